Source: an optimization exercise on an open RTL-to-GDS flow (aim: small area, a short achievable clock period and few clock cycles). Production flows keep margins and buffers that such runs may drop.
Where RTL was checked, it was by simulation tests only, not by an equivalence proof against the original.
Runs are listed by start time; runs that overlapped did not see each other's results, and the first one shown may already differ from the original design.
The series may have gaps, and a smaller design here may also do less where the tests do not look.
For run 4, only the layout was checked, not whether the RTL still works.
Power is estimated from default activity; no workload was simulated.

### design/flow/design.v
module cv_engine (
    input  wire        clk,
    input  wire        rst,
    input  wire        go,
    input  wire [1:0]  cfg_poly,
    input  wire        cfg_mode,       
    input  wire        cfg_cont,
    input  wire [1:0]  cfg_awidth,
    input  wire [31:0] cfg_init,
    input  wire [24:0] cfg_len,
    input  wire [8:0]  cfg_count,
    input  wire [11:0] cfg_crcoff,
    input  wire [11:0] cfg_aoff,
    input  wire        ctx_we,
    input  wire [31:0] ctx_run,
    input  wire [31:0] ctx_alast,
    input  wire        ctx_avalid,
    input  wire [3:0]  err_clr,
    input  wire        in_valid,
    input  wire [31:0] in_data,
    output wire        in_ready,
    output wire        busy,
    output reg         done,
    output reg  [1:0]  result,
    output reg  [8:0]  donemsg,
    output reg  [31:0] run_val,
    output reg  [31:0] crc_result,
    output reg  [31:0] alast,
    output reg         avalid,
    output reg  [15:0] cnt_ok,
    output reg  [15:0] cnt_crcerr,
    output reg  [15:0] cnt_repeat,
    output reg  [15:0] cnt_jump,
    output reg  [3:0]  err
);
    function [31:0] width_mask(input [1:0] poly);
        case (poly)
            2'd2:    width_mask = 32'h0000FFFF;
            2'd3:    width_mask = 32'h000000FF;
            default: width_mask = 32'hFFFFFFFF;
        endcase
    endfunction
    function [2:0] crc_bytes(input [1:0] poly);
        case (poly)
            2'd2:    crc_bytes = 3'd2;
            2'd3:    crc_bytes = 3'd1;
            default: crc_bytes = 3'd4;
        endcase
    endfunction
    function [2:0] alive_bytes(input [1:0] aw);
        case (aw)
            2'd1:    alive_bytes = 3'd1;
            2'd2:    alive_bytes = 3'd2;
            2'd3:    alive_bytes = 3'd4;
            default: alive_bytes = 3'd0;
        endcase
    endfunction
    function [31:0] crc_byte(input [31:0] c_in, input [7:0] b, input [1:0] poly);
        integer i;
        reg [31:0] c;
        begin
            c = c_in;
            case (poly)
                2'd0, 2'd1: begin
                    c = c ^ {24'd0, b};
                    for (i = 0; i < 8; i = i + 1)
                        c = c[0] ? ((c >> 1) ^ (poly == 2'd0 ? 32'hEDB88320 : 32'h82F63B78))
                                 : (c >> 1);
                end
                2'd2: begin
                    c = {16'd0, c[15:0] ^ {b, 8'd0}};
                    for (i = 0; i < 8; i = i + 1)
                        c = c[15] ? {16'd0, c[14:0], 1'b0} ^ 32'h1021 : {16'd0, c[14:0], 1'b0};
                end
                default: begin
                    c = {24'd0, c[7:0] ^ b};
                    for (i = 0; i < 8; i = i + 1)
                        c = c[7] ? {24'd0, c[6:0], 1'b0} ^ 32'h1D : {24'd0, c[6:0], 1'b0};
                end
            endcase
            crc_byte = c;
        end
    endfunction
    function [31:0] crc_final(input [31:0] c, input [1:0] poly);
        case (poly)
            2'd2:    crc_final = {16'd0, c[15:0]};
            2'd3:    crc_final = {24'd0, c[7:0] ^ 8'hFF};
            default: crc_final = ~c;
        endcase
    endfunction
    wire [12:0] cfg_crc_end   = {1'b0, cfg_crcoff} + {10'd0, crc_bytes(cfg_poly)};
    wire [12:0] cfg_alive_end = {1'b0, cfg_aoff} + {10'd0, alive_bytes(cfg_awidth)};
    wire cfg_bad_stream = (cfg_len == 25'd0) || (cfg_len > 25'h1000000);
    wire cfg_bad_msg    = (cfg_len < 25'd8) || (cfg_len > 25'd4096) ||
                          (cfg_count == 9'd0) || (cfg_count > 9'd256) ||
                          ({12'd0, cfg_crc_end} > cfg_len) ||
                          ((cfg_awidth != 2'd0) && ({12'd0, cfg_alive_end} > cfg_len));
    wire cfg_bad = cfg_mode ? cfg_bad_msg : cfg_bad_stream;
    reg        busy_q;
    reg [1:0]  poly_q;
    reg        mode_q;
    reg [1:0]  aw_q;
    reg [31:0] init_q;
    reg [24:0] len_q;
    reg [11:0] crcoff_q;
    reg [11:0] aoff_q;
    reg [8:0]  msgs_left_q;      
    reg [24:0] off_q;            
    reg [24:0] fetch_left_q;     
    reg [31:0] crc_q;
    reg [31:0] stored_q;         
    reg [31:0] alive_q;          
    reg [31:0] buf_q;
    reg [2:0]  buf_n_q;          
    assign busy = busy_q;
    wire       have_byte = busy_q && (buf_n_q != 3'd0);
    wire [7:0] byte_in   = buf_q[7:0];
    assign in_ready = busy_q && (fetch_left_q != 25'd0) && (buf_n_q <= 3'd1);
    wire       fetch     = in_valid && in_ready;
    wire [24:0] crc_rel   = off_q - {13'd0, crcoff_q};
    wire [24:0] alive_rel = off_q - {13'd0, aoff_q};
    wire in_crc_field   = (off_q >= {13'd0, crcoff_q}) && (crc_rel < {22'd0, crc_bytes(poly_q)});
    wire in_alive_field = (aw_q != 2'd0) && (off_q >= {13'd0, aoff_q}) &&
                          (alive_rel < {22'd0, alive_bytes(aw_q)});
    wire in_crc_cover   = mode_q ? (off_q < {13'd0, crcoff_q}) : 1'b1;
    reg [31:0] stored_nx, alive_nx;
    always @(*) begin
        stored_nx = stored_q;
        alive_nx  = alive_q;
        if (in_crc_field)   stored_nx[8 * crc_rel[1:0] +: 8]  = byte_in;
        if (in_alive_field) alive_nx[8 * alive_rel[1:0] +: 8] = byte_in;
    end
    wire [31:0] crc_upd  = crc_byte(crc_q, byte_in, poly_q);
    wire [31:0] crc_nx   = in_crc_cover ? crc_upd : crc_q;
    wire        last_of_unit = (off_q == len_q - 25'd1);
    wire [31:0] wmask     = width_mask(poly_q);
    wire [31:0] msg_fin   = crc_final(crc_q, poly_q);
    wire        msg_match = ((stored_nx & wmask) == msg_fin);
    reg  [31:0] amask;
    always @(*) begin
        case (aw_q)
            2'd1:    amask = 32'h000000FF;
            2'd2:    amask = 32'h0000FFFF;
            default: amask = 32'hFFFFFFFF;
        endcase
    end
    wire [31:0] acnt      = alive_nx & amask;
    wire        a_ok      = (acnt == ((alast + 32'd1) & amask));
    wire        a_repeat  = (acnt == (alast & amask));
    always @(posedge clk) begin
        if (rst) begin
            busy_q       <= 1'b0;
            poly_q       <= 2'd1;
            mode_q       <= 1'b0;
            aw_q         <= 2'd0;
            init_q       <= 32'hFFFFFFFF;
            len_q        <= 25'd0;
            crcoff_q     <= 12'd0;
            aoff_q       <= 12'd0;
            msgs_left_q  <= 9'd0;
            off_q        <= 25'd0;
            fetch_left_q <= 25'd0;
            crc_q        <= 32'd0;
            stored_q     <= 32'd0;
            alive_q      <= 32'd0;
            buf_q        <= 32'd0;
            buf_n_q      <= 3'd0;
            done         <= 1'b0;
            result       <= 2'd0;
            donemsg      <= 9'd0;
            run_val      <= 32'd0;
            crc_result   <= 32'd0;
            alast        <= 32'd0;
            avalid       <= 1'b0;
            cnt_ok       <= 16'd0;
            cnt_crcerr   <= 16'd0;
            cnt_repeat   <= 16'd0;
            cnt_jump     <= 16'd0;
            err          <= 4'd0;
        end else begin
            done <= 1'b0;
            err  <= err & ~err_clr;
            if (!busy_q && ctx_we) begin
                run_val <= ctx_run;
                alast   <= ctx_alast;
                avalid  <= ctx_avalid;
            end
            if (!busy_q && go) begin
                if (cfg_bad) begin
                    done    <= 1'b1;
                    result  <= 2'd1;
                    donemsg <= 9'd0;
                    err[3]  <= 1'b1;
                end else begin
                    busy_q       <= 1'b1;
                    result       <= 2'd0;
                    donemsg      <= 9'd0;
                    poly_q       <= cfg_poly;
                    mode_q       <= cfg_mode;
                    aw_q         <= cfg_mode ? cfg_awidth : 2'd0;
                    init_q       <= cfg_init & width_mask(cfg_poly);
                    len_q        <= cfg_len;
                    crcoff_q     <= cfg_crcoff;
                    aoff_q       <= cfg_aoff;
                    msgs_left_q  <= cfg_mode ? cfg_count : 9'd1;
                    off_q        <= 25'd0;
                    fetch_left_q <= cfg_mode ? cfg_len * cfg_count : cfg_len;
                    stored_q     <= 32'd0;
                    alive_q      <= 32'd0;
                    buf_n_q      <= 3'd0;
                    if (!cfg_mode && cfg_cont)
                        crc_q <= run_val & width_mask(cfg_poly);
                    else
                        crc_q <= cfg_init & width_mask(cfg_poly);
                end
            end
            if (have_byte) begin
                buf_q   <= buf_q >> 8;
                buf_n_q <= buf_n_q - 3'd1;
                crc_q    <= crc_nx;
                stored_q <= stored_nx;
                alive_q  <= alive_nx;
                off_q    <= off_q + 25'd1;
                if (last_of_unit) begin
                    off_q <= 25'd0;
                    if (!mode_q) begin
                        run_val    <= crc_nx;
                        crc_result <= crc_final(crc_nx, poly_q);
                    end else begin
                        run_val    <= crc_q;
                        crc_result <= msg_fin;
                        crc_q      <= init_q;
                        stored_q   <= 32'd0;
                        alive_q    <= 32'd0;
                        donemsg    <= donemsg + 9'd1;
                        if (!msg_match) begin
                            if (cnt_crcerr != 16'hFFFF) cnt_crcerr <= cnt_crcerr + 16'd1;
                            err[0] <= 1'b1;
                        end else if (aw_q != 2'd0) begin
                            if (!avalid) begin
                                alast  <= acnt;
                                avalid <= 1'b1;
                            end else if (a_ok) begin
                                alast  <= acnt;
                                if (cnt_ok != 16'hFFFF) cnt_ok <= cnt_ok + 16'd1;
                            end else if (a_repeat) begin
                                if (cnt_repeat != 16'hFFFF) cnt_repeat <= cnt_repeat + 16'd1;
                                err[1] <= 1'b1;
                            end else begin
                                alast  <= acnt;
                                if (cnt_jump != 16'hFFFF) cnt_jump <= cnt_jump + 16'd1;
                                err[2] <= 1'b1;
                            end
                        end
                    end
                    msgs_left_q <= msgs_left_q - 9'd1;
                    if (msgs_left_q == 9'd1) begin
                        busy_q <= 1'b0;
                        done   <= 1'b1;
                        err[3] <= 1'b1;
                    end
                end
            end
            if (fetch) begin
                buf_q        <= in_data;
                buf_n_q      <= (fetch_left_q >= 25'd4) ? 3'd4 : fetch_left_q[2:0];
                fetch_left_q <= (fetch_left_q >= 25'd4) ? fetch_left_q - 25'd4 : 25'd0;
            end
        end
    end
endmodule
### design/flow/run.sh
#!/bin/bash
# synth_recipe.tcl (not shown) runs the flow's synth.tcl, then flattens the netlist and writes it again
# the make line also repeats each setting of config.mk as NAME=value (left out here)
make -C /OpenROAD-flow-scripts/flow DESIGN_CONFIG=/design/flow/config.mk WORK_HOME=/design/flow/orfs CLKGATE_MAP_FILE= SYNTH_SCRIPT=/design/flow/synth_recipe.tcl finish
### design/flow/config.mk
export PLATFORM = sky130hd
export DESIGN_NAME = cv_engine
export DESIGN_NICKNAME = cv_engine
export VERILOG_FILES = /design/flow/design.v
export SDC_FILE = /design/flow/constraint.sdc
export NUM_CORES = 4
export LEC_CHECK = 0
export CAP_MARGIN = 20
export CORE_MARGIN = 2
export CORE_UTILIZATION = 40
export SLEW_MARGIN = 20
### design/flow/constraint.sdc
create_clock -name core_clock -period 10.0 [get_ports {clk}]
set_input_delay 2.0000 -clock core_clock [delete_from_list [all_inputs] [get_ports {clk}]]
set_output_delay 2.0000 -clock core_clock [all_outputs]
set_load 0.01 [all_outputs]
==> impl_results.md, run 1 <==
- Post-route minimum period: 8.199 ns
- Worst-path cell chain: clkdlybuf4s50_1, buf_4, nand2_1, fa_1, inv_1, fa_1, fa_1, fa_1, ha_1, a21boi_0, o21ai_0, a21boi_0, o21ai_0, a21boi_0, o31ai_1, a21oi_1, a41o_1, o41a_1, a311oi_1, xnor2_1, o31ai_1, o31ai_1
- Synth top area cells: dfxtp_1, fa_1, nand2_1, xnor2_1, a21oi_1
- Worst min path class: flip-flop to flip-flop
- CTS max path bufs: 3
- Clk_skew: 0.03687 ns
- Largest net degree at the start of global routing: 155
- Drt wl/cell: 21.73 microns
- Drt pass-1 iters: 5
- Area growth syn-to-layout: 17.46%
- Netlist cell types: 94
- Max rail drop VDD: 0.1567 mV
- Syn_nets: 5173
- Detailed Place HPWL: 94.81 mm
- First-pass GRT wire length: 202.3 mm
- CORE AREA: 0.08865 sq mm
- Syn Std Cell Area: 0.03589 sq mm
- Die X: 303.6 microns
- Crit end category: flip-flop
- Sequential-to-total area share from yosys stat: 25.27%
- Gr busiest metal: met2
- Worst-Margin Slew: 1.201 ns
- Met2 GRT Util: 44.68%
- Post-synth EDFFs: 0
- Maximum capacitance violations: 0
- Most frequent CP cell: fa_1
- Critical path data arrival time: 8.67 ns
- Area post-placement: 0.04032 sq mm
- Initial antenna violation count: 11
- Final Routed Wirelength: 131.7 mm
- # rows: 109
- Post-CTS sizing: 0
- Peak Freq: 122.0 MHz
- LEAKAGE: 16.57 nW
- Cts hold-fix bufs: 0
- Top cell family by delay on the critical path: compound AO/OA/AOI/OAI gates
- Critical path launch point type: input pin
- Post-route ant nets: 0
- Routed vias: 35456
- Clock sink count: 453
- Setup violators final: 0
- CTS clk-pin slew, worst paths: 0.06 ns
- All-layer global routing usage: 27.85%
- Pwr/cell area: 169.6 mW/mm^2
- Worst rel slew slack: 19.84%
- Placer Congestion: 0.9260
- Async set-reset flop share out of synthesis: 0%
- Critical-path top delay cell: clkdlybuf4s50_1
- Crit Path Max Fanout: 19
- Synth Flop Type: dfxtp_1
- Most frequent cells in the layout: nand2_1, nor2_1, dfxtp_1, clkdlybuf4s50_1, a21oi_1
- Critical Setup Path Class: input pin to flip-flop
- Area share of the largest cell type after synthesis: 25.27%
- Top Ports: 381
- TNS Setup: 0 ns
- CP peak stage delay: 0.82 ns
- Residual DRC: 0
- Post-CTS Setup Inserts: 0
- Worst path buffer plus inverter count: 3
- Avg Inst Size Synth: 7.612 sq um
- WHS Path Cells: 2
- Num CTS Buffers: 54
- Final Total Pwr: 7.150 mW
- Share of layout cells above drive strength 1: 5.250%
- Gr ovfl total: 0
- Tcrit/Tclk final: 81.99%
- Worst-skew pair later-pin latency: 0.63 ns
- Grt met1 use: 38.15%
- Fin cells: 6062
- Req. time, crit path: 10.47 ns
- Chip height: 303.6 microns
- Ys Warns: 1
- H-tree depth: 2
- Fin area: 0.04216 sq mm
- Grt met3 use: 4.548%
- Final Hold Viols: 0
- Die area: 0.09214 sq mm
- WP depth: 22
- Post-synthesis instance total: 4715
- Pins Over Slew Limit: 0
- Initial core utilization: 40.49%
- Vias in the first global route: 33908
- Via density: 5.849
- TritonCTS clock tree: built
- Most common cell after layout, fill and taps aside: nand2_1
- Final net count: 5310
- PortBufs: 379
- Root Buffer: clkbuf_16
- Initial DRC count: 3183
- Status: complete, no violations
- Cells on worst reg2reg path: 20
- Placed cells: 5961
- Post-synth top area cell: dfxtp_1
- RSZ-0062 raised after global routing: no
- Register bit count reported by yosys: 453
worst reg2reg max path: stages (launching register included):
cell,delay (ns)
dfxtp_1,0.44
inv_1,0.19
ha_1,0.25
fa_1,0.73
inv_1,0.17
ha_1,0.32
a21boi_0,0.12
o21ai_0,0.25
nand4b_1,0.15
nor4_1,0.31
and4b_1,0.26
and4_1,0.70
nand2_1,0.31
a22oi_1,0.45
xor2_1,0.31
nand4b_1,0.14
o41ai_1,0.58
o2111ai_1,0.57
or3b_1,0.87
nor4_1,0.33
mux2_2,0.37
kinds of logic after synthesis:
logic type               Yosys count  share of synthesized area (%)
buffers and inverters            581                          6.240
adder cells (fa/ha/maj)          256                          11.73
multiplexers                     114                          3.315
other                              1                        0.01045
flip-flops                       453                          25.27
AO/OA/AOI/OAI                   1104                          20.61
AND/OR/NAND/NOR                 1888                          24.87
XOR/XNOR                         318                          7.955
metal layers:
layer,part of all wire (%),wire length (microns)
met1,44,58320
met2,45,58880
met3,7.6,9983
met4,3.4,4417
met5,0.089,117
final timing paths:
check / end / start / slack [ns]
min: crc_result[22]$_SDFFE_PP0P_ / crc_result[22]$_SDFFE_PP0P_ / 0.45
min reg2reg: crc_result[22]$_SDFFE_PP0P_ / crc_result[22]$_SDFFE_PP0P_ / 0.45
max reg2reg: cnt_repeat[15]$_SDFFE_PP0P_ / off_q[0]$_SDFFE_PP0P_ / 2.08
max: fetch_left_q[24]$_SDFFE_PP0P_ / cfg_count[2] / 1.80
final cells by class:
class | count | area [sq um]
diodes | 2 | 5.005
clock buffers | 70 | 1491
clock inverters | 29 | 331.6
fillers | 8957 | 46490
inverters | 221 | 829.5
multi-input cells | 3681 | 24680
flip-flops and latches | 453 | 9070
well taps | 1165 | 1458
repair buffers | 441 | 4289
report_power, final:
group | leakage (nW) | internal (mW) | total [mW] | switching (mW)
Clock | 0.897 | 1.21 | 2.07 | 0.864
Combinational | 12.0 | 1.32 | 3.12 | 1.80
Sequential | 3.67 | 1.87 | 1.96 | 0.0856
flip-flops by register name, indices dropped and copies added, names as in the netlist, 25 cells and up:
| register | flops |
|---|---|
| len_q | 25 |
| crc_q | 32 |
| init_q | 32 |
| alive_q | 32 |
| stored_q | 32 |
| run_val | 32 |
| off_q | 25 |
| crc_result | 32 |
| alast | 32 |
| fetch_left_q | 25 |
| buf_q | 32 |
stage by stage:
step                util [%]  hold WS (ns)  worst slack [ns]
floorplan                  -        0.4322             2.362
global placement       45.49        0.4421             1.340
detailed placement     45.49        0.4421             1.258
CTS                    47.54        0.4505             1.900
global route           47.56        0.4684             1.345
finish                 47.56        0.4513             1.801
cell usage after synthesis, types with 44 or more instances:
library cell	count
a211oi_1	51
a21oi_1	358
a22oi_1	87
a311oi_1	59
and2_1	102
and3_1	109
clkbuf_1	304
dfxtp_1	453
fa_1	134
ha_1	122
inv_1	218
mux2i_1	75
nand2_1	659
nand3_1	140
nand4_1	51
nor2_1	474
nor3_1	87
nor4_1	44
o21ai_0	151
or3_1	44
xnor2_1	217
xor2_1	96
Testbench counts, summed over its fixed seeds: cycles 68,163.
==> run 2, diff against run 1 <==
==> design/flow/design.v (replaced) <==
module cv_engine (
    input  wire        clk,
    input  wire        rst,
    input  wire        go,
    input  wire [1:0]  cfg_poly,
    input  wire        cfg_mode,       
    input  wire        cfg_cont,
    input  wire [1:0]  cfg_awidth,
    input  wire [31:0] cfg_init,
    input  wire [24:0] cfg_len,
    input  wire [8:0]  cfg_count,
    input  wire [11:0] cfg_crcoff,
    input  wire [11:0] cfg_aoff,
    input  wire        ctx_we,
    input  wire [31:0] ctx_run,
    input  wire [31:0] ctx_alast,
    input  wire        ctx_avalid,
    input  wire [3:0]  err_clr,
    input  wire        in_valid,
    input  wire [31:0] in_data,
    output wire        in_ready,
    output wire        busy,
    output reg         done,
    output wire [1:0]  result,
    output reg  [8:0]  donemsg,
    output reg  [31:0] run_val,
    output reg  [31:0] crc_result,
    output reg  [31:0] alast,
    output reg         avalid,
    output reg  [15:0] cnt_ok,
    output reg  [15:0] cnt_crcerr,
    output reg  [15:0] cnt_repeat,
    output reg  [15:0] cnt_jump,
    output reg  [3:0]  err
);
    wire [31:0] u;
    wire [31:0] t0, t1;
    wire [15:0] t2;
    wire [7:0]  t3;
    assign t0[0] = ^(u & 32'h04D101DF);
    assign t0[1] = ^(u & 32'h09A203BE);
    assign t0[2] = ^(u & 32'h1344077D);
    assign t0[3] = ^(u & 32'h26880EFA);
    assign t0[4] = ^(u & 32'h4D101DF4);
    assign t0[5] = ^(u & 32'h9A203BE9);
    assign t0[6] = ^(u & 32'h3091760D);
    assign t0[7] = ^(u & 32'h6122EC1A);
    assign t0[8] = ^(u & 32'hC245D835);
    assign t0[9] = ^(u & 32'h805AB1B5);
    assign t0[10] = ^(u & 32'h046462B5);
    assign t0[11] = ^(u & 32'h08C8C56A);
    assign t0[12] = ^(u & 32'h11918AD4);
    assign t0[13] = ^(u & 32'h232315A9);
    assign t0[14] = ^(u & 32'h46462B53);
    assign t0[15] = ^(u & 32'h8C8C56A6);
    assign t0[16] = ^(u & 32'h1DC9AC92);
    assign t0[17] = ^(u & 32'h3B935924);
    assign t0[18] = ^(u & 32'h7726B249);
    assign t0[19] = ^(u & 32'hEE4D6493);
    assign t0[20] = ^(u & 32'hD84BC8F9);
    assign t0[21] = ^(u & 32'hB446902D);
    assign t0[22] = ^(u & 32'h6C5C2184);
    assign t0[23] = ^(u & 32'hD8B84309);
    assign t0[24] = ^(u & 32'hB5A187CC);
    assign t0[25] = ^(u & 32'h6F920E46);
    assign t0[26] = ^(u & 32'hDF241C8C);
    assign t0[27] = ^(u & 32'hBA9938C7);
    assign t0[28] = ^(u & 32'h71E37051);
    assign t0[29] = ^(u & 32'hE3C6E0A3);
    assign t0[30] = ^(u & 32'hC35CC098);
    assign t0[31] = ^(u & 32'h826880EF);
    assign t1[0] = ^(u & 32'h1F91CAF6);
    assign t1[1] = ^(u & 32'h3F2395EC);
    assign t1[2] = ^(u & 32'h7E472BD8);
    assign t1[3] = ^(u & 32'hFC8E57B1);
    assign t1[4] = ^(u & 32'hE68D6595);
    assign t1[5] = ^(u & 32'hD28B01DD);
    assign t1[6] = ^(u & 32'hBA87C94C);
    assign t1[7] = ^(u & 32'h6A9E586F);
    assign t1[8] = ^(u & 32'hD53CB0DE);
    assign t1[9] = ^(u & 32'hB5E8AB4B);
    assign t1[10] = ^(u & 32'h74409C60);
    assign t1[11] = ^(u & 32'hE88138C1);
    assign t1[12] = ^(u & 32'hCE93BB74);
    assign t1[13] = ^(u & 32'h82B6BC1F);
    assign t1[14] = ^(u & 32'h1AFCB2C8);
    assign t1[15] = ^(u & 32'h35F96591);
    assign t1[16] = ^(u & 32'h6BF2CB23);
    assign t1[17] = ^(u & 32'hD7E59646);
    assign t1[18] = ^(u & 32'hB05AE67B);
    assign t1[19] = ^(u & 32'h7F240600);
    assign t1[20] = ^(u & 32'hFE480C00);
    assign t1[21] = ^(u & 32'hE301D2F6);
    assign t1[22] = ^(u & 32'hD9926F1B);
    assign t1[23] = ^(u & 32'hACB514C0);
    assign t1[24] = ^(u & 32'h46FBE377);
    assign t1[25] = ^(u & 32'h8DF7C6EE);
    assign t1[26] = ^(u & 32'h047E472B);
    assign t1[27] = ^(u & 32'h08FC8E57);
    assign t1[28] = ^(u & 32'h11F91CAF);
    assign t1[29] = ^(u & 32'h23F2395E);
    assign t1[30] = ^(u & 32'h47E472BD);
    assign t1[31] = ^(u & 32'h8FC8E57B);
    assign t2[0] = ^(u & 32'h88D9D9BA);
    assign t2[1] = ^(u & 32'h10B3B375);
    assign t2[2] = ^(u & 32'h206667EB);
    assign t2[3] = ^(u & 32'h40CCCED6);
    assign t2[4] = ^(u & 32'h9181C5B1);
    assign t2[5] = ^(u & 32'h22038B63);
    assign t2[6] = ^(u & 32'h440616C7);
    assign t2[7] = ^(u & 32'h880C2C8E);
    assign t2[8] = ^(u & 32'h1119581C);
    assign t2[9] = ^(u & 32'h2232B038);
    assign t2[10] = ^(u & 32'h44646071);
    assign t2[11] = ^(u & 32'h88C8C0E2);
    assign t2[12] = ^(u & 32'h109181C5);
    assign t2[13] = ^(u & 32'h313B5B97);
    assign t2[14] = ^(u & 32'h6276B62E);
    assign t2[15] = ^(u & 32'hC4EC6C5D);
    assign t3[0] = ^(u & 32'h71A40393);
    assign t3[1] = ^(u & 32'hE2480726);
    assign t3[2] = ^(u & 32'hB5350DDF);
    assign t3[3] = ^(u & 32'h1BCF192D);
    assign t3[4] = ^(u & 32'h473A30C9);
    assign t3[5] = ^(u & 32'h8E746092);
    assign t3[6] = ^(u & 32'h1CE9C024);
    assign t3[7] = ^(u & 32'h38D28149);
    function [31:0] conv(input [31:0] c, input [1:0] p);
        case (p)
            2'd2:    conv = {16'd0, c[7:0], c[15:8]};
            2'd3:    conv = {24'd0, c[7:0]};
            default: conv = c;
        endcase
    endfunction
    function [31:0] fin_int(input [31:0] c, input [1:0] p);
        case (p)
            2'd2:    fin_int = {16'd0, c[7:0], c[15:8]};
            2'd3:    fin_int = {24'd0, ~c[7:0]};
            default: fin_int = ~c;
        endcase
    endfunction
    function [31:0] unfin(input [31:0] f, input [1:0] p);
        case (p)
            2'd2:    unfin = {16'd0, f[15:0]};
            2'd3:    unfin = {24'd0, ~f[7:0]};
            default: unfin = ~f;
        endcase
    endfunction
    function [31:0] rotl(input [31:0] w, input [1:0] r);
        case (r)
            2'd0:    rotl = w;
            2'd1:    rotl = {w[23:0], w[31:24]};
            2'd2:    rotl = {w[15:0], w[31:16]};
            default: rotl = {w[7:0],  w[31:8]};
        endcase
    endfunction
    function [3:0] clamp4(input [13:0] d);
        if (!d[13] && d[12:2] != 11'd0)          clamp4 = 4'd4;
        else if (d[13] && d[12:2] != 11'h7FF)    clamp4 = 4'b1100;
        else                                     clamp4 = d[3:0];
    endfunction
    reg        busy_q, chk_q, res_q;
    reg [1:0]  poly_q, aw_q;
    reg        mode_q, cont_q;
    reg [31:0] init_q;        
    reg [24:0] rem_q;         
    reg [12:0] len_q;         
    reg [12:0] rc_q;          
    reg [12:0] ra_q;          
    reg [8:0]  cntm1_q;       
    reg        rdy_q;         
    reg        pendb_q;       
    reg [1:0]  sb_q;          
    reg        bv_q, mend_q, last_q;
    reg [31:0] w_q;
    reg [2:0]  n_q;           
    reg [1:0]  rho_q, rhoa_q;
    reg [3:0]  sen_q, aen_q;
    reg [31:0] stored_q, alive_q;
    reg        p2_q, l2_q;
    assign busy     = busy_q;
    assign in_ready = rdy_q;
    assign result   = {1'b0, res_q};
    wire [2:0] cwb = (poly_q == 2'd2) ? 3'd2 : (poly_q == 2'd3) ? 3'd1 : 3'd4;
    wire [2:0] awb = (aw_q == 2'd1) ? 3'd1 : (aw_q == 2'd2) ? 3'd2 : (aw_q == 2'd3) ? 3'd4 : 3'd0;
    wire bad_s = (rem_q == 25'd0) || (rem_q[24] && (rem_q[23:0] != 24'd0));
    wire bad_m = (rem_q < 25'd8) || (rem_q > 25'd4096) || cntm1_q[8] ||
                 ((rc_q + {10'd0, cwb}) > len_q) ||
                 ((aw_q != 2'd0) && ((ra_q + {10'd0, awb}) > len_q));
    wire bad = mode_q ? bad_m : bad_s;
    wire       fetch = in_valid && rdy_q;
    wire       beat  = fetch || pendb_q;
    wire [1:0] s     = pendb_q ? sb_q : 2'd0;
    wire       endh  = (rem_q[24:3] == 22'd0) && (rem_q[2:0] <= 3'd4) && !pendb_q;
    wire       last  = endh && (!mode_q || (donemsg == cntm1_q));
    wire [13:0] dcm = {1'b0, rem_q[12:0]} - {1'b0, rc_q};
    wire [13:0] dam = {1'b0, rem_q[12:0]} - {1'b0, ra_q};
    wire [3:0]  dcl = mode_q ? clamp4(dcm) : ((rem_q[24:2] != 23'd0) ? 4'd4 : {2'b00, rem_q[1:0]});
    wire [3:0]  dal = clamp4(dam);
    wire [3:0]  ec  = (dcl[3] || (dcl[2:0] < {1'b0, s})) ? {2'b00, s} : dcl;
    wire [3:0]  dce = dcl + 4'd4;     
    wire [3:0]  dae = dal + 4'd4;
    wire [2:0]  nb  = ec[2:0] - {1'b0, s};
    wire [1:0]  rho = 2'd0 - dcl[1:0];
    wire [1:0]  rhoa = 2'd0 - dal[1:0];
    reg  [3:0]  sen, aen;
    integer i;
    always @(*) begin
        for (i = 0; i < 4; i = i + 1) begin
            sen[i] = mode_q && (i < cwb) && ({1'b0, dce} + i >= 4) && ({1'b0, dce} + i <= 7);
            aen[i] = mode_q && (i < awb) && ({1'b0, dae} + i >= 4) && ({1'b0, dae} + i <= 7);
        end
    end
    wire [31:0] rot  = rotl(w_q, rho_q);
    wire [31:0] rota = rotl(w_q, rhoa_q);
    reg  [31:0] ush, csh;
    always @(*) begin
        case (n_q)
            3'd1:    begin ush = {run_val[7:0],  24'd0}  ^ {rot[31:24], 24'd0}; csh = {8'd0,  run_val[31:8]};  end
            3'd2:    begin ush = {run_val[15:0], 16'd0}  ^ {rot[31:16], 16'd0}; csh = {16'd0, run_val[31:16]}; end
            3'd3:    begin ush = {run_val[23:0], 8'd0}   ^ {rot[31:8],  8'd0};  csh = {24'd0, run_val[31:24]}; end
            3'd4:    begin ush = run_val ^ rot;                                 csh = 32'd0;                  end
            default: begin ush = 32'd0;                                         csh = run_val;                end
        endcase
    end
    assign u = ush;
    reg [31:0] tsel;
    always @(*) begin
        case (poly_q)
            2'd0:    tsel = t0;
            2'd1:    tsel = t1;
            2'd2:    tsel = {16'd0, t2};
            default: tsel = {24'd0, t3};
        endcase
    end
    wire [31:0] nx = csh ^ tsel;
    wire [31:0] wmask = (poly_q == 2'd2) ? 32'h0000FFFF : (poly_q == 2'd3) ? 32'h000000FF : 32'hFFFFFFFF;
    wire        match = (((stored_q ^ crc_result) & wmask) == 32'd0);
    wire [31:0] amask = (aw_q == 2'd1) ? 32'h000000FF : (aw_q == 2'd2) ? 32'h0000FFFF : 32'hFFFFFFFF;
    wire [31:0] acnt  = alive_q & amask;
    wire        a_ok  = (acnt == ((alast + 32'd1) & amask));
    wire        a_rep = (acnt == (alast & amask));
    always @(posedge clk) begin
        if (rst) begin
            busy_q     <= 1'b0;
            chk_q      <= 1'b0;
            rdy_q      <= 1'b0;
            pendb_q    <= 1'b0;
            bv_q       <= 1'b0;
            p2_q       <= 1'b0;
            done       <= 1'b0;
            res_q      <= 1'b0;
            donemsg    <= 9'd0;
            run_val    <= 32'd0;
            crc_result <= 32'd0;
            alast      <= 32'd0;
            avalid     <= 1'b0;
            cnt_ok     <= 16'd0;
            cnt_crcerr <= 16'd0;
            cnt_repeat <= 16'd0;
            cnt_jump   <= 16'd0;
            err        <= 4'd0;
        end else begin
            done <= 1'b0;
            err  <= err & ~err_clr;
            if (!busy_q && ctx_we) begin
                run_val <= ctx_run;
                alast   <= ctx_alast;
                avalid  <= ctx_avalid;
            end
            if (!busy_q && go) begin
                busy_q  <= 1'b1;
                chk_q   <= 1'b1;
                poly_q  <= cfg_poly;
                mode_q  <= cfg_mode;
                cont_q  <= cfg_cont;
                aw_q    <= cfg_awidth;
                init_q  <= cfg_init;
                rem_q   <= cfg_len;
                len_q   <= cfg_len[12:0];
                rc_q    <= {1'b0, cfg_crcoff};
                ra_q    <= {1'b0, cfg_aoff};
                cntm1_q <= cfg_count - 9'd1;
            end
            if (chk_q) begin
                chk_q <= 1'b0;
                if (bad) begin
                    busy_q  <= 1'b0;
                    done    <= 1'b1;
                    res_q   <= 1'b1;
                    donemsg <= 9'd0;
                    err[3]  <= 1'b1;
                end else begin
                    rdy_q   <= 1'b1;
                    res_q   <= 1'b0;
                    donemsg <= 9'd0;
                    rc_q    <= mode_q ? (len_q - rc_q) : 13'd0;
                    ra_q    <= len_q - ra_q;
                    init_q  <= conv(init_q, poly_q);
                    run_val <= (cont_q && !mode_q) ? conv(run_val, poly_q) : conv(init_q, poly_q);
                end
            end
            bv_q <= beat;
            if (beat) begin
                n_q    <= nb;
                rho_q  <= rho;
                rhoa_q <= rhoa;
                sen_q  <= sen;
                aen_q  <= aen;
                mend_q <= endh;
                last_q <= last;
            end
            if (fetch) begin
                w_q <= in_data;
                if (endh) begin
                    if (mode_q) donemsg <= donemsg + 9'd1;
                    if (last) begin
                        rdy_q <= 1'b0;
                    end else if (rem_q[2:0] == 3'd4) begin
                        rem_q <= {12'd0, len_q};
                    end else begin
                        rem_q   <= rem_q + {12'd0, len_q};
                        rdy_q   <= 1'b0;
                        pendb_q <= 1'b1;
                        sb_q    <= rem_q[1:0];
                    end
                end else begin
                    rem_q <= rem_q - 25'd4;
                end
            end
            if (pendb_q) begin
                pendb_q <= 1'b0;
                rdy_q   <= 1'b1;
                rem_q   <= rem_q - 25'd4;
            end
            p2_q <= bv_q && mend_q;
            if (bv_q) begin
                run_val <= mend_q ? init_q : nx;
                if (mend_q) begin
                    crc_result <= fin_int(nx, poly_q);
                    l2_q       <= last_q;
                end
                if (sen_q[0]) stored_q[7:0]   <= rot[7:0];
                if (sen_q[1]) stored_q[15:8]  <= rot[15:8];
                if (sen_q[2]) stored_q[23:16] <= rot[23:16];
                if (sen_q[3]) stored_q[31:24] <= rot[31:24];
                if (aen_q[0]) alive_q[7:0]    <= rota[7:0];
                if (aen_q[1]) alive_q[15:8]   <= rota[15:8];
                if (aen_q[2]) alive_q[23:16]  <= rota[23:16];
                if (aen_q[3]) alive_q[31:24]  <= rota[31:24];
            end
            if (p2_q) begin
                if (mode_q) begin
                    if (!match) begin
                        if (cnt_crcerr != 16'hFFFF) cnt_crcerr <= cnt_crcerr + 16'd1;
                        err[0] <= 1'b1;
                    end else if (aw_q != 2'd0) begin
                        if (!avalid) begin
                            alast  <= acnt;
                            avalid <= 1'b1;
                        end else if (a_ok) begin
                            alast  <= acnt;
                            if (cnt_ok != 16'hFFFF) cnt_ok <= cnt_ok + 16'd1;
                        end else if (a_rep) begin
                            if (cnt_repeat != 16'hFFFF) cnt_repeat <= cnt_repeat + 16'd1;
                            err[1] <= 1'b1;
                        end else begin
                            alast  <= acnt;
                            if (cnt_jump != 16'hFFFF) cnt_jump <= cnt_jump + 16'd1;
                            err[2] <= 1'b1;
                        end
                    end
                end
                if (l2_q) begin
                    busy_q  <= 1'b0;
                    done    <= 1'b1;
                    err[3]  <= 1'b1;
                    run_val <= unfin(crc_result, poly_q);
                end
            end
        end
    end
endmodule
==> impl_results.md, run 2 <==
- Compound-Gate Fraction of Synth Area: 16.07%
- Max rail drop VDD: 0.1416 mV
- Tcrit/Tclk final: 67.45%
- Sequential-to-total area share from yosys stat: 29.50%
- Drt pass-1 iters: 6
- CP peak stage delay: 0.55 ns
- Post-CTS Setup Inserts: 0
- Pwr/cell area: 135.3 mW/mm^2
- LEAKAGE: 15.42 nW
- Share of layout cells above drive strength 1: 7.790%
- Count leader, synth: xnor2_1
- Crit end category: flip-flop
- Simple-Gate Fraction of Synth Area: 16.03%
- Worst-skew pair later-pin latency: 0.64 ns
- CTS clk-pin slew, worst paths: 0.06 ns
- Post-CTS sizing: 0
- # rows: 109
- Worst-Margin Slew: 1.099 ns
- Ys Warns: 1
- Hold Slack: 0.4184 ns
- Residual DRC: 0
- Most frequent cells after synthesis: xnor2_1, nand2_1, nor2_1
- Post-route ant nets: 0
- Initial DRC count: 4212
- Root Buffer: clkbuf_16
- Post-synthesis adder-cell area fraction: 5.116%
- Worst Min Path Start: last_q$_DFFE_PP_
- TritonCTS clock tree: built
- Final Routed Wirelength: 147.9 mm
- Detailed Place HPWL: 111.7 mm
- Critical path data arrival time: 7.24 ns
- First-pass GRT wire length: 214.0 mm
- Syn Std Cell Area: 0.03546 sq mm
- Clk_skew: 0.04757 ns
- Critical path launch point type: flip-flop
- Chip height: 301.7 microns
- Post-route minimum period: 6.745 ns
- FILL cells: 8605
- Initial antenna violation count: 2
- Top Ports: 381
- Netlist cell types: 107
- H-tree depth: 2
- Synth Flop Type: edfxtp_1
- Largest net degree at the start of global routing: 90
- Maximum capacitance violations: 0
- Post-synth EDFFs: 227
- Largest family of logic cells by synthesized area: XOR/XNOR gates
- Grt met1 use: 43.57%
- Placer Congestion: 1.037
- Initial core utilization: 40.25%
- Final Hold Viols: 0
- Reg2reg end: init_q[27]$_DFFE_PN_
- Die area: 0.09104 sq mm
- Met2 GRT Util: 48.63%
- Gr ovfl total: 0
- Register bit count reported by yosys: 409
- CTS max path bufs: 3
- Crit Path Max Fanout: 49
- Post-synth top area cell: edfxtp_1
- Routed vias: 32920
- Num CTS Buffers: 52
- Worst Hold End: l2_q$_DFFE_PP_
- Peak Freq: 148.3 MHz
- Mux cell area share after synthesis: 7.449%
- Final net count: 4561
- Critical Setup Path Class: flip-flop to flip-flop
- Synth top area cells: edfxtp_1, xnor2_1, dfxtp_1, xor2_1, ha_1
- Most frequent CP cell: buf_4
- RSZ-0062 raised after global routing: no
- Critical-path top delay cell: buf_4
- Gr busiest metal: met2
- Avg Inst Size Synth: 9.016 sq um
- Pins Over Slew Limit: 0
- Drt wl/cell: 27.25 microns
- Most frequent cells in the layout: xnor2_1, clkdlybuf4s50_1, nand2_1, nor2_1, xor2_1
- Via density: 6.065
- CORE AREA: 0.08810 sq mm
- Req. time, crit path: 10.50 ns
- Post-synthesis instance total: 3933
- TNS Setup: 0 ns
- Async set-reset flop share out of synthesis: 0%
- WHS Path Cells: 0
- All-layer global routing usage: 31.70%
- Cts hold-fix bufs: 0
- Grt met3 use: 5.911%
- Worst min path class: flip-flop to flip-flop
- Syn_nets: 4275
- Clock sink count: 409
- Status: complete, no violations
- Worst R2R Start: poly_q[1]$_DFFE_PP_
- PortBufs: 379
- Xor/xnor share of the synthesized area: 21.48%
- Die X: 301.7 microns
- Vias in the first global route: 30918
- Worst rel slew slack: 26.12%
- Setup violators final: 0
- Area growth syn-to-layout: 18.98%
- R2R setup slack: 3.25 ns
- Area share of the largest cell type after synthesis: 19.22%
- Most common cell after layout, fill and taps aside: xnor2_1
- Cells on worst reg2reg path: 25
[run 2: logic make-up (layout without fill, tap and decap cells)]
family	Yosys count	in the layout
other	1	2
muxes	171	171
buffers and inverters	373	702
xor gates and xnor gates	804	804
AOI/OAI and AO/OA	861	861
and+or+nand+nor	1173	1173
DFF	409	409
adders and majority gates	141	141
[run 2: final cells by class]
cell class / count / area, sq um / area share [%]
inverters: 141 / 531.8 / 1.260
clock buffers: 78 / 1544 / 3.660
diodes: 1 / 2.502 / 0.005932
clock inverters: 19 / 161.4 / 0.3826
repair buffers: 464 / 4433 / 10.51
multi-input cells: 3151 / 23600 / 55.93
well taps: 1165 / 1458 / 3.455
flip-flops and latches: 409 / 10460 / 24.79
[run 2: how the worst max path moves through the flow]
stage	startpoint	to	depth (start not counted)
floorplan	poly_q[1]$_DFFE_PP_	ra_q[6]$_DFFE_PN_	27
global placement	poly_q[1]$_DFFE_PP_	init_q[28]$_DFFE_PN_	25
detailed placement	poly_q[1]$_DFFE_PP_	init_q[23]$_DFFE_PN_	25
CTS	poly_q[1]$_DFFE_PP_	init_q[24]$_DFFE_PN_	25
global route	poly_q[1]$_DFFE_PP_	init_q[23]$_DFFE_PN_	25
finish	poly_q[1]$_DFFE_PP_	init_q[27]$_DFFE_PN_	25
[run 2: per-stage QoR]
stage	power, mW	util, %	cell area, sq um	setup WS, ns	instances
4_1_cts	5.682	47.88	42190	3.331	5427
6_report	5.708	47.89	42190	3.255	5428
3_3_place_gp	3.789	45.95	40480	3.524	5330
3_5_place_dp	3.776	45.95	40480	3.381	5330
2_1_floorplan	3.135	-	35460	3.662	3933
5_1_grt	5.911	47.88	42190	2.835	5427
[run 2: where the power goes]
part	total [mW]	switching (mW)	internal, mW	leakage, nW
clock	1.90	0.779	1.12	0.834
combinational	1.84	1.08	0.759	11.0
sequential	1.97	0.127	1.85	3.58
total	5.71	1.99	3.72	15.4
[run 2: worst max-delay path: cells and delay by family (launching register included)]
kind | cells | cell delay [ns]
AO/OA/AOI/OAI | 7 | 1.68
flip-flops | 1 | 0.31
buffers and inverters | 5 | 1.63
AND/OR/NAND/NOR | 9 | 2.08
adder cells (fa/ha/maj) | 2 | 0.54
XOR/XNOR | 2 | 0.34
[run 2: layer usage]
metal | vias up | wire (microns)
li1 | 14712 | -
met1 | 16003 | 61590
met2 | 1892 | 63940
met3 | 309 | 15150
met4 | 4 | 7205
met5 | - | 21
Testbench counts for the RTL of run 2, summed over its fixed seeds: cycles 19,031.
==> run 3, diff against run 2 <==
--- a/design/flow/design.v
+++ b/design/flow/design.v
@@ -140,11 +140,4 @@
         endcase
     endfunction
-    function [31:0] unfin(input [31:0] f, input [1:0] p);
-        case (p)
-            2'd2:    unfin = {16'd0, f[15:0]};
-            2'd3:    unfin = {24'd0, ~f[7:0]};
-            default: unfin = ~f;
-        endcase
-    endfunction
     function [31:0] rotl(input [31:0] w, input [1:0] r);
         case (r)
@@ -160,5 +153,5 @@
         else                                     clamp4 = d[3:0];
     endfunction
-    reg        busy_q, chk_q, res_q;
+    reg        busy_q, chk_q, first_q, res_q;
     reg [1:0]  poly_q, aw_q;
     reg        mode_q, cont_q;
@@ -166,6 +159,6 @@
     reg [24:0] rem_q;         
     reg [12:0] len_q;         
-    reg [12:0] rc_q;          
-    reg [12:0] ra_q;          
+    reg [13:0] dc_q;          
+    reg [13:0] da_q;          
     reg [8:0]  cntm1_q;       
     reg        rdy_q;         
@@ -186,6 +179,6 @@
     wire bad_s = (rem_q == 25'd0) || (rem_q[24] && (rem_q[23:0] != 24'd0));
     wire bad_m = (rem_q < 25'd8) || (rem_q > 25'd4096) || cntm1_q[8] ||
-                 ((rc_q + {10'd0, cwb}) > len_q) ||
-                 ((aw_q != 2'd0) && ((ra_q + {10'd0, awb}) > len_q));
+                 ((dc_q[12:0] + {10'd0, cwb}) > len_q) ||
+                 ((aw_q != 2'd0) && ((da_q[12:0] + {10'd0, awb}) > len_q));
     wire bad = mode_q ? bad_m : bad_s;
     wire       fetch = in_valid && rdy_q;
@@ -194,8 +187,19 @@
     wire       endh  = (rem_q[24:3] == 22'd0) && (rem_q[2:0] <= 3'd4) && !pendb_q;
     wire       last  = endh && (!mode_q || (donemsg == cntm1_q));
-    wire [13:0] dcm = {1'b0, rem_q[12:0]} - {1'b0, rc_q};
-    wire [13:0] dam = {1'b0, rem_q[12:0]} - {1'b0, ra_q};
-    wire [3:0]  dcl = mode_q ? clamp4(dcm) : ((rem_q[24:2] != 23'd0) ? 4'd4 : {2'b00, rem_q[1:0]});
-    wire [3:0]  dal = clamp4(dam);
+    wire       bnd   = endh && !last;                  
+    wire       r4    = rem_q[2];                       
+    wire [24:0] rem_m4 = rem_q - 25'd4;
+    wire [12:0] rem_b  = len_q + {11'd0, rem_q[1:0]};
+    wire [13:0] dc_m4  = dc_q - 14'd4;
+    wire [13:0] dc_l   = dc_q + {1'b0, len_q};
+    wire [13:0] dc_b   = r4 ? dc_l - 14'd4 : dc_l;
+    wire [13:0] da_m4  = da_q - 14'd4;
+    wire [13:0] da_l   = da_q + {1'b0, len_q};
+    wire [13:0] da_b   = r4 ? da_l - 14'd4 : da_l;
+    wire [24:0] rem_nx = bnd ? {12'd0, rem_b} : rem_m4;
+    wire [13:0] dc_nx  = bnd ? dc_b : dc_m4;
+    wire [13:0] da_nx  = bnd ? da_b : da_m4;
+    wire [3:0]  dcl = mode_q ? clamp4(dc_q) : ((rem_q[24:2] != 23'd0) ? 4'd4 : {2'b00, rem_q[1:0]});
+    wire [3:0]  dal = clamp4(da_q);
     wire [3:0]  ec  = (dcl[3] || (dcl[2:0] < {1'b0, s})) ? {2'b00, s} : dcl;
     wire [3:0]  dce = dcl + 4'd4;     
@@ -204,4 +208,6 @@
     wire [1:0]  rho = 2'd0 - dcl[1:0];
     wire [1:0]  rhoa = 2'd0 - dal[1:0];
+    wire [31:0] wsrc = pendb_q ? w_q : in_data;
+    wire [1:0]  wrot = pendb_q ? rho - rho_q : rho;
     reg  [3:0]  sen, aen;
     integer i;
@@ -212,5 +218,5 @@
         end
     end
-    wire [31:0] rot  = rotl(w_q, rho_q);
+    wire [31:0] rot  = w_q;
     wire [31:0] rota = rotl(w_q, rhoa_q);
     reg  [31:0] ush, csh;
@@ -235,4 +241,8 @@
     end
     wire [31:0] nx = csh ^ tsel;
+    wire        p2   = (poly_q == 2'd2);
+    wire [31:0] cshn = p2 ? {16'd0, csh[7:0], csh[15:8]} : csh;
+    wire [31:0] tseln = p2 ? {16'd0, t2[7:0], t2[15:8]} : tsel;
+    wire [31:0] nxn  = cshn ^ tseln;
     wire [31:0] wmask = (poly_q == 2'd2) ? 32'h0000FFFF : (poly_q == 2'd3) ? 32'h000000FF : 32'hFFFFFFFF;
     wire        match = (((stored_q ^ crc_result) & wmask) == 32'd0);
@@ -245,4 +255,5 @@
             busy_q     <= 1'b0;
             chk_q      <= 1'b0;
+            first_q    <= 1'b0;
             rdy_q      <= 1'b0;
             pendb_q    <= 1'b0;
@@ -270,61 +281,35 @@
             end
             if (!busy_q && go) begin
-                busy_q  <= 1'b1;
-                chk_q   <= 1'b1;
-                poly_q  <= cfg_poly;
-                mode_q  <= cfg_mode;
-                cont_q  <= cfg_cont;
-                aw_q    <= cfg_awidth;
-                init_q  <= cfg_init;
-                rem_q   <= cfg_len;
-                len_q   <= cfg_len[12:0];
-                rc_q    <= {1'b0, cfg_crcoff};
-                ra_q    <= {1'b0, cfg_aoff};
-                cntm1_q <= cfg_count - 9'd1;
+                busy_q <= 1'b1;
+                chk_q  <= 1'b1;
             end
             if (chk_q) begin
                 chk_q <= 1'b0;
+                donemsg <= 9'd0;
                 if (bad) begin
                     busy_q  <= 1'b0;
                     done    <= 1'b1;
                     res_q   <= 1'b1;
-                    donemsg <= 9'd0;
                     err[3]  <= 1'b1;
                 end else begin
                     rdy_q   <= 1'b1;
+                    first_q <= 1'b1;
                     res_q   <= 1'b0;
-                    donemsg <= 9'd0;
-                    rc_q    <= mode_q ? (len_q - rc_q) : 13'd0;
-                    ra_q    <= len_q - ra_q;
-                    init_q  <= conv(init_q, poly_q);
-                    run_val <= (cont_q && !mode_q) ? conv(run_val, poly_q) : conv(init_q, poly_q);
                 end
             end
-            bv_q <= beat;
-            if (beat) begin
-                n_q    <= nb;
-                rho_q  <= rho;
-                rhoa_q <= rhoa;
-                sen_q  <= sen;
-                aen_q  <= aen;
-                mend_q <= endh;
-                last_q <= last;
+            if (first_q) begin
+                first_q <= 1'b0;
+                run_val <= (cont_q && !mode_q) ? conv(run_val, poly_q) : init_q;
             end
+            bv_q   <= beat;
             if (fetch) begin
-                w_q <= in_data;
                 if (endh) begin
                     if (mode_q) donemsg <= donemsg + 9'd1;
                     if (last) begin
                         rdy_q <= 1'b0;
-                    end else if (rem_q[2:0] == 3'd4) begin
-                        rem_q <= {12'd0, len_q};
-                    end else begin
-                        rem_q   <= rem_q + {12'd0, len_q};
+                    end else if (rem_q[2:0] != 3'd4) begin
                         rdy_q   <= 1'b0;
                         pendb_q <= 1'b1;
-                        sb_q    <= rem_q[1:0];
                     end
-                end else begin
-                    rem_q <= rem_q - 25'd4;
                 end
             end
@@ -332,52 +317,82 @@
                 pendb_q <= 1'b0;
                 rdy_q   <= 1'b1;
-                rem_q   <= rem_q - 25'd4;
             end
-            p2_q <= bv_q && mend_q;
+            p2_q <= bv_q && mend_q && mode_q;
             if (bv_q) begin
-                run_val <= mend_q ? init_q : nx;
+                run_val <= mend_q ? (last_q ? nxn : init_q) : nx;
                 if (mend_q) begin
                     crc_result <= fin_int(nx, poly_q);
-                    l2_q       <= last_q;
+                    if (last_q && !mode_q) begin
+                        busy_q <= 1'b0;
+                        done   <= 1'b1;
+                        err[3] <= 1'b1;
+                    end
                 end
-                if (sen_q[0]) stored_q[7:0]   <= rot[7:0];
-                if (sen_q[1]) stored_q[15:8]  <= rot[15:8];
-                if (sen_q[2]) stored_q[23:16] <= rot[23:16];
-                if (sen_q[3]) stored_q[31:24] <= rot[31:24];
-                if (aen_q[0]) alive_q[7:0]    <= rota[7:0];
-                if (aen_q[1]) alive_q[15:8]   <= rota[15:8];
-                if (aen_q[2]) alive_q[23:16]  <= rota[23:16];
-                if (aen_q[3]) alive_q[31:24]  <= rota[31:24];
             end
             if (p2_q) begin
-                if (mode_q) begin
-                    if (!match) begin
-                        if (cnt_crcerr != 16'hFFFF) cnt_crcerr <= cnt_crcerr + 16'd1;
-                        err[0] <= 1'b1;
-                    end else if (aw_q != 2'd0) begin
-                        if (!avalid) begin
-                            alast  <= acnt;
-                            avalid <= 1'b1;
-                        end else if (a_ok) begin
-                            alast  <= acnt;
-                            if (cnt_ok != 16'hFFFF) cnt_ok <= cnt_ok + 16'd1;
-                        end else if (a_rep) begin
-                            if (cnt_repeat != 16'hFFFF) cnt_repeat <= cnt_repeat + 16'd1;
-                            err[1] <= 1'b1;
-                        end else begin
-                            alast  <= acnt;
-                            if (cnt_jump != 16'hFFFF) cnt_jump <= cnt_jump + 16'd1;
-                            err[2] <= 1'b1;
-                        end
+                if (!match) begin
+                    if (cnt_crcerr != 16'hFFFF) cnt_crcerr <= cnt_crcerr + 16'd1;
+                    err[0] <= 1'b1;
+                end else if (aw_q != 2'd0) begin
+                    if (!avalid) begin
+                        alast  <= acnt;
+                        avalid <= 1'b1;
+                    end else if (a_ok) begin
+                        alast  <= acnt;
+                        if (cnt_ok != 16'hFFFF) cnt_ok <= cnt_ok + 16'd1;
+                    end else if (a_rep) begin
+                        if (cnt_repeat != 16'hFFFF) cnt_repeat <= cnt_repeat + 16'd1;
+                        err[1] <= 1'b1;
+                    end else begin
+                        alast  <= acnt;
+                        if (cnt_jump != 16'hFFFF) cnt_jump <= cnt_jump + 16'd1;
+                        err[2] <= 1'b1;
                     end
                 end
                 if (l2_q) begin
-                    busy_q  <= 1'b0;
-                    done    <= 1'b1;
-                    err[3]  <= 1'b1;
-                    run_val <= unfin(crc_result, poly_q);
+                    busy_q <= 1'b0;
+                    done   <= 1'b1;
+                    err[3] <= 1'b1;
                 end
             end
         end
     end
+    always @(posedge clk) begin
+        if (!busy_q) begin
+            poly_q  <= cfg_poly;
+            mode_q  <= cfg_mode;
+            cont_q  <= cfg_cont;
+            aw_q    <= cfg_awidth;
+            init_q  <= conv(cfg_init, cfg_poly);
+            rem_q   <= cfg_len;
+            len_q   <= cfg_len[12:0];
+            dc_q    <= {2'b00, cfg_crcoff};
+            da_q    <= {2'b00, cfg_aoff};
+            cntm1_q <= cfg_count - 9'd1;
+        end else if (beat) begin
+            rem_q <= rem_nx;
+            dc_q  <= dc_nx;
+            da_q  <= da_nx;
+        end
+        n_q    <= nb;
+        rho_q  <= rho;
+        rhoa_q <= rhoa - rho;
+        sen_q  <= sen;
+        aen_q  <= aen;
+        mend_q <= endh;
+        last_q <= last;
+        sb_q   <= rem_q[1:0];
+        if (rdy_q || pendb_q) w_q <= rotl(wsrc, wrot);
+        if (bv_q) begin
+            if (mend_q) l2_q <= last_q;
+            if (sen_q[0]) stored_q[7:0]   <= rot[7:0];
+            if (sen_q[1]) stored_q[15:8]  <= rot[15:8];
+            if (sen_q[2]) stored_q[23:16] <= rot[23:16];
+            if (sen_q[3]) stored_q[31:24] <= rot[31:24];
+            if (aen_q[0]) alive_q[7:0]    <= rota[7:0];
+            if (aen_q[1]) alive_q[15:8]   <= rota[15:8];
+            if (aen_q[2]) alive_q[23:16]  <= rota[23:16];
+            if (aen_q[3]) alive_q[31:24]  <= rota[31:24];
+        end
+    end
 endmodule
==> impl_results.md, run 3 <==
- Status: complete, no violations
- Dpl ws: 4.563 ns
- Hold Slack: 0.4738 ns
- Top Ports: 381
- Largest family of logic cells by synthesized area: XOR/XNOR gates
- Compound-Gate Fraction of Synth Area: 15.79%
- Avg Inst Size Synth: 9.160 sq um
- Drt pass-1 iters: 6
- FILL cells: 8269
- Worst path buffer plus inverter count: 4
- CTS clk-pin slew, worst paths: 0.06 ns
- Crit end category: flip-flop
- Worst-skew pair later-pin latency: 0.64 ns
- Num CTS Buffers: 50
- Final Total Pwr: 8.731 mW
- # rows: 108
- Count leader, synth: xnor2_1
- Worst R2R Start: rem_q[5]$_DFFE_PP_
- Gr ovfl total: 0
- Post-synthesis adder-cell area fraction: 4.084%
- Vias in the first global route: 29416
- Area post-placement: 0.03983 sq mm
- Critical Path Start: rem_q[5]$_DFFE_PP_
- TNS Setup: 0 ns
- All-layer global routing usage: 30.29%
- Fin cells: 5262
- Die X: 299.5 microns
- Chip height: 299.5 microns
- Most common cell after layout, fill and taps aside: xnor2_1
- Worst min path class: flip-flop to flip-flop
- Core Util, Final: 47.99%
- Pins Over Slew Limit: 0
- PortBufs: 379
- Tcrit/Tclk final: 55.75%
- Synth top area cells: edfxtp_1, dfxtp_1, xnor2_1, xor2_1, xnor3_1
- Initial antenna violation count: 5
- Max rail drop VDD: 0.1863 mV
- Drt wl/cell: 26.76 microns
- Root Buffer: clkbuf_16
- Area growth syn-to-layout: 19.01%
- Area share of the largest cell type after synthesis: 17.71%
- Maximum capacitance violations: 0
- Post-CTS sizing: 0
- TritonCTS clock tree: built
- Top cell family by delay on the critical path: simple AND/OR/NAND/NOR gates
- CP peak stage delay: 0.88 ns
- Worst rel slew slack: 16.68%
- Initial core utilization: 40.32%
- Ys Warns: 1
- Setup violators final: 0
- RSZ-0062 raised after global routing: no
- Residual DRC: 0
- Req. time, crit path: 10.38 ns
- Initial DRC count: 3289
- Share of layout cells above drive strength 1: 8.092%
- Critical path launch point type: flip-flop
- Largest net degree at the start of global routing: 79
- Most frequent cells after synthesis: xnor2_1, nand2_1, nor2_1
- LEAKAGE: 15.81 nW
- Worst-Margin Slew: 1.241 ns
- Final net count: 4374
- R2R setup slack: 4.42 ns
- Mux cell area share after synthesis: 5.416%
- Sequential-to-total area share from yosys stat: 29.52%
- Register bit count reported by yosys: 412
- Placer Congestion: 1.057
- Routed vias: 31006
- Final Routed Wirelength: 140.8 mm
- Worst Min Path Start: err[1]$_SDFF_PP0_
- CORE AREA: 0.08662 sq mm
- Crit Path Max Fanout: 69
- Syn_nets: 4126
- Critical Setup Path Class: flip-flop to flip-flop
- Detailed Place HPWL: 107.4 mm
- Cts hold-fix bufs: 0
- Final Hold Viols: 0
- Most frequent cells in the layout: xnor2_1, clkdlybuf4s50_1, nand2_1, nor2_1, xor2_1
- First-pass GRT wire length: 202.4 mm
- Post-route ant nets: 0
- Pwr/cell area: 210.1 mW/mm^2
- Post-route minimum period: 5.575 ns
- Post-synth EDFFs: 206
- Async set-reset flop share out of synthesis: 0%
- Synth Flop Type: edfxtp_1
- Critical-path top delay cell: nor4_1
- Xor/xnor share of the synthesized area: 25.29%
- Post-synthesis instance total: 3813
- Critical path data arrival time: 5.95 ns
- Worst-path cell chain: nor3_1, nand2b_1, nor4_1, and3_1, nand4b_1, inv_1, a22o_1, inv_1, ha_2, buf_4, xor2_4, buf_4, mux2i_1, a21oi_1, mux2_2
- Peak Freq: 179.4 MHz
- Via density: 5.892
- Post-synth top area cell: edfxtp_1
- Final setup margin: 4.425 ns
- Syn Std Cell Area: 0.03493 sq mm
- Clk_skew: 0.02339 ns
- Placed cells: 5164
- H-tree depth: 2
- Netlist cell types: 98
- Die area: 0.08970 sq mm
- Fin area: 0.04157 sq mm
- Simple-Gate Fraction of Synth Area: 15.45%
- CTS max path bufs: 3
- Clock sink count: 412
- Post-CTS Setup Inserts: 0
[run 3: cell count changes after synthesis, moves of 38 or more]
| cell | change |
|---|---|
| mux2_2 | +44 |
| xnor2_1 | -88 |
| nor2b_1 | +44 |
| nand2_1 | -56 |
| mux4_2 | -40 |
| nor2_1 | -39 |
| clkbuf_1 | +38 |
| xnor3_1 | +85 |
[run 3: final cells by class]
cell class / instances / area [sq um] / area share, %
multi-input cells: 3009 / 23170 / 55.75
diodes: 4 / 10.01 / 0.02408
clock inverters: 25 / 230.2 / 0.5539
repair buffers: 463 / 4425 / 10.65
inverters: 125 / 470.5 / 1.132
clock buffers: 69 / 1496 / 3.600
flip-flops and latches: 412 / 10310 / 24.81
well taps: 1155 / 1445 / 3.477
[run 3: layer usage]
metal  vias up  global-route usage [%]  wire (microns)
met5         -                       0              11
met4         2                   15.63            7931
li1      14155                       -               -
met3       358                   6.356           12580
met2      1565                   48.31           63860
met1     14926                   38.70           56420
[run 3: worst register-to-register path: stages, from the launching register on]
cell,delay (ns)
edfxtp_1,0.41
nor3_1,0.31
nand2b_1,0.16
nor4_1,0.88
and3_1,0.32
nand4b_1,0.20
inv_1,0.13
a22o_1,0.41
inv_1,0.23
ha_2,0.36
buf_4,0.54
xor2_4,0.19
buf_4,0.47
mux2i_1,0.28
a21oi_1,0.12
mux2_2,0.31
[run 3: logic make-up after synthesis]
logic type	Yosys count
AND/OR/NAND/NOR	1113
AO/OA/AOI/OAI	824
XOR/XNOR	819
flip-flops	412
buffers and inverters	392
multiplexers	141
adder cells (fa/ha/maj)	111
other	1
[run 3: worst paths after layout]
check                                         end  cells after the start
worst max-delay path            w_q[14]$_DFFE_PP_                     15
worst min-delay path            err[1]$_SDFF_PP0_                      2
worst max register to register  w_q[14]$_DFFE_PP_                     15
worst min register to register  err[1]$_SDFF_PP0_                      2
[run 3: report_power, final]
part	internal, mW	switching, mW	total (mW)
Combinational	2.14	2.63	4.77
Sequential	1.87	0.165	2.03
Clock	1.11	0.823	1.93
Total	5.11	3.62	8.73
Testbench counts for the RTL of run 3, summed over its fixed seeds: cycles 18,797.
==> run 4, diff against run 3 <==
--- a/design/flow/design.v
+++ b/design/flow/design.v
@@ -191,10 +191,9 @@
     wire [24:0] rem_m4 = rem_q - 25'd4;
     wire [12:0] rem_b  = len_q + {11'd0, rem_q[1:0]};
+    wire [12:0] lx     = {len_q[12:2] - {10'd0, r4}, len_q[1:0]};    
     wire [13:0] dc_m4  = dc_q - 14'd4;
-    wire [13:0] dc_l   = dc_q + {1'b0, len_q};
-    wire [13:0] dc_b   = r4 ? dc_l - 14'd4 : dc_l;
+    wire [13:0] dc_b   = dc_q + {1'b0, lx};
     wire [13:0] da_m4  = da_q - 14'd4;
-    wire [13:0] da_l   = da_q + {1'b0, len_q};
-    wire [13:0] da_b   = r4 ? da_l - 14'd4 : da_l;
+    wire [13:0] da_b   = da_q + {1'b0, lx};
     wire [24:0] rem_nx = bnd ? {12'd0, rem_b} : rem_m4;
     wire [13:0] dc_nx  = bnd ? dc_b : dc_m4;
@@ -208,6 +207,4 @@
     wire [1:0]  rho = 2'd0 - dcl[1:0];
     wire [1:0]  rhoa = 2'd0 - dal[1:0];
-    wire [31:0] wsrc = pendb_q ? w_q : in_data;
-    wire [1:0]  wrot = pendb_q ? rho - rho_q : rho;
     reg  [3:0]  sen, aen;
     integer i;
@@ -218,5 +215,5 @@
         end
     end
-    wire [31:0] rot  = w_q;
+    wire [31:0] rot  = rotl(w_q, rho_q);
     wire [31:0] rota = rotl(w_q, rhoa_q);
     reg  [31:0] ush, csh;
@@ -249,6 +246,12 @@
     wire [31:0] amask = (aw_q == 2'd1) ? 32'h000000FF : (aw_q == 2'd2) ? 32'h0000FFFF : 32'hFFFFFFFF;
     wire [31:0] acnt  = alive_q & amask;
-    wire        a_ok  = (acnt == ((alast + 32'd1) & amask));
-    wire        a_rep = (acnt == (alast & amask));
+    wire [31:0] adiff = (alive_q ^ alast) & amask;
+    reg  [31:0] ainc;                 
+    always @(*) begin
+        ainc[0] = 1'b1;
+        for (i = 1; i < 32; i = i + 1) ainc[i] = ainc[i - 1] & alast[i - 1];
+    end
+    wire        a_ok  = (adiff == (ainc & amask));
+    wire        a_rep = (adiff == 32'd0);
     always @(posedge clk) begin
         if (rst) begin
@@ -377,5 +380,5 @@
         n_q    <= nb;
         rho_q  <= rho;
-        rhoa_q <= rhoa - rho;
+        rhoa_q <= rhoa;
         sen_q  <= sen;
         aen_q  <= aen;
@@ -383,5 +386,5 @@
         last_q <= last;
         sb_q   <= rem_q[1:0];
-        if (rdy_q || pendb_q) w_q <= rotl(wsrc, wrot);
+        if (rdy_q) w_q <= in_data;
         if (bv_q) begin
             if (mend_q) l2_q <= last_q;
--- a/design/flow/config.mk
+++ b/design/flow/config.mk
@@ -9,3 +9,5 @@
 export CORE_MARGIN = 2
 export CORE_UTILIZATION = 40
+export SETUP_SLACK_MARGIN = 5
 export SLEW_MARGIN = 20
+export TNS_END_PERCENT = 100
==> impl_results.md, run 4 <==
- Post-synth EDFFs: 206
- Worst rel slew slack: 27.55%
- Via density: 5.941
- Crit end category: flip-flop
- Worst min path class: flip-flop to flip-flop
- Clk_skew: 0.04052 ns
- Ys Warns: 1
- Switch Pwr: 3.581 mW
- Most frequent cells after synthesis: xnor2_1, nor2_1, xor2_1
- Maximum capacitance violations: 0
- Detailed Place HPWL: 101.0 mm
- Status: complete, no violations
- Area growth syn-to-layout: 22.64%
- Antenna diode count: 0
- Critical path data arrival time: 5.48 ns
- Largest net degree at the start of global routing: 91
- Root Buffer: clkbuf_16
- Part of the power in combinational logic: 52.7%
- CTS clk-pin slew, worst paths: 0.06 ns
- Synth Flop Type: edfxtp_1
- Gr ovfl total: 0
- Pins Over Slew Limit: 0
- Clock power frac: 23.5%
- Final Hold Viols: 0
- Critical path launch point type: flip-flop
- Sequential-to-total area share from yosys stat: 30.96%
- Post-route ant nets: 0
- Most common cell after layout, fill and taps aside: xnor2_1
- PortBufs: 379
- Switching Fraction: 42.35%
- CTS max path bufs: 3
- Peak Freq: 199.4 MHz
- Fin area: 0.04084 sq mm
- Worst R2R Start: rho_q[0]$_DFF_P_
- Cells on worst reg2reg path: 15
- Initial antenna violation count: 6
- Syn_nets: 3787
- Num CTS Buffers: 51
- Netlist cell types: 102
- Initial core utilization: 40.49%
- Routed vias: 29228
- Async set-reset flop share out of synthesis: 0%
- Max rail drop VDD: 0.1114 mV
- Chip height: 292.5 microns
- Share of layout cells above drive strength 1: 11.25%
- Reg2reg end: run_val[4]$_SDFFE_PP0P_
- Drt wl/cell: 26.81 microns
- RSZ-0062 raised after global routing: yes
- First-pass GRT wire length: 188.5 mm
- Top Ports: 381
- Register bit count reported by yosys: 412
- Die X: 292.5 microns
- R2R setup slack: 4.99 ns
- TNS Setup: 0 ns
- Pwr/cell area: 207.1 mW/mm^2
- Initial DRC count: 3199
- Final setup margin: 4.985 ns
- Crit Path Max Fanout: 32
- CP peak stage delay: 0.75 ns
- Avg Inst Size Synth: 9.583 sq um
- FILL cells: 7700
- Clock sink count: 412
- Dpl ws: 4.401 ns
- Synth top area cells: edfxtp_1, dfxtp_1, xnor2_1, xor2_1, ha_1
- Post-route minimum period: 5.015 ns
- Area post-placement: 0.03818 sq mm
- Critical-path top delay cell: mux4_1
- Drt pass-1 iters: 7
- Setup violators final: 0
- # rows: 105
- Post-synthesis instance total: 3475
- Syn Std Cell Area: 0.03330 sq mm
- Final net count: 4120
- Final Total Pwr: 8.456 mW
- Critical Path Start: rho_q[0]$_DFF_P_
- WHS Path Cells: 2
- CORE AREA: 0.08224 sq mm
- H-tree depth: 2
- All-layer global routing usage: 29.61%
- Cts hold-fix bufs: 0
- Area share of the largest cell type after synthesis: 18.58%
- Most frequent cells in the layout: xnor2_1, clkdlybuf4s50_1, nor2_1, xor2_1, a21oi_1
- Worst-path cell chain: buf_6, mux4_1, xnor2_1, o32ai_2, buf_4, xor2_2, xor2_2, xnor3_1, xnor2_1, mux2i_1, mux2i_1, xor2_1, o2111ai_1, o21ai_0, nor2_1
- Req. time, crit path: 10.46 ns
- Internal power: 4.875 mW
- Count leader, synth: xnor2_1
- Setup crit end: run_val[4]$_SDFFE_PP0P_
- Post-synth top area cell: edfxtp_1
- TritonCTS clock tree: built
- Worst-Margin Slew: 1.083 ns
- Seq pwr share: 23.8%
- Vias in the first global route: 27146
- Placer Congestion: 1.074
- Worst-skew pair later-pin latency: 0.62 ns
- Critical Setup Path Class: flip-flop to flip-flop
- Tcrit/Tclk final: 50.15%
- Hold Slack: 0.4691 ns
- Residual DRC: 0
- Die area: 0.08558 sq mm
- Final Routed Wirelength: 131.9 mm
- LEAKAGE: 14.62 nW
run 4: changes by cell type in the layout (fill, tap and decap cells not counted), sizes merged, moves of 28 or more:
cell | previous run | this run
nand2 | 306 | 191
xnor3 | 99 | 27
xnor2 | 434 | 475
a31oi | 51 | 13
o21ai | 183 | 146
mux4 | 33 | 65
xor2 | 278 | 306
run 4: kinds of logic after synthesis:
family | after synthesis | synth area share, %
mux | 179 | 8.277
simple gates | 947 | 14.45
compound gates | 694 | 14.16
flops | 412 | 30.96
other cells | 1 | 0.01126
xor+xnor | 812 | 23.87
buf+inv | 320 | 4.005
fa+ha+maj | 110 | 4.268
run 4: through the flow:
step | cells | utilization (%)
final | 4920 | 49.66
after global routing | 4920 | 49.66
after global placement | 4790 | 46.42
after floorplan | 3475 | -
after detailed placement | 4790 | 46.42
after CTS | 4906 | 49.17
run 4: cell type report:
class	instances	area (sq um)	share of cell area (%)
timing repair buffer	487	4738	11.60
multi-input combinational	2743	22230	54.42
tap	1070	1339	3.278
clock buffer	68	1420	3.477
sequential	412	10320	25.27
inverter	113	429.2	1.051
clock inverter	27	367.9	0.9007
run 4: worst min path at each step:
stage	start	end	slack [ns]
finish	err[2]$_SDFF_PP0_	err[2]$_SDFF_PP0_	0.47
global route	err[3]$_SDFF_PP0_	err[3]$_SDFF_PP0_	0.50
CTS	err[2]$_SDFF_PP0_	err[2]$_SDFF_PP0_	0.47
detailed placement	err[2]$_SDFF_PP0_	err[2]$_SDFF_PP0_	0.46
global placement	err[3]$_SDFF_PP0_	err[3]$_SDFF_PP0_	0.46
floorplan	rem_q[0]$_DFFE_PP_	sb_q[0]$_DFF_P_	0.43
run 4: layer usage:
layer	vias up	global-route usage, %	part of all wire (%)
met5	-	0	0.027
met4	6	11.32	4.6
met3	339	5.903	10
met2	1640	44.27	43
met1	14125	42.03	43
li1	13118	-	-
run 4: power groups by stage:
| stage | sequential (mW) | clock, mW | combinational, mW |
|---|---|---|---|
| 2_1_floorplan | 1.97 | 0 | 2.76 |
| 3_3_place_gp | 2.04 | 0 | 4.16 |
| 3_5_place_dp | 2.04 | 0 | 4.08 |
| 4_1_cts | 2.00 | 2.02 | 4.21 |
| 5_1_grt | 2.02 | 2.08 | 4.58 |
| 6_report | 2.01 | 1.99 | 4.46 |
run 4: timing repair:
action,4_1_cts,5_1_grt
resized for setup,40,48
endpoints found under the hold margin,0,0
setup buffers,21,13
pin swaps,9,7
gates cloned,0,1
setup endpoints to repair,67,70
run 4: critical path, delay by kind of cell (launching register included):
kind,cells,cell delay (ns)
buffers and inverters,2,0.64
AO/OA/AOI/OAI,3,0.55
XOR/XNOR,6,2.14
flip-flops,1,0.32
AND/OR/NAND/NOR,1,0.07
multiplexers,3,1.13
==> run 5, diff against run 4 <==
--- a/design/flow/design.v
+++ b/design/flow/design.v
@@ -148,4 +148,21 @@
         endcase
     endfunction
+    function [24:0] add25(input [24:0] a, input [24:0] b, input cin);
+        reg [24:0] g, p, gg, pp;
+        integer k, d;
+        begin
+            g = a & b;
+            p = a ^ b;
+            gg = g;
+            pp = p;
+            gg[0] = g[0] | (p[0] & cin);
+            for (d = 1; d < 25; d = d * 2)
+                for (k = 24; k >= d; k = k - 1) begin
+                    gg[k] = gg[k] | (pp[k] & gg[k - d]);
+                    pp[k] = pp[k] & pp[k - d];
+                end
+            add25 = p ^ {gg[23:0], cin};
+        end
+    endfunction
     function [3:0] clamp4(input [13:0] d);
         if (!d[13] && d[12:2] != 11'd0)          clamp4 = 4'd4;
@@ -153,5 +170,5 @@
         else                                     clamp4 = d[3:0];
     endfunction
-    reg        busy_q, chk_q, first_q, res_q;
+    reg        busy_q, first_q, res_q;
     reg [1:0]  poly_q, aw_q;
     reg        mode_q, cont_q;
@@ -175,11 +192,21 @@
     assign in_ready = rdy_q;
     assign result   = {1'b0, res_q};
-    wire [2:0] cwb = (poly_q == 2'd2) ? 3'd2 : (poly_q == 2'd3) ? 3'd1 : 3'd4;
+    wire [2:0] cwb = (cfg_poly == 2'd2) ? 3'd2 : (cfg_poly == 2'd3) ? 3'd1 : 3'd4;
+    wire [2:0] awb_in = (cfg_awidth == 2'd1) ? 3'd1 : (cfg_awidth == 2'd2) ? 3'd2 :
+                        (cfg_awidth == 2'd3) ? 3'd4 : 3'd0;
+    wire [24:0] troom_cw = add25({12'd0, cfg_len[12:0]}, ~{13'd0, cfg_crcoff}, 1'b1);
+    wire [24:0] troom_aw = add25({12'd0, cfg_len[12:0]}, ~{13'd0, cfg_aoff}, 1'b1);
+    wire [13:0] troom_c = troom_cw[13:0];
+    wire [13:0] troom_a = troom_aw[13:0];
+    wire bad_c = troom_c[13] || ((troom_c[12:3] == 10'd0) && (troom_c[2:0] < cwb));
+    wire bad_a = (cfg_awidth != 2'd0) &&
+                 (troom_a[13] || ((troom_a[12:3] == 10'd0) && (troom_a[2:0] < awb_in)));
+    wire bad_s = (cfg_len == 25'd0) || (cfg_len[24] && (cfg_len[23:0] != 24'd0));
+    wire bad_m = (cfg_len[24:13] != 12'd0) || (cfg_len[12] && (cfg_len[11:0] != 12'd0)) ||
+                 (cfg_len[12:3] == 10'd0) || (cfg_count == 9'd0) ||
+                 (cfg_count[8] && (cfg_count[7:0] != 8'd0)) || bad_c || bad_a;
+    wire bad = cfg_mode ? bad_m : bad_s;
     wire [2:0] awb = (aw_q == 2'd1) ? 3'd1 : (aw_q == 2'd2) ? 3'd2 : (aw_q == 2'd3) ? 3'd4 : 3'd0;
-    wire bad_s = (rem_q == 25'd0) || (rem_q[24] && (rem_q[23:0] != 24'd0));
-    wire bad_m = (rem_q < 25'd8) || (rem_q > 25'd4096) || cntm1_q[8] ||
-                 ((dc_q[12:0] + {10'd0, cwb}) > len_q) ||
-                 ((aw_q != 2'd0) && ((da_q[12:0] + {10'd0, awb}) > len_q));
-    wire bad = mode_q ? bad_m : bad_s;
+    wire [2:0] cwb_q = (poly_q == 2'd2) ? 3'd2 : (poly_q == 2'd3) ? 3'd1 : 3'd4;
     wire       fetch = in_valid && rdy_q;
     wire       beat  = fetch || pendb_q;
@@ -189,11 +216,16 @@
     wire       bnd   = endh && !last;                  
     wire       r4    = rem_q[2];                       
-    wire [24:0] rem_m4 = rem_q - 25'd4;
-    wire [12:0] rem_b  = len_q + {11'd0, rem_q[1:0]};
+    wire [24:0] rem_m4 = add25(rem_q, 25'h1FFFFFC, 1'b0);
+    wire [24:0] rem_bw = add25({12'd0, len_q}, {23'd0, rem_q[1:0]}, 1'b0);
+    wire [12:0] rem_b  = rem_bw[12:0];
     wire [12:0] lx     = {len_q[12:2] - {10'd0, r4}, len_q[1:0]};    
-    wire [13:0] dc_m4  = dc_q - 14'd4;
-    wire [13:0] dc_b   = dc_q + {1'b0, lx};
-    wire [13:0] da_m4  = da_q - 14'd4;
-    wire [13:0] da_b   = da_q + {1'b0, lx};
+    wire [24:0] dc_m4w = add25({11'd0, dc_q}, 25'h1FFFFFC, 1'b0);
+    wire [24:0] dc_bw  = add25({11'd0, dc_q}, {12'd0, lx}, 1'b0);
+    wire [24:0] da_m4w = add25({11'd0, da_q}, 25'h1FFFFFC, 1'b0);
+    wire [24:0] da_bw  = add25({11'd0, da_q}, {12'd0, lx}, 1'b0);
+    wire [13:0] dc_m4  = dc_m4w[13:0];
+    wire [13:0] dc_b   = dc_bw[13:0];
+    wire [13:0] da_m4  = da_m4w[13:0];
+    wire [13:0] da_b   = da_bw[13:0];
     wire [24:0] rem_nx = bnd ? {12'd0, rem_b} : rem_m4;
     wire [13:0] dc_nx  = bnd ? dc_b : dc_m4;
@@ -211,5 +243,5 @@
     always @(*) begin
         for (i = 0; i < 4; i = i + 1) begin
-            sen[i] = mode_q && (i < cwb) && ({1'b0, dce} + i >= 4) && ({1'b0, dce} + i <= 7);
+            sen[i] = mode_q && (i < cwb_q) && ({1'b0, dce} + i >= 4) && ({1'b0, dce} + i <= 7);
             aen[i] = mode_q && (i < awb) && ({1'b0, dae} + i >= 4) && ({1'b0, dae} + i <= 7);
         end
@@ -254,8 +286,13 @@
     wire        a_ok  = (adiff == (ainc & amask));
     wire        a_rep = (adiff == 32'd0);
+    wire [24:0] donemsg_inc = add25({16'd0, donemsg}, 25'd0, 1'b1);
+    wire [24:0] crcerr_inc  = add25({9'd0, cnt_crcerr}, 25'd0, 1'b1);
+    wire [24:0] ok_inc      = add25({9'd0, cnt_ok}, 25'd0, 1'b1);
+    wire [24:0] repeat_inc  = add25({9'd0, cnt_repeat}, 25'd0, 1'b1);
+    wire [24:0] jump_inc    = add25({9'd0, cnt_jump}, 25'd0, 1'b1);
+    wire [24:0] count_m1    = add25({16'd0, cfg_count}, 25'h1FFFFFF, 1'b0);
     always @(posedge clk) begin
         if (rst) begin
             busy_q     <= 1'b0;
-            chk_q      <= 1'b0;
             first_q    <= 1'b0;
             rdy_q      <= 1'b0;
@@ -284,16 +321,11 @@
             end
             if (!busy_q && go) begin
-                busy_q <= 1'b1;
-                chk_q  <= 1'b1;
-            end
-            if (chk_q) begin
-                chk_q <= 1'b0;
                 donemsg <= 9'd0;
                 if (bad) begin
-                    busy_q  <= 1'b0;
                     done    <= 1'b1;
                     res_q   <= 1'b1;
                     err[3]  <= 1'b1;
                 end else begin
+                    busy_q  <= 1'b1;
                     rdy_q   <= 1'b1;
                     first_q <= 1'b1;
@@ -308,5 +340,5 @@
             if (fetch) begin
                 if (endh) begin
-                    if (mode_q) donemsg <= donemsg + 9'd1;
+                    if (mode_q) donemsg <= donemsg_inc[8:0];
                     if (last) begin
                         rdy_q <= 1'b0;
@@ -335,5 +367,5 @@
             if (p2_q) begin
                 if (!match) begin
-                    if (cnt_crcerr != 16'hFFFF) cnt_crcerr <= cnt_crcerr + 16'd1;
+                    if (cnt_crcerr != 16'hFFFF) cnt_crcerr <= crcerr_inc[15:0];
                     err[0] <= 1'b1;
                 end else if (aw_q != 2'd0) begin
@@ -343,11 +375,11 @@
                     end else if (a_ok) begin
                         alast  <= acnt;
-                        if (cnt_ok != 16'hFFFF) cnt_ok <= cnt_ok + 16'd1;
+                        if (cnt_ok != 16'hFFFF) cnt_ok <= ok_inc[15:0];
                     end else if (a_rep) begin
-                        if (cnt_repeat != 16'hFFFF) cnt_repeat <= cnt_repeat + 16'd1;
+                        if (cnt_repeat != 16'hFFFF) cnt_repeat <= repeat_inc[15:0];
                         err[1] <= 1'b1;
                     end else begin
                         alast  <= acnt;
-                        if (cnt_jump != 16'hFFFF) cnt_jump <= cnt_jump + 16'd1;
+                        if (cnt_jump != 16'hFFFF) cnt_jump <= jump_inc[15:0];
                         err[2] <= 1'b1;
                     end
@@ -372,5 +404,5 @@
             dc_q    <= {2'b00, cfg_crcoff};
             da_q    <= {2'b00, cfg_aoff};
-            cntm1_q <= cfg_count - 9'd1;
+            cntm1_q <= count_m1[8:0];
         end else if (beat) begin
             rem_q <= rem_nx;
==> impl_results.md, run 5 <==
- R2R setup slack: 5.05 ns
- Initial DRC count: 3434
- Clock power frac: 22.5%
- Pwr/cell area: 214.6 mW/mm^2
- Final Routed Wirelength: 138.5 mm
- Post-synth EDFFs: 206
- Critical-path top delay cell: buf_4
- First-pass GRT wire length: 197.8 mm
- Share of layout cells above drive strength 1: 11.47%
- Post-synthesis instance total: 3553
- Worst-Margin Slew: 1.098 ns
- Antenna diode count: 0
- Reg2reg end: crc_result[11]$_SDFFE_PP0P_
- Synth top area cells: edfxtp_1, xnor2_1, dfxtp_1, xor2_1, mux4_2
- Die X: 291.8 microns
- Wl on met1: 55.51 mm
- Maximum capacitance violations: 0
- Chip height: 291.8 microns
- Internal power: 4.979 mW
- Detailed Place HPWL: 106.2 mm
- Peak Freq: 202.2 MHz
- Root Buffer: clkbuf_16
- Worst rel slew slack: 26.00%
- Tcrit/Tclk final: 49.46%
- Post-route ant nets: 0
- Top cell family by delay on the critical path: XOR/XNOR gates
- Setup crit end: crc_result[11]$_SDFFE_PP0P_
- Worst R2R Start: n_q[0]$_DFF_P_
- Crit end category: flip-flop
- Worst path buffer plus inverter count: 3
- Post-synth top area cell: edfxtp_1
- Met3 WL: 13.93 mm
- Setup violators final: 0
- Switching Fraction: 43.24%
- TritonCTS clock tree: built
- Drt wl/cell: 27.58 microns
- CTS max path bufs: 3
- Pins Over Slew Limit: 0
- Most frequent cells in the layout: xnor2_1, clkdlybuf4s50_1, nor2_1, nand2_1, xor2_1
- Worst min path class: flip-flop to flip-flop
- Worst-path cell chain: buf_4, nor2_1, nand2_1, buf_4, nor2_1, buf_4, xnor2_1, xnor2_1, xnor2_1, xnor2_1, nand2_1, o21ai_1, xor2_1, nor2_1, a211oi_1, nor3_1
- Worst-skew pair later-pin latency: 0.64 ns
- Netlist cell types: 95
- Final Hold Viols: 0
- Async set-reset flop share out of synthesis: 0%
- Most frequent cells after synthesis: xnor2_1, nor2_1, nand2_1
- Crit Path Max Fanout: 63
- Register bit count reported by yosys: 411
- Placer Congestion: 1.022
- Critical path data arrival time: 5.45 ns
- Vias in the first global route: 28090
- Count leader, synth: xnor2_1
- Final net count: 4216
- WP depth: 16
- Status: complete, no violations
- Max rail drop VDD: 0.1773 mV
- Part of the power in combinational logic: 54.7%
- Core Util, Final: 49.78%
- Fin cells: 5021
- LEAKAGE: 14.31 nW
- Num CTS Buffers: 50
- Gr ovfl total: 0
- Placed cells: 4891
- Clk_skew: 0.03705 ns
- Most common cell after layout, fill and taps aside: xnor2_1
- Req. time, crit path: 10.50 ns
- Via density: 5.964
- Die area: 0.08516 sq mm
- Residual DRC: 0
- Top Metal Used: met5
- H-tree depth: 2
- Area share of the largest cell type after synthesis: 18.67%
- # rows: 105
- Critical Setup Path Class: flip-flop to flip-flop
- Initial antenna violation count: 8
- Synth Flop Type: edfxtp_1
- FILL cells: 7755
- Avg Inst Size Synth: 9.326 sq um
- Area growth syn-to-layout: 23.37%
- Most frequent CP cell: xnor2_1
- Met2 Routed Length: 61.05 mm
- PortBufs: 379
- Syn_nets: 3858
- All-layer global routing usage: 31.51%
- CP peak stage delay: 0.56 ns
- TNS Setup: 0 ns
- CORE AREA: 0.08211 sq mm
- Post-route minimum period: 4.946 ns
- Sequential-to-total area share from yosys stat: 31.05%
- CTS clk-pin slew, worst paths: 0.06 ns
- Syn Std Cell Area: 0.03314 sq mm
- Cells on worst reg2reg path: 16
- Routed vias: 29943
- Top Ports: 381
- Largest net degree at the start of global routing: 95
- Clock sink count: 411
- RSZ-0062 raised after global routing: yes
- Cts hold-fix bufs: 0
- Ys Warns: 1
- Switch Pwr: 3.793 mW
- Initial core utilization: 40.36%
- Critical Path Start: n_q[0]$_DFF_P_
- Critical path launch point type: flip-flop
- Seq pwr share: 22.8%
- Drt pass-1 iters: 6
-- run 5: changes by cell type after synthesis, sizes merged, moves of 17 or more --
cell	delta
a31oi	+28
inv	+17
mux2i	-22
nand2	+70
nand3	-20
nor3b	-22
o21ai	+24
xnor2	+45
xor2	-40
-- run 5: final cells by class --
cell class | instances | area (sq um) | share of cell area [%]
inverter | 132 | 509.2 | 1.246
timing repair buffer | 499 | 4850 | 11.86
sequential | 411 | 10310 | 25.21
tap | 1070 | 1339 | 3.275
multi-input combinational | 2817 | 22110 | 54.08
clock buffer | 69 | 1434 | 3.508
clock inverter | 23 | 334.1 | 0.8172
-- run 5: metal layers --
layer | GRT usage [%] | up-vias
met4 | 15.69 | 10
met1 | 41.40 | 14455
met2 | 48.59 | 1644
li1 | - | 13487
met3 | 7.299 | 347
met5 | 0 | -
-- run 5: repair_timing --
item	CTS	global route
endpoints found under the setup margin	71	71
resized for setup	43	64
pin swaps	21	26
setup buffers	21	17
-- run 5: power groups by stage --
stage	Clock [mW]	Sequential (mW)	Combinational, mW
3_5_place_dp	0	2.03	4.46
3_3_place_gp	0	2.03	4.53
5_1_grt	2.07	2.00	4.97
4_1_cts	2.01	1.99	4.57
2_1_floorplan	0	1.97	3.06
6_report	1.98	2.00	4.80
-- run 5: logic make-up (layout without fill, tap and decap cells) --
group | count (synthesis) | in the layout | synth area share, %
mux | 147 | 147 | 7.020
xor+xnor | 812 | 812 | 23.37
buf+inv | 325 | 723 | 3.931
fa+ha+maj | 103 | 103 | 4.025
flops | 411 | 411 | 31.05
simple gates | 959 | 959 | 14.07
other cells | 1 | 1 | 0.01132
compound gates | 795 | 795 | 16.52
-- run 5: worst min path at each step --
| stage | startpoint | endpoint | depth (start not counted) | slack, ns |
|---|---|---|---|---|
| 2_1_floorplan | rem_q[0]$_DFFE_PP_ | sb_q[0]$_DFF_P_ | 0 | 0.40 |
| 3_3_place_gp | err[0]$_SDFF_PP0_ | err[0]$_SDFF_PP0_ | 2 | 0.46 |
| 3_5_place_dp | err[0]$_SDFF_PP0_ | err[0]$_SDFF_PP0_ | 2 | 0.47 |
| 4_1_cts | err[1]$_SDFF_PP0_ | err[1]$_SDFF_PP0_ | 2 | 0.48 |
| 5_1_grt | rem_q[0]$_DFFE_PP_ | sb_q[0]$_DFF_P_ | 0 | 0.52 |
| 6_report | err[0]$_SDFF_PP0_ | err[0]$_SDFF_PP0_ | 2 | 0.48 |
-- run 5: worst reg2reg max path: cells and delay by family, from the launching register on --
| family | cells | cell delay, ns |
|---|---|---|
| xor+xnor | 5 | 1.56 |
| simple gates | 6 | 0.97 |
| buf+inv | 3 | 1.22 |
| flops | 1 | 0.31 |
| compound gates | 2 | 0.74 |
-- run 5: through the flow --
| step | instance area (sq um) | hold slack (ns) | power, mW | worst slack (ns) |
|---|---|---|---|---|
| final | 40880 | 0.4790 | 8.773 | 5.054 |
| after global routing | 40880 | 0.5153 | 9.048 | 4.759 |
| after CTS | 40450 | 0.4809 | 8.570 | 4.988 |
| after detailed placement | 38240 | 0.4712 | 6.487 | 3.795 |
| after global placement | 38240 | 0.4612 | 6.557 | 3.797 |
| after floorplan | 33160 | 0.3968 | 5.030 | 5.023 |
Testbench counts for the RTL of run 5, summed over its fixed seeds: cycles 18,317.
==> run 6, diff against run 5 <==
--- a/design/flow/config.mk
+++ b/design/flow/config.mk
@@ -8,6 +8,6 @@
 export CAP_MARGIN = 20
 export CORE_MARGIN = 2
-export CORE_UTILIZATION = 40
-export SETUP_SLACK_MARGIN = 5
+export CORE_UTILIZATION = 60
+export SETUP_SLACK_MARGIN = 4.5
 export SLEW_MARGIN = 20
 export TNS_END_PERCENT = 100
==> impl_results.md, run 6 <==
- Status: complete, no violations
- Largest net degree at the start of global routing: 87
- Gr ovfl total: 0
- Routed vias: 31771
- Async set-reset flop share out of synthesis: 0%
- CTS clk-pin slew, worst paths: 0.07 ns
- TNS Setup: 0 ns
- Post-synth EDFFs: 206
- Crit end category: flip-flop
- Chip height: 239 microns
- Reg2reg end: run_val[16]$_SDFFE_PP0P_
- Final Routed Wirelength: 136.2 mm
- Die X: 239 microns
- LEAKAGE: 13.81 nW
- Cells on worst reg2reg path: 14
- Worst-Margin Slew: 1.250 ns
- Maximum capacitance violations: 0
- Worst rel slew slack: 15.93%
- Register bit count reported by yosys: 411
- Syn_nets: 3858
- Die area: 0.05712 sq mm
- First-pass GRT wire length: 194.9 mm
- Footprint of the multi-input gates: 0.02178 sq mm
- R2R setup slack: 4.49 ns
- Core Util, Final: 71.83%
- Final Hold Viols: 0
- PortBufs: 379
- FILL cells: 3791
- Pwr/cell area: 215.0 mW/mm^2
- All-layer global routing usage: 46.11%
- Num CTS Buffers: 44
- Sequential-to-total area share from yosys stat: 31.05%
- Post-route ant nets: 0
- Critical Setup Path Class: flip-flop to flip-flop
- Area share of the largest cell type after synthesis: 18.67%
- Setup violators final: 0
- TritonCTS clock tree: built
- Synth top area cells: edfxtp_1, xnor2_1, dfxtp_1, xor2_1, mux4_2
- Post-synth top area cell: edfxtp_1
- Worst R2R Start: rho_q[1]$_DFF_P_
- H-tree depth: 2
- Setup crit end: run_val[16]$_SDFFE_PP0P_
- Post-synthesis instance total: 3553
- Worst-skew pair later-pin latency: 0.63 ns
- Req. time, crit path: 10.48 ns
- Top Ports: 381
- Vias in the first global route: 29959
- Count leader, synth: xnor2_1
- Netlist cell types: 95
- Initial antenna violation count: 7
- Initial core utilization: 60.38%
- FF/Latch Area: 0.01031 sq mm
- Via density: 6.908
- Avg Inst Size Synth: 9.326 sq um
- Max rail drop VDD: 0.1824 mV
- Syn Std Cell Area: 0.03314 sq mm
- Drt pass-1 iters: 8
- RSZ-0062 raised after global routing: yes
- Initial DRC count: 4363
- Post-route minimum period: 5.511 ns
- Most frequent cells after synthesis: xnor2_1, nor2_1, nand2_1
- Area growth syn-to-layout: 18.96%
- Share of layout cells above drive strength 1: 9.075%
- Final net count: 4159
- Clk_skew: 0.04068 ns
- Residual DRC: 0
- Worst min path class: flip-flop to flip-flop
- Drt wl/cell: 29.60 microns
- Most frequent cells in the layout: xnor2_1, clkdlybuf4s50_1, nor2_1, nand2_1, xor2_1
- Critical path data arrival time: 5.99 ns
- Detailed Place HPWL: 99.88 mm
- Crit Path Max Fanout: 33
- CORE AREA: 0.05488 sq mm
- Critical Path Start: rho_q[1]$_DFF_P_
- Synth Flop Type: edfxtp_1
- Clock sink count: 411
- Tcrit/Tclk final: 55.11%
- Peak Freq: 181.4 MHz
- Ys Warns: 1
- # rows: 86
- CTS max path bufs: 3
- Pins Over Slew Limit: 0
- Root Buffer: clkbuf_16
- Critical path launch point type: flip-flop
- Most common cell after layout, fill and taps aside: xnor2_1
- Placer Congestion: 1.056
## run 6: cell counts after synthesis
Identical to the previous run, type by type.
## run 6: what timing repair did
| item | 4_1_cts | 5_1_grt |
|---|---|---|
| setup buffers | 1 | 6 |
| gates resized for setup | 10 | 22 |
| hold buffers | 0 | 0 |
| pin swaps | 7 | 11 |
| setup endpoints to repair | 9 | 35 |
## run 6: how the worst min path moves through the flow
stage	start	to	slack, ns	cells past startpoint
after floorplan	rem_q[0]$_DFFE_PP_	sb_q[0]$_DFF_P_	0.40	0
after global placement	rem_q[0]$_DFFE_PP_	sb_q[0]$_DFF_P_	0.45	0
after detailed placement	err[2]$_SDFF_PP0_	err[2]$_SDFF_PP0_	0.47	2
after CTS	err[1]$_SDFF_PP0_	err[1]$_SDFF_PP0_	0.49	2
after global routing	err[1]$_SDFF_PP0_	err[1]$_SDFF_PP0_	0.50	2
final	err[1]$_SDFF_PP0_	err[1]$_SDFF_PP0_	0.49	2
## run 6: critical path, cell delays in order (launching register included)
cell       delay, ns
dfxtp_4         0.69
mux4_2          0.70
xnor2_1         0.21
o31ai_4         0.21
buf_4           0.28
xor2_2          0.66
xnor2_1         0.32
xnor2_1         0.33
xnor2_1         0.18
xnor2_1         0.42
nor2_1          0.12
a211oi_2        0.40
xnor2_1         0.31
a221oi_1        0.14
a2111oi_0       0.37
## run 6: layout make-up
cell class,instances,area share (%)
antenna,5,0.03174
clock buffer,65,3.412
clock inverter,17,0.6412
inverter,132,1.260
multi-input combinational,2817,55.26
sequential,411,26.15
tap,704,2.235
timing repair buffer,448,11.01
## run 6: logic make-up (layout without fill, tap and decap cells)
family	after synthesis	after routing	synth area share [%]
adder cells (fa/ha/maj)	103	103	4.025
buffers and inverters	325	662	3.931
XOR/XNOR	812	812	23.37
other	1	6	0.01132
flip-flops	411	411	31.05
AO/OA/AOI/OAI	795	795	16.52
multiplexers	147	147	7.020
AND/OR/NAND/NOR	959	959	14.07
## run 6: power by group
| group | leakage (nW) | internal (mW) | switching, mW |
|---|---|---|---|
| sequential | 3.68 | 1.86 | 0.144 |
| clock | 0.783 | 1.07 | 0.749 |
| combinational | 9.34 | 1.88 | 2.77 |
## run 6: per-stage QoR
stage	hold WS [ns]	power, mW	instance area [sq um]	setup WS, ns	std cells
detailed placement	0.4706	6.445	37600	3.579	4504
finish	0.4851	8.474	39420	4.489	4599
global placement	0.4530	6.423	37600	3.701	4504
global route	0.4965	8.662	39410	4.437	4597
CTS	0.4879	8.249	39230	4.496	4587
floorplan	0.3968	5.028	33140	4.734	3553
## run 6: metal layers
layer | up-vias | GRT usage (%) | wire (microns)
met5 | - | 0 | 36
li1 | 13359 | - | -
met2 | 2647 | 69.17 | 58040
met4 | 2 | 30.11 | 11330
met3 | 706 | 14.45 | 18920
met1 | 15057 | 57.34 | 47820
==> run 7, diff against run 6 <==
--- a/design/flow/config.mk
+++ b/design/flow/config.mk
@@ -9,5 +9,5 @@
 export CORE_MARGIN = 2
 export CORE_UTILIZATION = 60
-export SETUP_SLACK_MARGIN = 4.5
+export SETUP_SLACK_MARGIN = 5
 export SLEW_MARGIN = 20
 export TNS_END_PERCENT = 100
==> impl_results.md, run 7 <==
- Status: complete, no violations
- Sequential-to-total area share from yosys stat: 31.05%
- Post-synthesis instance total: 3553
- Crit end category: flip-flop
- CTS clk-pin slew, worst paths: 0.06 ns
- Final Routed Wirelength: 136.8 mm
- Post-synth EDFFs: 206
- Syn_nets: 3858
- Initial DRC count: 4549
- Avg Inst Size Synth: 9.326 sq um
- Footprint of the multi-input gates: 0.02209 sq mm
- Pwr/cell area: 209.8 mW/mm^2
- Drt pass-1 iters: 9
- Most frequent cells in the layout: xnor2_1, clkdlybuf4s50_1, nor2_1, nand2_1, xor2_1
- Ys Warns: 1
- Final setup margin: 4.896 ns
- Pins Over Slew Limit: 0
- Critical path data arrival time: 5.60 ns
- Worst min path class: flip-flop to flip-flop
- Max rail drop VDD: 0.1477 mV
- Worst-Margin Slew: 1.096 ns
- TNS Setup: 0 ns
- Crit Path Max Fanout: 63
- Residual DRC: 0
- All-layer global routing usage: 46.19%
- Via density: 6.908
- RSZ-0062 raised after global routing: yes
- Setup violators final: 0
- WHS Path Cells: 2
- First-pass GRT wire length: 195.0 mm
- Most frequent cells after synthesis: xnor2_1, nor2_1, nand2_1
- Share of layout cells above drive strength 1: 11.18%
- Worst rel slew slack: 26.70%
- Final Hold Viols: 0
- Post-route minimum period: 5.104 ns
- Part of the power in combinational logic: 56.7%
- Async set-reset flop share out of synthesis: 0%
- Cells on worst reg2reg path: 16
- Chip height: 239 microns
- FF/Latch Area: 0.01031 sq mm
- Placer Congestion: 1.055
- Clock sink count: 411
- # rows: 86
- Vias in the first global route: 30186
- Top Ports: 381
- Drt wl/cell: 29.50 microns
- Internal power: 4.706 mW
- Routed vias: 32046
- Synth Flop Type: edfxtp_1
- Worst-skew pair later-pin latency: 0.60 ns
- FILL cells: 3799
- H-tree depth: 2
- Register bit count reported by yosys: 411
- Area growth syn-to-layout: 20.67%
- Synth top area cells: edfxtp_1, xnor2_1, dfxtp_1, xor2_1, mux4_2
- Peak Freq: 195.9 MHz
- Gr ovfl total: 0
- PortBufs: 379
- Tcrit/Tclk final: 51.04%
- Dpl ws: 3.809 ns
- Die area: 0.05712 sq mm
- CORE AREA: 0.05488 sq mm
- Critical path launch point type: flip-flop
- Num CTS Buffers: 43
- Syn Std Cell Area: 0.03314 sq mm
- Area share of the largest cell type after synthesis: 18.67%
- Root Buffer: clkbuf_16
- Post-synth top area cell: edfxtp_1
- Req. time, crit path: 10.50 ns
- Final net count: 4198
- LEAKAGE: 14.07 nW
- Seq pwr share: 23.9%
- Switching Fraction: 43.92%
- Clock power frac: 19.4%
- Most common cell after layout, fill and taps aside: xnor2_1
- Initial antenna violation count: 11
- Post-route ant nets: 0
- Critical Setup Path Class: flip-flop to flip-flop
- Largest net degree at the start of global routing: 82
- Detailed Place HPWL: 99.75 mm
- Maximum capacitance violations: 0
- TritonCTS clock tree: built
- Count leader, synth: xnor2_1
- Die X: 239 microns
- CTS max path bufs: 3
- Netlist cell types: 95
- Initial core utilization: 60.38%
- Clk_skew: 0.02799 ns
- Switch Pwr: 3.685 mW
[run 7: area by class of cell]
type / instances / share of cell area (%)
multi-input cells: 2817 / 55.25
flip-flops and latches: 411 / 25.77
diodes: 8 / 0.05007
well taps: 704 / 2.203
clock buffers: 64 / 3.120
inverters: 132 / 1.252
repair buffers: 488 / 11.98
clock inverters: 15 / 0.3661
[run 7: critical path: stages, from the launching register on]
cell and delay (ns):
dfxtp_2 0.32, clkbuf_8 0.39, nor2_2 0.16, nand2_1 0.20, buf_4 0.44, o32ai_1 0.17
buf_4 0.25, xnor2_1 0.66, xnor2_1 0.16, xnor2_1 0.31, xor2_1 0.35, xnor2_1 0.21
a21oi_1 0.14, nor2_1 0.40, xnor2_1 0.21, or3_1 0.35, a21oi_1 0.21
[run 7: what timing repair did]
item                                    4_1_cts  5_1_grt
pin swaps                                    20       23
endpoints found under the setup margin       81       81
setup buffers                                22       30
gates resized for setup                      40       64
hold buffers                                  0        0
cloned                                        0        0
[run 7: final timing paths]
check        slack [ns]         startpoint                     endpoint
max                4.90     n_q[0]$_DFF_P_  crc_result[23]$_SDFFE_PP0P_
min                0.47  err[0]$_SDFF_PP0_            err[0]$_SDFF_PP0_
max reg2reg        4.90     n_q[0]$_DFF_P_  crc_result[23]$_SDFFE_PP0P_
min reg2reg        0.47  err[0]$_SDFF_PP0_            err[0]$_SDFF_PP0_
[run 7: stage by stage]
step | power [mW] | utilization, % | hold slack (ns) | cell area (sq um) | instances
2_1_floorplan | 5.030 | - | 0.3968 | 33160 | 3553
5_1_grt | 8.590 | 72.84 | 0.4983 | 39970 | 4634
3_3_place_gp | 6.419 | 68.47 | 0.4580 | 37570 | 4500
3_5_place_dp | 6.455 | 68.49 | 0.4655 | 37580 | 4500
6_report | 8.391 | 72.86 | 0.4711 | 39990 | 4639
4_1_cts | 8.103 | 71.74 | 0.4761 | 39370 | 4601
[run 7: power by group through the flow]
stage | sequential (mW) | clock [mW] | combinational, mW
2_1_floorplan | 1.97 | 0 | 3.06
3_3_place_gp | 2.01 | 0 | 4.40
3_5_place_dp | 2.02 | 0 | 4.43
4_1_cts | 1.99 | 1.61 | 4.50
5_1_grt | 2.00 | 1.68 | 4.91
6_report | 2.00 | 1.63 | 4.76
[run 7: routing by layer]
metal  track usage, %  up-vias  share of wire (%)
li1                 -    13434                  -
met1            57.75    15174                 35
met2            69.47     2703                 43
met3            14.50      721                 14
met4            28.96       14                8.1
met5                0        -              0.072
[run 7: cells by family after synthesis]
kind of cell,synth area share (%)
and+or+nand+nor,14.07
xor gates and xnor gates,23.37
buffers and inverters,3.931
AOI/OAI and AO/OA,16.52
adders and majority gates,4.025
DFF,31.05
muxes,7.020
other,0.01132
==> run 8, diff against run 7 <==
--- a/design/flow/config.mk
+++ b/design/flow/config.mk
@@ -8,6 +8,5 @@
 export CAP_MARGIN = 20
 export CORE_MARGIN = 2
-export CORE_UTILIZATION = 60
+export CORE_UTILIZATION = 40
 export SETUP_SLACK_MARGIN = 5
 export SLEW_MARGIN = 20
-export TNS_END_PERCENT = 100
==> impl_results.md, run 8 <==
- Largest net degree at the start of global routing: 95
- Clk_skew: 0.03705 ns
- Final net count: 4216
- Avg Inst Size Synth: 9.326 sq um
- Via density: 5.964
- Part of the power in combinational logic: 54.7%
- All-layer global routing usage: 31.51%
- Switching Fraction: 43.24%
- Syn Std Cell Area: 0.03314 sq mm
- Worst rel slew slack: 26.00%
- Clock power frac: 22.5%
- Pins Over Slew Limit: 0
- Crit end category: flip-flop
- Xor/xnor share of the synthesized area: 23.37%
- Dpl ws: 3.795 ns
- Initial antenna violation count: 8
- Routed vias: 29943
- Seq pwr share: 22.8%
- Final Hold Viols: 0
- Maximum capacitance violations: 0
- Chip height: 291.8 microns
- PortBufs: 379
- Gr ovfl total: 0
- Ys Warns: 1
- Initial core utilization: 40.36%
- CTS max path bufs: 3
- Setup violators final: 0
- CTS clk-pin slew, worst paths: 0.06 ns
- RSZ-0062 raised after global routing: yes
- Final Routed Wirelength: 138.5 mm
- # rows: 105
- Share of layout cells above drive strength 1: 11.47%
- Core Util, Final: 49.78%
- Antenna diode count: 0
- Drt wl/cell: 27.58 microns
- Largest family of logic cells by synthesized area: XOR/XNOR gates
- Drt pass-1 iters: 6
- Post-synthesis instance total: 3553
- Switch Pwr: 3.793 mW
- Most frequent cells after synthesis: xnor2_1, nor2_1, nand2_1
- Peak Freq: 202.2 MHz
- Synth top area cells: edfxtp_1, xnor2_1, dfxtp_1, xor2_1, mux4_2
- Critical path data arrival time: 5.45 ns
- Area share of the largest cell type after synthesis: 18.67%
- Final setup margin: 5.054 ns
- Max rail drop VDD: 0.1773 mV
- Critical path launch point type: flip-flop
- Tcrit/Tclk final: 49.46%
- LEAKAGE: 14.31 nW
- Root Buffer: clkbuf_16
- Worst min path class: flip-flop to flip-flop
- Die X: 291.8 microns
- Num CTS Buffers: 50
- Placer Congestion: 1.022
- Pwr/cell area: 214.6 mW/mm^2
- Register bit count reported by yosys: 411
- Status: complete, no violations
- Worst-Margin Slew: 1.098 ns
- Final Total Pwr: 8.773 mW
- Post-route minimum period: 4.946 ns
- Die area: 0.08516 sq mm
- Crit Path Max Fanout: 63
- Req. time, crit path: 10.50 ns
- Vias in the first global route: 28090
- Most frequent cells in the layout: xnor2_1, clkdlybuf4s50_1, nor2_1, nand2_1, xor2_1
- Synth Flop Type: edfxtp_1
- Initial DRC count: 3434
- First-pass GRT wire length: 197.8 mm
- H-tree depth: 2
- Most common cell after layout, fill and taps aside: xnor2_1
- Sequential-to-total area share from yosys stat: 31.05%
- Clock sink count: 411
- Worst-skew pair later-pin latency: 0.64 ns
- Count leader, synth: xnor2_1
- Post-synth EDFFs: 206
- Detailed Place HPWL: 106.2 mm
- Post-synthesis adder-cell area fraction: 4.025%
- Compound-Gate Fraction of Synth Area: 16.52%
- TNS Setup: 0 ns
- Syn_nets: 3858
- Mux cell area share after synthesis: 7.020%
- Internal power: 4.979 mW
- Placed cells: 4891
- Post-route ant nets: 0
- Post-synth top area cell: edfxtp_1
- Critical Setup Path Class: flip-flop to flip-flop
- Simple-Gate Fraction of Synth Area: 14.07%
- CORE AREA: 0.08211 sq mm
- Netlist cell types: 95
- Area growth syn-to-layout: 23.37%
- Fin cells: 5021
- Residual DRC: 0
- Top Ports: 381
- TritonCTS clock tree: built
- Async set-reset flop share out of synthesis: 0%
==> run 8: worst paths after layout <==
kind / cells after the start / slack, ns / startpoint / endpoint
setup / recovery: 16 / 5.05 / n_q[0]$_DFF_P_ / crc_result[11]$_SDFFE_PP0P_
hold / removal: 2 / 0.48 / err[0]$_SDFF_PP0_ / err[0]$_SDFF_PP0_
setup reg to reg: 16 / 5.05 / n_q[0]$_DFF_P_ / crc_result[11]$_SDFFE_PP0P_
hold reg to reg: 2 / 0.48 / err[0]$_SDFF_PP0_ / err[0]$_SDFF_PP0_
==> run 8: cell type report <==
type / instances / area, sq um
multi-input combinational: 2817 / 22110
clock buffer: 69 / 1434
inverter: 132 / 509.2
tap: 1070 / 1339
fill: 7755 / 41230
sequential: 411 / 10310
clock inverter: 23 / 334.1
timing repair buffer: 499 / 4850
==> run 8: layer usage <==
| layer | GRT usage (%) | vias to the layer above | share of wire [%] |
|---|---|---|---|
| met5 | 0 | - | 0.049 |
| met4 | 15.69 | 10 | 5.7 |
| met3 | 7.299 | 347 | 10 |
| met2 | 48.59 | 1644 | 44 |
| met1 | 41.40 | 14455 | 40 |
| li1 | - | 13487 | - |
==> run 8: per-stage QoR <==
step | cell area, sq um | hold slack, ns
2_1_floorplan | 33160 | 0.3968
3_3_place_gp | 38240 | 0.4612
3_5_place_dp | 38240 | 0.4712
4_1_cts | 40450 | 0.4809
5_1_grt | 40880 | 0.5153
6_report | 40880 | 0.4790
==> run 8: kinds of logic (layout without fill, tap and decap cells) <==
logic type / Yosys count / count (layout)
simple gates: 959 / 959
other cells: 1 / 1
flops: 411 / 411
xor+xnor: 812 / 812
fa+ha+maj: 103 / 103
mux: 147 / 147
buf+inv: 325 / 723
compound gates: 795 / 795
==> run 8: power groups by stage <==
stage | combinational [mW] | sequential, mW | clock [mW]
finish | 4.80 | 2.00 | 1.98
global route | 4.97 | 2.00 | 2.07
CTS | 4.57 | 1.99 | 2.01
detailed placement | 4.46 | 2.03 | 0
global placement | 4.53 | 2.03 | 0
floorplan | 3.06 | 1.97 | 0
==> run 8: worst max-delay path, cell delays in order (launching register included) <==
cell	delay, ns
dfxtp_2	0.31
buf_4	0.56
nor2_1	0.29
nand2_1	0.14
buf_4	0.43
nor2_1	0.18
buf_4	0.23
xnor2_1	0.52
xnor2_1	0.16
xnor2_1	0.43
xnor2_1	0.25
nand2_1	0.11
o21ai_1	0.22
xor2_1	0.18
nor2_1	0.10
a211oi_1	0.52
nor3_1	0.08
==> run 8: what timing repair did <==
action | in CTS | in global routing
pin swaps | 21 | 26
gates resized for setup | 43 | 64
hold buffers | 0 | 0
endpoints found under the setup margin | 71 | 71
setup buffers | 21 | 17
==> run 9, diff against run 8 <==
--- a/design/flow/config.mk
+++ b/design/flow/config.mk
@@ -6,7 +6,8 @@
 export NUM_CORES = 4
 export LEC_CHECK = 0
-export CAP_MARGIN = 20
+export CAP_MARGIN = 0
 export CORE_MARGIN = 2
 export CORE_UTILIZATION = 40
 export SETUP_SLACK_MARGIN = 5
-export SLEW_MARGIN = 20
+export SLEW_MARGIN = 0
+export TNS_END_PERCENT = 100
==> impl_results.md, run 9 <==
- Antenna diode count: 0
- Post-synthesis instance total: 3553
- All-layer global routing usage: 31.51%
- Crit Path Max Fanout: 63
- PortBufs: 379
- Setup violators final: 0
- Largest net degree at the start of global routing: 95
- Initial antenna violation count: 8
- Root Buffer: clkbuf_16
- Drt pass-1 iters: 6
- Most common cell after layout, fill and taps aside: xnor2_1
- Worst-Margin Slew: 1.098 ns
- Residual DRC: 0
- Post-synth top area cell: edfxtp_1
- Pins Over Slew Limit: 0
- R2R setup slack: 5.05 ns
- Routed vias: 29943
- Status: complete, no violations
- Maximum capacitance violations: 0
- Crit end category: flip-flop
- Count leader, synth: xnor2_1
- Gr ovfl total: 0
- Placer Congestion: 1.022
- Via density: 5.964
- Synth top area cells: edfxtp_1, xnor2_1, dfxtp_1, xor2_1, mux4_2
- Post-synth EDFFs: 206
- Final Total Pwr: 8.773 mW
- Critical path data arrival time: 5.45 ns
- Register bit count reported by yosys: 411
- Most frequent cells after synthesis: xnor2_1, nor2_1, nand2_1
- Worst-path cell chain: buf_4, nor2_1, nand2_1, buf_4, nor2_1, buf_4, xnor2_1, xnor2_1, xnor2_1, xnor2_1, nand2_1, o21ai_1, xor2_1, nor2_1, a211oi_1, nor3_1
- Chip height: 291.8 microns
- Die X: 291.8 microns
- Die area: 0.08516 sq mm
- Pwr/cell area: 214.6 mW/mm^2
- TNS Setup: 0 ns
- Final Hold Viols: 0
- CTS clk-pin slew, worst paths: 0.06 ns
- Area share of the largest cell type after synthesis: 18.67%
- Most frequent cells in the layout: xnor2_1, clkdlybuf4s50_1, nor2_1, nand2_1, xor2_1
- Initial core utilization: 40.36%
- Final net count: 4216
- Worst path buffer plus inverter count: 3
- LEAKAGE: 14.31 nW
- TritonCTS clock tree: built
- Vias in the first global route: 28090
- Peak Freq: 202.2 MHz
- Critical Setup Path Class: flip-flop to flip-flop
- Syn_nets: 3858
- Max rail drop VDD: 0.1773 mV
- Final Routed Wirelength: 138.5 mm
- CORE AREA: 0.08211 sq mm
- First-pass GRT wire length: 197.8 mm
- Worst rel slew slack: 26.00%
- Area growth syn-to-layout: 23.37%
- H-tree depth: 2
- CP peak stage delay: 0.56 ns
- Top Ports: 381
- Most frequent CP cell: xnor2_1
- Initial DRC count: 3434
- Worst-skew pair later-pin latency: 0.64 ns
- Drt wl/cell: 27.58 microns
- Post-route ant nets: 0
- Worst min path class: flip-flop to flip-flop
- Avg Inst Size Synth: 9.326 sq um
- Synth Flop Type: edfxtp_1
- Clk_skew: 0.03705 ns
- Detailed Place HPWL: 106.2 mm
- Critical path launch point type: flip-flop
- Syn Std Cell Area: 0.03314 sq mm
- Netlist cell types: 95
- # rows: 105
- Top cell family by delay on the critical path: XOR/XNOR gates
- CTS max path bufs: 3
- Post-route minimum period: 4.946 ns
- Ys Warns: 1
- Sequential-to-total area share from yosys stat: 31.05%
- Tcrit/Tclk final: 49.46%
- Async set-reset flop share out of synthesis: 0%
- Cts hold-fix bufs: 0
- Critical-path top delay cell: buf_4
- Fin cells: 5021
- Placed cells: 4891
- Req. time, crit path: 10.50 ns
- RSZ-0062 raised after global routing: yes
- Clock sink count: 411
- Share of layout cells above drive strength 1: 11.47%
- Num CTS Buffers: 50
-- run 9: worst register-to-register path, cell delays in order (launching register included) --
cell and delay (ns):
dfxtp_2 0.31, buf_4 0.56, nor2_1 0.35, nand2_1 0.14, buf_4 0.43, nor2_1 0.19
buf_4 0.23, xnor2_1 0.53, xnor2_1 0.16, xnor2_1 0.44, xnor2_1 0.25, nand2_1 0.11
o21ai_1 0.22, xor2_1 0.18, nor2_1 0.10, a211oi_1 0.52, nor3_1 0.08
-- run 9: cells by family (layout without fill, tap and decap cells) --
| group | Yosys count | count (layout) | share of synthesized area (%) |
|---|---|---|---|
| XOR/XNOR | 812 | 812 | 23.37 |
| other | 1 | 1 | 0.01132 |
| AO/OA/AOI/OAI | 795 | 795 | 16.52 |
| flip-flops | 411 | 411 | 31.05 |
| adder cells (fa/ha/maj) | 103 | 103 | 4.025 |
| buffers and inverters | 325 | 723 | 3.931 |
| multiplexers | 147 | 147 | 7.020 |
| AND/OR/NAND/NOR | 959 | 959 | 14.07 |
-- run 9: worst paths after layout --
kind              cells after the start                           to         startpoint
setup reg to reg                     16  crc_result[11]$_SDFFE_PP0P_     n_q[0]$_DFF_P_
setup / recovery                     16  crc_result[11]$_SDFFE_PP0P_     n_q[0]$_DFF_P_
hold reg to reg                       2            err[0]$_SDFF_PP0_  err[0]$_SDFF_PP0_
hold / removal                        2            err[0]$_SDFF_PP0_  err[0]$_SDFF_PP0_
-- run 9: metrics by stage --
| stage | hold WS, ns | area [sq um] | setup slack, ns | utilization, % |
|---|---|---|---|---|
| 2_1_floorplan | 0.3968 | 33160 | 5.023 | - |
| 3_5_place_dp | 0.4712 | 38240 | 3.795 | 46.57 |
| 4_1_cts | 0.4809 | 40450 | 4.988 | 49.27 |
| 5_1_grt | 0.5153 | 40880 | 4.759 | 49.78 |
| 3_3_place_gp | 0.4612 | 38240 | 3.797 | 46.57 |
| 6_report | 0.4790 | 40880 | 5.054 | 49.78 |
-- run 9: final cells by class --
class / instances / area (sq um)
tap: 1070 / 1339
clock inverter: 23 / 334.1
sequential: 411 / 10310
fill: 7755 / 41230
inverter: 132 / 509.2
clock buffer: 69 / 1434
timing repair buffer: 499 / 4850
multi-input combinational: 2817 / 22110
-- run 9: power by group --
group	switching, mW	internal (mW)	leakage [nW]
Clock	0.808	1.17	0.855
Combinational	2.84	1.95	9.78
Sequential	0.141	1.86	3.68
Total	3.79	4.98	14.3
-- run 9: layer usage --
layer  GRT usage, %  vias to the layer above  routed length [microns]
li1               -                    13487                        -
met1          41.40                    14455                    55510
met2          48.59                     1644                    61050
met3          7.299                      347                    13930
met4          15.69                       10                     7935
met5              0                        -                       68
-- run 9: timing repair --
item	4_1_cts	5_1_grt
setup endpoints to repair	71	71
gates resized for setup	43	64
pin swaps	21	26
endpoints found under the hold margin	0	0
setup buffers	21	17
==> run 10, diff against run 9 <==
--- a/design/flow/config.mk
+++ b/design/flow/config.mk
@@ -6,8 +6,10 @@
 export NUM_CORES = 4
 export LEC_CHECK = 0
-export CAP_MARGIN = 0
+export CAP_MARGIN = 20
 export CORE_MARGIN = 2
 export CORE_UTILIZATION = 40
+export CTS_BUF_LIST = sky130_fd_sc_hd__clkbuf_4 sky130_fd_sc_hd__clkbuf_8
+export CTS_CLUSTER_SIZE = 30
 export SETUP_SLACK_MARGIN = 5
-export SLEW_MARGIN = 0
+export SLEW_MARGIN = 20
 export TNS_END_PERCENT = 100
==> impl_results.md, run 10 <==
- Root Buffer: clkbuf_8
- Share of layout cells above drive strength 1: 12.71%
- Ys Warns: 1
- Top cell family by delay on the critical path: XOR/XNOR gates
- Num CTS Buffers: 78
- Final Hold Viols: 0
- Maximum capacitance violations: 0
- Final setup margin: 5.085 ns
- Fin cells: 5070
- CTS max path bufs: 3
- Post-route minimum period: 4.915 ns
- TritonCTS clock tree: built
- Clk_skew: 0.06777 ns
- Routed vias: 29910
- CORE AREA: 0.08211 sq mm
- Worst-path cell chain: buf_16, mux4_2, xor2_1, o31ai_4, buf_4, xor2_4, xor2_2, xnor2_1, xnor2_1, nor3b_1, xnor2_1, a211oi_1, nor3_1
- Pins Over Slew Limit: 0
- Most frequent cells in the layout: xnor2_1, clkdlybuf4s50_1, nor2_1, nand2_1, xor2_1
- Area share of the largest cell type after synthesis: 18.67%
- Count leader, synth: xnor2_1
- Req. time, crit path: 10.57 ns
- Worst path buffer plus inverter count: 2
- Syn_nets: 3858
- Setup violators final: 0
- Synth top area cells: edfxtp_1, xnor2_1, dfxtp_1, xor2_1, mux4_2
- Residual DRC: 0
- Reg2reg end: crc_result[11]$_SDFFE_PP0P_
- RSZ-0062 raised after global routing: yes
- Top Ports: 381
- LEAKAGE: 14.33 nW
- Largest net degree at the start of global routing: 95
- Worst-Margin Slew: 1.119 ns
- Die area: 0.08516 sq mm
- Post-route ant nets: 0
- Worst-skew pair later-pin latency: 0.73 ns
- First-pass GRT wire length: 198.3 mm
- Final Routed Wirelength: 138.8 mm
- Detailed Place HPWL: 106.2 mm
- Drt wl/cell: 27.38 microns
- Via density: 5.899
- Hold Slack: 0.4795 ns
- Critical path data arrival time: 5.49 ns
- Initial DRC count: 3464
- Die X: 291.8 microns
- Worst min path class: flip-flop to flip-flop
- H-tree depth: 3
- Placed cells: 4891
- Chip height: 291.8 microns
- Syn Std Cell Area: 0.03314 sq mm
- Critical-path top delay cell: xnor2_1
- CP peak stage delay: 0.70 ns
- Initial antenna violation count: 8
- R2R setup slack: 5.08 ns
- PortBufs: 379
- Worst rel slew slack: 24.64%
- Most common cell after layout, fill and taps aside: xnor2_1
- Initial core utilization: 40.36%
- Most frequent CP cell: xnor2_1
- Setup crit end: crc_result[11]$_SDFFE_PP0P_
- Post-synth top area cell: edfxtp_1
- Drt pass-1 iters: 9
- Core Util, Final: 49.58%
- WP depth: 13
- Peak Freq: 203.4 MHz
- Dpl ws: 3.795 ns
- Cts hold-fix bufs: 0
- TNS Setup: 0 ns
- Post-synthesis instance total: 3553
- Placer Congestion: 1.022
- Max rail drop VDD: 0.1542 mV
- Pwr/cell area: 210.3 mW/mm^2
- Final net count: 4238
- Avg Inst Size Synth: 9.326 sq um
- Critical Setup Path Class: flip-flop to flip-flop
- Status: complete, no violations
- Clock sink count: 411
- Critical path launch point type: flip-flop
- Most frequent cells after synthesis: xnor2_1, nor2_1, nand2_1
- Gr ovfl total: 0
- Async set-reset flop share out of synthesis: 0%
- Register bit count reported by yosys: 411
- Area growth syn-to-layout: 22.86%
- Crit end category: flip-flop
- Sequential-to-total area share from yosys stat: 31.05%
- Netlist cell types: 95
- All-layer global routing usage: 31.67%
- Cells on worst reg2reg path: 13
- Critical Path Start: rho_q[0]$_DFF_P_
- Worst R2R Start: rho_q[0]$_DFF_P_
- CTS clk-pin slew, worst paths: 0.06 ns
- Synth Flop Type: edfxtp_1
- Crit Path Max Fanout: 19
- Post-synth EDFFs: 206
- Vias in the first global route: 28253
- # rows: 105
- Tcrit/Tclk final: 49.15%
[run 10: changes by cell type in the layout (fill, tap and decap cells not counted), moves of 8 or more]
cell / previous run / this run
clkbuf_8: 5 / 87
clkbuf_16: 53 / 0
clkbuf_4: 3 / 35
clkbuf_1: 10 / 0
buf_4: 106 / 98
clkinv_2: 4 / 12
[run 10: worst register-to-register path, delay by kind of cell, from the launching register on]
family | cells | cell delay, ns
xor gates and xnor gates | 6 | 2.15
AOI/OAI and AO/OA | 2 | 0.70
DFF | 1 | 0.58
buffers and inverters | 2 | 0.53
muxes | 1 | 0.44
and+or+nand+nor | 2 | 0.39
[run 10: area by class of cell]
cell class,count,area (sq um)
tap,1070,1339
fill,7798,41400
sequential,411,10310
clock inverter,22,188.9
antenna,4,10.01
inverter,132,506.7
timing repair buffer,493,4831
multi-input combinational,2817,22080
clock buffer,121,1453
[run 10: metrics by stage]
stage          cell area (sq um)  total power, mW
2_1_floorplan              33160            5.030
3_5_place_dp               38240            6.487
3_3_place_gp               38240            6.557
6_report                   40710            8.561
5_1_grt                    40700            8.850
4_1_cts                    40250            8.381
[run 10: layer usage]
metal  track usage [%]  share of wire (%)  wire length (microns)
met2             48.81                 44                  61180
met5                 0              0.030                     42
met4             15.60                5.2                   7265
met1             41.27                 40                  56200
met3             8.030                 10                  14110
[run 10: how the worst min path moves through the flow]
stage | start | end | depth (start not counted)
6_report | err[0]$_SDFF_PP0_ | err[0]$_SDFF_PP0_ | 2
5_1_grt | err[2]$_SDFF_PP0_ | err[2]$_SDFF_PP0_ | 2
4_1_cts | err[1]$_SDFF_PP0_ | err[1]$_SDFF_PP0_ | 2
3_5_place_dp | err[0]$_SDFF_PP0_ | err[0]$_SDFF_PP0_ | 2
3_3_place_gp | err[0]$_SDFF_PP0_ | err[0]$_SDFF_PP0_ | 2
2_1_floorplan | rem_q[0]$_DFFE_PP_ | sb_q[0]$_DFF_P_ | 0
[run 10: power breakdown]
group	internal [mW]	leakage [nW]	switching, mW	total, mW
Combinational	1.94	9.77	2.84	4.78
Sequential	1.86	3.68	0.141	2.00
Clock	0.983	0.882	0.799	1.78
[run 10: what timing repair did]
item | in CTS | in global routing
pin swaps | 18 | 22
resized for setup | 31 | 72
cloned | 0 | 0
setup endpoints to repair | 72 | 63
setup buffers | 18 | 14
[run 10: kinds of logic (layout without fill, tap and decap cells)]
logic type,count (synthesis),in the layout,synth area share (%)
xor gates and xnor gates,812,812,23.37
and+or+nand+nor,959,959,14.07
buffers and inverters,325,768,3.931
other,1,5,0.01132
muxes,147,147,7.020
DFF,411,411,31.05
adders and majority gates,103,103,4.025
AOI/OAI and AO/OA,795,795,16.52
==> run 11, diff against run 10 <==
--- a/design/flow/config.mk
+++ b/design/flow/config.mk
@@ -9,6 +9,5 @@
 export CORE_MARGIN = 2
 export CORE_UTILIZATION = 40
-export CTS_BUF_LIST = sky130_fd_sc_hd__clkbuf_4 sky130_fd_sc_hd__clkbuf_8
-export CTS_CLUSTER_SIZE = 30
+export CTS_BUF_LIST = sky130_fd_sc_hd__clkbuf_8
 export SETUP_SLACK_MARGIN = 5
 export SLEW_MARGIN = 20
==> impl_results.md, run 11 <==
- Peak Freq: 203.3 MHz
- Sequential-to-total area share from yosys stat: 31.05%
- Most common cell after layout, fill and taps aside: xnor2_1
- Ys Warns: 1
- Xor/xnor share of the synthesized area: 23.37%
- RSZ-0062 raised after global routing: yes
- Cts hold-fix bufs: 0
- Area growth syn-to-layout: 22.68%
- Initial antenna violation count: 10
- Clock sink count: 411
- Status: complete, no violations
- Tcrit/Tclk final: 49.19%
- First-pass GRT wire length: 198.1 mm
- Max rail drop VDD: 0.1515 mV
- Post-synth top area cell: edfxtp_1
- Mux cell area share after synthesis: 7.020%
- Seq pwr share: 23.7%
- TritonCTS clock tree: built
- Routed vias: 30005
- Clk_skew: 0.06338 ns
- Critical path launch point type: flip-flop
- Final net count: 4244
- Part of the power in combinational logic: 56.7%
- Switch Pwr: 3.776 mW
- Critical path data arrival time: 5.48 ns
- Pins Over Slew Limit: 0
- CORE AREA: 0.08211 sq mm
- Simple-Gate Fraction of Synth Area: 14.07%
- Initial core utilization: 40.36%
- Avg Inst Size Synth: 9.326 sq um
- Top Ports: 381
- Worst-skew pair later-pin latency: 0.72 ns
- PortBufs: 379
- Vias in the first global route: 28206
- Drt wl/cell: 27.36 microns
- Netlist cell types: 95
- Root Buffer: clkbuf_8
- Most frequent cells in the layout: xnor2_1, clkdlybuf4s50_1, nor2_1, nand2_1, xor2_1
- Worst rel slew slack: 22.71%
- Post-synthesis instance total: 3553
- Final Hold Viols: 0
- Dpl ws: 3.795 ns
- Detailed Place HPWL: 106.2 mm
- Synth Flop Type: edfxtp_1
- Placer Congestion: 1.022
- Share of layout cells above drive strength 1: 12.04%
- Clock power frac: 19.6%
- Async set-reset flop share out of synthesis: 0%
- H-tree depth: 3
- Maximum capacitance violations: 0
- Syn_nets: 3858
- Area post-placement: 0.03824 sq mm
- Final setup margin: 5.081 ns
- Fin area: 0.04065 sq mm
- Most frequent cells after synthesis: xnor2_1, nor2_1, nand2_1
- Via density: 5.910
- Switching Fraction: 44.71%
- LEAKAGE: 14.39 nW
- Post-route minimum period: 4.919 ns
- Gr ovfl total: 0
- Post-route ant nets: 0
- Worst-Margin Slew: 1.147 ns
- Area share of the largest cell type after synthesis: 18.67%
- Worst min path class: flip-flop to flip-flop
- Req. time, crit path: 10.57 ns
- Compound-Gate Fraction of Synth Area: 16.52%
- Count leader, synth: xnor2_1
- Critical Setup Path Class: flip-flop to flip-flop
- Post-synthesis adder-cell area fraction: 4.025%
- CTS max path bufs: 3
- FILL cells: 7821
- Post-synth EDFFs: 206
- All-layer global routing usage: 31.65%
- Initial DRC count: 3458
- Internal power: 4.669 mW
- Crit end category: flip-flop
- Final Routed Wirelength: 138.9 mm
- CTS clk-pin slew, worst paths: 0.07 ns
- Num CTS Buffers: 78
- Largest family of logic cells by synthesized area: XOR/XNOR gates
- Syn Std Cell Area: 0.03314 sq mm
- Core Util, Final: 49.51%
- Drt pass-1 iters: 10
- Final Total Pwr: 8.446 mW
- Synth top area cells: edfxtp_1, xnor2_1, dfxtp_1, xor2_1, mux4_2
- TNS Setup: 0 ns
- Chip height: 291.8 microns
- # rows: 105
- Die area: 0.08516 sq mm
- Setup violators final: 0
- Pwr/cell area: 207.8 mW/mm^2
- Die X: 291.8 microns
- Residual DRC: 0
- Crit Path Max Fanout: 62
- Register bit count reported by yosys: 411
- Largest net degree at the start of global routing: 95
run 11: final timing paths:
kind	start	to	slack, ns	depth (start not counted)
worst min-delay path	err[0]$_SDFF_PP0_	err[0]$_SDFF_PP0_	0.48	2
worst max register to register	n_q[1]$_DFF_P_	crc_result[11]$_SDFFE_PP0P_	5.08	13
worst max-delay path	n_q[1]$_DFF_P_	crc_result[11]$_SDFFE_PP0P_	5.08	13
worst min register to register	err[0]$_SDFF_PP0_	err[0]$_SDFF_PP0_	0.48	2
run 11: stage by stage:
| step | cells | hold slack, ns |
|---|---|---|
| after global placement | 4891 | 0.4612 |
| after detailed placement | 4891 | 0.4712 |
| after CTS | 5053 | 0.4801 |
| after global routing | 5073 | 0.5175 |
| after floorplan | 3553 | 0.3968 |
| final | 5077 | 0.4789 |
run 11: what timing repair did:
action                                  in CTS  in global routing
gates resized for setup                     31                 71
hold endpoints to repair                     0                  0
setup buffers                               19                 19
pin swaps                                   18                 23
endpoints found under the setup margin      72                 61
run 11: power groups by stage:
stage               clock, mW  combinational [mW]  sequential, mW
finish                   1.66                4.79            2.00
global route             1.77                4.97            2.00
CTS                      1.69                4.57            1.99
detailed placement          0                4.46            2.03
global placement            0                4.53            2.03
floorplan                   0                3.06            1.97
run 11: cell families (layout without fill, tap and decap cells):
kind of cell    count (synthesis)  count (layout)
mux                           147             147
flops                         411             411
fa+ha+maj                     103             103
other cells                     1               6
compound gates                795             795
buf+inv                       325             774
xor+xnor                      812             812
simple gates                  959             959
run 11: per-layer routing:
metal / track usage [%] / up-vias / share of wire [%]
met5: 0 / - / 0.030
met3: 8.228 / 324 / 10
met1: 41.24 / 14476 / 40
met4: 15.97 / 6 / 5.3
li1: - / 13561 / -
met2: 48.44 / 1638 / 44
run 11: cell type report:
class | instances | area [sq um] | share of cell area, %
clock inverters | 56 | 316.6 | 0.7787
multi-input cells | 2817 | 22090 | 54.35
inverters | 132 | 504.2 | 1.240
flip-flops and latches | 411 | 10310 | 25.35
clock buffers | 87 | 1197 | 2.946
well taps | 1070 | 1339 | 3.293
repair buffers | 499 | 4882 | 12.01
diodes | 5 | 12.51 | 0.03078
run 11: worst max-delay path: stages, from the launching register on:
cell      delay [ns]
dfxtp_2         0.32
clkbuf_8        0.39
clkinv_2        0.27
buf_4           0.30
o31ai_4         0.27
buf_4           0.31
xor2_4          0.38
xor2_2          0.45
xnor2_1         0.28
xnor2_1         0.69
nor3b_1         0.31
xnor2_1         0.09
a211oi_1        0.52
nor3_1          0.08

-- port drivers added, routing unchanged --
In the flow no input, the clock included, has a driving cell. The finished layouts below were timed again as built, in two steps. Step 1 (the two cells are an assumption about what drives the block):
set clk [get_ports {clk}]
set_driving_cell -lib_cell sky130_fd_sc_hd__clkbuf_16 $clk
set_driving_cell -lib_cell sky130_fd_sc_hd__buf_2 [delete_from_list [all_inputs] $clk]
Step 2 adds t to the input delays and takes it off the output delays; t is the mean of the earliest and latest rising clock arrival at the registers after step 1. Input paths then give back, and output paths get back, about the clock's delay inside the block. a / b / c = no drivers / after step 1 / after step 2; a / b = the first two.
run | t, ns | slack for setup (ns) | worst data-port slew with drivers (ns)
run 1 | 0.688 | 1.801 / 1.780 / 1.093 | 0.13
run 2 | 0.694 | 3.255 / 3.255 / 3.255 | 0.08
run 3 | 0.690 | 4.425 / 4.425 / 4.425 | 0.09
run 4 | 0.665 | 4.985 / 4.985 / 4.985 | 0.11
run 5 | 0.693 | 5.054 / 5.054 / 4.436 | 0.09
run 6 | 0.672 | 4.489 / 4.489 / 3.978 | 0.11
run 7 | 0.656 | 4.896 / 4.896 / 4.488 | 0.13
run 8 | 0.693 | 5.054 / 5.054 / 4.436 | 0.09
run 9 | 0.693 | 5.054 / 5.054 / 4.436 | 0.09
run 10 | 0.762 | 5.085 / 5.085 / 4.415 | 0.09
run 11 | 0.756 | 5.081 / 5.081 / 4.393 | 0.09
After both steps every run listed still meets setup and hold. For run 1, which loses most, drivers alone change the setup slack by -0.021 ns; drivers and shift together by -0.708 ns.
